What follows belongs to an exercise in optimizing a design on an open flow for small area, a short achievable clock period and few clock cycles; a production flow would make more cautious choices.
Where RTL was checked, it was by simulation tests only, not by an equivalence proof against the original.
Runs are listed by start time; runs that overlapped did not see each other's results, and the first one shown may already differ from the original design.
Some runs may be left out. An edit can pass the tests and still lose a function that they never use.
Only the layout flow was run in runs 2 and 3; the RTL was not checked for function there.
No activity file was given, so power comes from the tool's default toggle rates.

==> flow/design.v <==
module rhathen_lane (
    input  wire        clk,
    input  wire        rst,
    input  wire        in_valid,
    output wire        in_ready,
    input  wire [31:0] in_instr,
    output reg         done,
    output reg         run_ovf,
    output reg         run_psn,
    output reg         as_valid,
    output reg  [9:0]  as_num,
    input  wire        hp_we,
    input  wire        hp_wspace,       
    input  wire [3:0]  hp_waddr,
    input  wire [31:0] hp_wdata,
    input  wire        hp_wpsn,
    input  wire        hp_rspace,
    input  wire [3:0]  hp_raddr,
    output wire [31:0] hp_rdata,
    output wire        hp_rpsn
);
    localparam MN     = 8;           
    localparam MSTEPS = 32 / MN;
    wire [5:0]  op   = in_instr[31:26];
    wire [1:0]  md   = in_instr[25:24];
    wire [23:0] opnd = in_instr[23:0];
    wire g_ctl   = (op[5:3] == 3'b000);           
    wire i_end   = g_ctl & ~op[2] & (op[1:0] == 2'b11);
    wire i_asrt  = g_ctl & op[2];
    wire i_blog  = (op[5:3] == 3'b001);           
    wire g_10    = (op[5:3] == 3'b010);           
    wire i_edge  = g_10 & (op[2:1] == 2'b00);     
    wire i_bpush = g_10 & (op[2:0] == 3'b010);
    wire i_bpop  = g_10 & ((op[2:0] == 3'b011) | (op[2:0] == 3'b100));
    wire i_zon   = g_10 & (op[2:0] == 3'b101);
    wire i_zoff  = g_10 & (op[2:0] == 3'b110);
    wire i_bst   = (op[5:2] == 4'b0110);          
    wire i_stw   = (op[5:2] == 4'b0111);          
    wire g_w     = (op[5:4] == 2'b10);            
    wire i_ld    = g_w & (op[3:1] == 3'b000);     
    wire i_ldwh  = g_w & (op[3:0] == 4'h2);
    wire i_add   = g_w & (op[3:0] == 4'h4);
    wire i_sub   = g_w & (op[3:0] == 4'h5);
    wire i_mul   = g_w & (op[3:0] == 4'h6);
    wire i_min   = g_w & (op[3:0] == 4'h7);
    wire i_max   = g_w & (op[3:0] == 4'h8);
    wire i_andw  = g_w & (op[3:0] == 4'h9);
    wire i_orw   = g_w & (op[3:0] == 4'hA);
    wire i_xorw  = g_w & (op[3:0] == 4'hB);
    wire i_shl   = g_w & (op[3:0] == 4'hC);
    wire i_shr   = g_w & (op[3:0] == 4'hD);
    wire i_asr   = g_w & (op[3:0] == 4'hE);
    wire i_lim   = g_w & (op[3:0] == 4'hF);
    wire i_cmp   = (op[5:4] == 2'b11);            
    wire uns  = md[1];
    wire kimm = md[0];        
    reg  [1:0] stp;           
    reg  [3:0] lim_a1;        
    reg        lim2;          
    wire mul_last = (stp == MSTEPS - 1);
    assign in_ready = ~((i_mul & ~mul_last) | (i_lim & ~lim2));
    wire fire = in_valid & in_ready;
    reg [31:0] bimg   [0:15];
    reg [15:0] bimg_p;
    reg [31:0] wimg   [0:15];
    reg [15:0] wimg_p;
    wire [3:0] b_ra = in_valid ? opnd[8:5] : hp_raddr;
    wire [3:0] w_ra = in_valid ? (lim2 ? lim_a1 : opnd[3:0]) : hp_raddr;
    wire [31:0] b_rd  = bimg[b_ra];
    wire        b_rdp = bimg_p[b_ra];
    wire [31:0] w_rd  = wimg[w_ra];
    wire        w_rdp = wimg_p[w_ra];
    assign hp_rdata = hp_rspace ? w_rd  : b_rd;
    assign hp_rpsn  = hp_rspace ? w_rdp : b_rdp;
    reg        ba, bap;
    reg [31:0] wa;
    reg        wap;
    reg        ze, zep;
    reg        st_ovf, st_psn;
    reg [15:0] bstk, bstk_p;      
    reg [7:0]  zstk, zstk_p;
    reg [32:0] acc;               
    reg        mchk, muns;        
    wire xb = b_rd[opnd[4:0]];
    wire x  = kimm ? opnd[0] : xb;
    wire xp = ~kimm & b_rdp;
    reg blog_r;
    always @(*) begin
        case (op[2:0])
            3'b000:  blog_r = x;
            3'b001:  blog_r = ~x;
            3'b010:  blog_r = ba & x;
            3'b011:  blog_r = ba & ~x;
            3'b100:  blog_r = ba | x;
            3'b101:  blog_r = ba | ~x;
            default: blog_r = ba ^ x;
        endcase
    end
    wire baze = ba & ze;
    reg  bitval;              
    always @(*) begin
        if (i_edge) bitval = ze ? ba : xb;
        else case (op[1:0])
            2'b00:   bitval = baze;
            2'b01:   bitval = ~ba & ze;
            2'b10:   bitval = baze | xb;
            default: bitval = xb & ~baze;
        endcase
    end
    wire bit_psn = bap | zep | (i_edge & b_rdp);
    reg [31:0] v;
    always @(*) begin
        if (~kimm)
            v = w_rd;
        else if (i_lim) begin
            if (lim2) v = {{20{~uns & opnd[23]}}, opnd[23:12]};
            else      v = {{20{~uns & opnd[11]}}, opnd[11:0]};
        end else
            v = {{8{~uns & opnd[23]}}, opnd};
    end
    wire vp = ~kimm & w_rdp;
    wire        do_add = i_add;
    wire [32:0] ax = {~uns & wa[31], wa};
    wire [32:0] bx = {~uns & v[31], v};
    wire [32:0] bxi = do_add ? bx : ~bx;
    wire [33:0] as_full = {ax[32], ax} + {bxi[32], bxi} + {33'd0, ~do_add};
    wire [31:0] as_r = as_full[31:0];
    wire as_ovf = uns ? (as_full[32] != 1'b0) : (as_full[32] != as_full[31]);
    wire lt     = as_full[33];                  
    wire [31:0] xw = wa ^ v;
    wire eq     = ~|xw;
    wire [4:0]  sh_n   = kimm ? opnd[4:0] : w_rd[4:0];
    wire        sh_big = ~kimm & (|w_rd[31:5]);
    wire        sh_p   = vp;
    wire        sh_fill = i_asr & wa[31];
    reg  [31:0] wa_rev;
    integer k;
    always @(*) for (k = 0; k < 32; k = k + 1) wa_rev[k] = wa[31-k];
    wire [31:0] sh_in  = i_shl ? wa_rev : wa;
    wire [31:0] sh_ext = sh_in >> sh_n;
    wire [31:0] sh_o   = sh_big ? {32{sh_fill}} : sh_ext[31:0];
    reg  [31:0] sh_orev;
    always @(*) for (k = 0; k < 32; k = k + 1) sh_orev[k] = sh_o[31-k];
    wire [31:0] sh_r   = i_shl ? sh_orev : sh_o;
    wire [31:0] shl_mask = ~(32'hFFFF_FFFF >> sh_n);
    wire shl_ovf = sh_big ? (|wa) : (|(wa & shl_mask));
    wire [MN:0]  mchunk = {mul_last & ~uns & wa[MN-1], wa[MN-1:0]};
    wire [33+MN:0] mpp  = $signed(bx) * $signed(mchunk);
    wire [32:0]  macc   = (stp == 2'd0) ? 33'd0 : acc;
    wire [33+MN:0] msum = {{(MN+1){macc[32]}}, macc} + mpp;
    wire mck_ovf = muns ? (acc != 33'd0) : (acc != {33{wa[31]}});
    wire take_v = (i_max | (i_lim & ~lim2)) ? lt : ~lt;
    reg [31:0] wa_n;
    always @(*) begin
        wa_n = wa;
        if (i_ld)
            wa_n = v;
        else if (i_ldwh)
            wa_n = {opnd[15:0], wa[15:0]};
        else if (i_add | i_sub)
            wa_n = as_r;
        else if (i_mul)
            wa_n = {msum[MN-1:0], wa[31:MN]};
        else if (i_min | i_max | i_lim)
            wa_n = take_v ? v : wa;
        else if (i_andw)
            wa_n = wa & v;
        else if (i_orw)
            wa_n = wa | v;
        else if (i_xorw)
            wa_n = xw;
        else if (i_shl | i_shr | i_asr)
            wa_n = sh_r;
    end
    reg cmp_r;
    always @(*) begin
        case (op[2:0])
            3'b000:  cmp_r = eq;
            3'b001:  cmp_r = ~eq;
            3'b010:  cmp_r = lt;
            3'b011:  cmp_r = lt | eq;
            3'b100:  cmp_r = ~(lt | eq);
            default: cmp_r = ~lt;
        endcase
    end
    wire bst_any = fire & (i_bst | i_edge);
    wire stw_any = fire & i_stw;
    wire [31:0] bwd;
    genvar gi;
    generate
        for (gi = 0; gi < 32; gi = gi + 1) begin : g_bwd
            assign bwd[gi] = hp_we ? hp_wdata[gi]
                           : ((opnd[4:0] == gi) ? bitval : b_rd[gi]);
        end
    endgenerate
    wire        bwp = hp_we ? hp_wpsn : (b_rdp | bit_psn);
    wire [31:0] wwd = hp_we ? hp_wdata : wa;
    wire        wwp = hp_we ? hp_wpsn : ((wap | zep) | (~ze & w_rdp));
    generate
        for (gi = 0; gi < 16; gi = gi + 1) begin : g_img
            wire hb = hp_we & ~hp_wspace & (hp_waddr == gi);
            wire hw = hp_we &  hp_wspace & (hp_waddr == gi);
            wire ib = bst_any & (opnd[8:5] == gi);
            wire iw = stw_any & (opnd[3:0] == gi);
            always @(posedge clk) begin
                if (hb | ib) begin
                    bimg[gi]   <= bwd;
                    bimg_p[gi] <= bwp;
                end
                if (hw | (iw & ze))
                    wimg[gi] <= wwd;
                if (hw | iw)
                    wimg_p[gi] <= wwp;
            end
        end
    endgenerate
    wire rd_psn = ((i_blog & ~kimm) | i_edge) & b_rdp
                | ((i_ld | (g_w & ~i_ldwh) | i_cmp) & ~kimm & w_rdp);
    always @(posedge clk) begin
        if (fire & i_bpush) begin
            bstk   <= {bstk[14:0], ba};
            bstk_p <= {bstk_p[14:0], bap};
        end else if (fire & i_bpop) begin
            bstk   <= {1'b0, bstk[15:1]};
            bstk_p <= {1'b0, bstk_p[15:1]};
        end
        if (fire & i_zon) begin
            zstk   <= {zstk[6:0], ze};
            zstk_p <= {zstk_p[6:0], zep};
        end else if (fire & i_zoff) begin
            zstk   <= {1'b0, zstk[7:1]};
            zstk_p <= {1'b0, zstk_p[7:1]};
        end
        if (in_valid & i_mul)
            acc <= msum[MN+32:MN];
        if (in_valid & i_lim & ~lim2)
            lim_a1 <= opnd[3:0] + 4'd1;
    end
    always @(posedge clk) begin
        done     <= 1'b0;
        as_valid <= 1'b0;
        mchk     <= 1'b0;
        if (rst) begin
            ba <= 1'b0; bap <= 1'b0;
            wa <= 32'd0; wap <= 1'b0;
            ze <= 1'b1; zep <= 1'b0;
            st_ovf <= 1'b0; st_psn <= 1'b0;
            run_ovf <= 1'b0; run_psn <= 1'b0;
            as_num <= 10'd0;
            stp <= 2'd0;
            lim2 <= 1'b0;
        end else begin
            if (mchk & mck_ovf) st_ovf <= 1'b1;
            if (in_valid) begin
                if (fire) stp <= 2'd0;
                else      stp <= stp + 2'd1;
                lim2 <= i_lim & ~fire;
                if (~i_cmp) wa <= wa_n;
                if (rd_psn) st_psn <= 1'b1;
                if (g_w & ~i_ld & ~i_ldwh) wap <= wap | vp;
                else if (i_ld)             wap <= vp;
                if (fire) begin
                    if (i_mul) begin
                        mchk <= 1'b1;
                        muns <= uns;
                    end
                    if ((i_add | i_sub) & as_ovf) st_ovf <= 1'b1;
                    if (i_shl & shl_ovf) st_ovf <= 1'b1;
                    if (i_blog) begin
                        ba  <= blog_r;
                        bap <= (op[2:1] == 2'b00) ? xp : (bap | xp);
                    end
                    if (i_edge) begin
                        ba  <= op[0] ? (~ba & xb) : (ba & ~xb);
                        bap <= bap | b_rdp;
                    end
                    if (i_bpop) begin
                        ba  <= op[0] ? (bstk[0] | ba) : (bstk[0] & ba);
                        bap <= bap | bstk_p[0];
                    end
                    if (i_cmp) begin
                        ba  <= cmp_r;
                        bap <= wap | vp;
                    end
                    if (i_zon) begin
                        ze  <= ze & (md[0] ? ~ba : ba);
                        zep <= zep | bap;
                    end
                    if (i_zoff) begin
                        ze  <= zstk[0];
                        zep <= zstk_p[0];
                    end
                    if (i_asrt & (zep | (ze & (~ba | bap)))) begin
                        as_valid <= 1'b1;
                        as_num   <= opnd[9:0];
                    end
                    if (i_end) begin
                        done    <= 1'b1;
                        run_ovf <= st_ovf | (mchk & mck_ovf);
                        run_psn <= st_psn;
                        ba <= 1'b0; bap <= 1'b0;
                        wa <= 32'd0; wap <= 1'b0;
                        ze <= 1'b1; zep <= 1'b0;
                        st_ovf <= 1'b0; st_psn <= 1'b0;
                    end
                end
            end
        end
    end
endmodule
==> flow/run.sh <==
#!/bin/bash
# synth_recipe.tcl (not shown) runs the flow's synth.tcl, then flattens the netlist and writes it again
# the make line also repeats each setting of config.mk as NAME=value (left out here)
make -C /OpenROAD-flow-scripts/flow DESIGN_CONFIG=/design/flow/config.mk WORK_HOME=/design/flow/orfs CLKGATE_MAP_FILE= SYNTH_SCRIPT=/design/flow/synth_recipe.tcl finish
==> flow/config.mk <==
export PLATFORM = sky130hd
export DESIGN_NAME = rhathen_lane
export DESIGN_NICKNAME = rhathen_lane
export VERILOG_FILES = /design/flow/design.v
export SDC_FILE = /design/flow/constraint.sdc
export NUM_CORES = 4
export LEC_CHECK = 0
export CAP_MARGIN = 20
export CORE_MARGIN = 2
export CORE_UTILIZATION = 28
export PLACE_DENSITY = 0.45
export SLEW_MARGIN = 20
==> flow/constraint.sdc <==
create_clock -name core_clock -period 17.0 [get_ports {clk}]
set_input_delay 3.4000 -clock core_clock [delete_from_list [all_inputs] [get_ports {clk}]]
set_output_delay 3.4000 -clock core_clock [all_outputs]
set_load 0.01 [all_outputs]
==> results of run 1 <==
critical path, delay by kind of cell:
kind / cells / cell delay (ns)
buffers and inverters: 7 / 2.25
and+or+nand+nor: 7 / 1.81
xor gates and xnor gates: 1 / 0.15
adders and majority gates: 6 / 2.80
AOI/OAI and AO/OA: 12 / 4.19
path summary, 6_finish.rpt:
check | start | to | slack [ns]
max | in_valid | acc[29] | 2.78
min | run_psn | run_psn | 0.46
max reg2reg | lim2 | acc[29] | 5.77
min reg2reg | run_psn | run_psn | 0.46
per-stage QoR:
| step | setup WS, ns | power [W] |
|---|---|---|
| after floorplan | 5.236 | 0.004260 |
| after global placement | 2.207 | 0.005020 |
| after detailed placement | 2.254 | 0.005017 |
| after CTS | 3.018 | 0.008159 |
| after global routing | 2.322 | 0.008376 |
| final | 2.781 | 0.008161 |
cell type report:
| cell class | count | area (um^2) |
|---|---|---|
| Inverter | 390 | 1464 |
| Multi-Input combinational cell | 4091 | 31560 |
| Sequential cell | 1199 | 35430 |
| Clock buffer | 171 | 3651 |
| Antenna cell | 13 | 32.53 |
| Clock inverter | 85 | 1112 |
| Timing Repair Buffer | 421 | 3513 |
| Fill cell | 24990 | 167000 |
| Tap cell | 3330 | 4167 |
cells in the mapped netlist, types with 21 or more instances:
cell      instances  share of area (%)
a211oi_1         63               0.68
a21o_1           52               0.56
a21oi_1         336                2.4
a221oi_1         74               0.93
a222oi_1         22               0.32
a22o_1           37               0.47
a22oi_1         185                2.0
a31oi_1          56               0.50
and3_1           38               0.34
buf_2            82               0.59
buf_4            22               0.24
buf_6            27               0.44
clkbuf_1        268                1.4
dfxtp_1          57                1.6
edfxtp_1       1142                 49
fa_1            272                7.8
ha_1            195                3.5
inv_1           383                2.1
mux2_2           83                1.3
mux2i_1         158                2.3
mux4_2           24               0.78
nand2_1         556                3.0
nand2b_1         38               0.34
nand3_1         192                1.4
nand4_1          61               0.55
nor2_1          417                2.2
nor2b_1          64               0.57
nor3_1          105               0.75
nor4_1           43               0.39
o211ai_1         53               0.57
o21a_1           42               0.45
o21ai_0         277                2.0
o21ai_1          21               0.15
o221ai_1         36               0.45
o22ai_1          94               0.84
o32ai_1          25               0.31
xnor2_1          61               0.77
xor2_1           50               0.63
routing by layer:
| layer | share of wire (%) | GRT usage [%] |
|---|---|---|
| met1 | 41 | 34.04 |
| met4 | 6.9 | 15.12 |
| met5 | 0.042 | 0 |
| met2 | 43 | 37.88 |
| met3 | 8.5 | 5.290 |
cell families after synthesis:
family,synth area share (%)
compound gates,16.23
xor+xnor,1.435
fa+ha+maj,11.34
buf+inv,4.986
flops,50.85
mux,4.659
simple gates,10.50
power groups by stage:
stage	clock, W	combinational [W]	sequential (W)
6_report	0.00315	0.00169	0.00333
5_1_grt	0.00330	0.00175	0.00333
4_1_cts	0.00320	0.00164	0.00333
3_5_place_dp	0	0.00163	0.00339
3_3_place_gp	0	0.00163	0.00339
2_1_floorplan	0	0.000875	0.00339
sequential cells by signal (all words and copies together) (netlist names), 2 cells and up:
name / count
wimg_p: 16
wa: 32
as_num: 10
stp: 2
bimg_p: 16
bstk: 16
lim_a1: 4
acc: 33
zstk_p: 8
zstk: 8
bstk_p: 16
bimg: 512
wimg: 512
placed cells by master (no fill, tap or decap), types with 43 or more instances in the layout:
cell type           n
dfxtp_1            57
nor2b_1            64
fa_1              272
nand4_1            61
nand2_1           552
nor2_1            396
a31oi_1            55
mux2i_1           158
o21ai_0           211
o211ai_1           53
xnor2_1            61
a211oi_1           62
o21ai_1            61
ha_1              195
inv_1             383
o22ai_1            77
mux2_2             83
clkdlybuf4s50_1   120
buf_4             291
xor2_1             50
nor4_1             43
a22oi_1           185
a221oi_1           74
a21o_1             50
a21oi_1           334
clkbuf_16         141
nor3_1            100
nand3_1           190
edfxtp_1         1142
==> results by group, run 1 <==
Logic synthesis
  – Syn_nets: 6648
  – Number of synthesized flops with an enable pin: 1142
  – Total number of yosys warnings: 3
  – Register area share after synthesis: 50.85%
  – Dominant synthesized flop cell: edfxtp_1
  – Cell Area, Synth: 0.06969 mm^2
  – Post-synthesis cell count: 6102
  – Synth cell types: 120
  – Yosys reg bits: 1199
  – FFs w/ async S/R, synth: 0%
  – Mean post-synth cell area: 11.42 um^2

Timing
  – Final-report max-slew violation count: 0
  – Final hold viol count: 0
  – RSZ-0062 raised after global routing: false
  – Hold_ws: 0.4608 ns
  – Slew @ Worst Pin: 1.259 ns
  – Setup violators final: 0
  – FMAX: 70.33 MHz
  – Final min period: 14.22 ns
  – Worst slew margin: 15.77%
  – Period utilisation layout: 83.64%
  – Final setup TNS: 0 ns
  – Skew final: 0.06108 ns

Clocking
  – Clk Latency, worst-skew pair: 0.83 ns
  – Clock root cell: clkbuf_16
  – Number of hold buffers added after CTS: 0
  – CTS resizes: 0
  – H-tree depth: 4
  – CTS buffer count: 139
  – Sink Count: 1199
  – Max Root-Sink Buffers: 3
  – CTS clk-pin slew, worst paths: 0.06 ns
  – CTS tree: done
  – Postcts setup bufs: 0

Critical path
  – Crit-path max FO: 43
  – CP Class: in -> reg
  – Critical path's largest stage delay: 0.88 ns
  – CP most frequent cell: fa_1
  – Crit path capture type: flop
  – WP data required: 17.51 ns
  – Data arrival, critical path: 14.72 ns
  – CP startpoint kind: input port
  – R2R depth: 33
  – Slowest stage cell, crit path: nor4_2

Drt
  – Vias: 55840
  – Wire length per cell: 33.89 um
  – Number of vias per cell: 5.756
  – WL final: 328.7 mm
  – DRT iter0 DRCs: 7333
  – Antenna viol nets, final: 0
  – DRC viols: 0
  – Pre-antenna DRT Iters: 8

Flow run
  – Max Cap Violations: 0

GRT
  – Pin count of the biggest net entering global routing: 79
  – Wire length of the first global-routing pass: 451.2 mm
  – Total Routing Usage GR: 25.46%
  – Vias in the first global route: 54180
  – Grt ovf: 0
  – Initial antenna violation count: 25

Finish
  – Area grow syn2layout: 16.14%
  – Non-filler cells, final: 9700
  – Layout cell share with drive strength beyond 1: 12.40%
  – Fin util: 32.64%
  – Design area: 0.08094 mm^2
  – Final layout net count: 6788

Power and ir drop
  – Combinational share of power: 20.7%
  – P_sw: 0.002567 W
  – Clock share of power: 38.6%
  – Leak: 28.57 nW
  – Register share of total power: 40.8%
  – PwrDens: 100.8 mW/mm^2
  – Max IR drop VDD: 99.53 uV
  – Switching Share: 31.46%
  – Internal: 0.005594 W

Placed design
  – Total placed instance area: 0.07607 mm^2
  – Final Wtd Congestion: 1.016
  – Port Buffers: 126
  – Placed cell count: 9429
  – Detailed placement HPWL: 226.7 mm

Floorplanning
  – Die area: 0.2529 mm^2
  – Chip width: 502.9 um
  – Row cnt: 183
  – Die Span Y: 502.9 um
  – Starting Density: 28.10%
  – Core Region: 0.2480 mm^2
  – Ports: 127

Run status
  – Run status: finished clean

Worst hold path
  – Worst Hold Class: reg -> reg
  – Worst hold path depth: 2
Testbench counts, summed over its fixed seeds: cycles 20,227.
==> inputs of run 2 (changes only) <==
--- a/flow/design.v
+++ b/flow/design.v
@@ -19,7 +19,7 @@
     output wire [31:0] hp_rdata,
     output wire        hp_rpsn
 );
-    localparam MN     = 8;           
+    localparam MN     = 4;           
     localparam MSTEPS = 32 / MN;
     wire [5:0]  op   = in_instr[31:26];
     wire [1:0]  md   = in_instr[25:24];
@@ -54,10 +54,10 @@
     wire i_cmp   = (op[5:4] == 2'b11);            
     wire uns  = md[1];
     wire kimm = md[0];        
-    reg  [1:0] stp;           
+    reg  [3:0] stp;           
     reg  [3:0] lim_a1;        
     reg        lim2;          
-    wire mul_last = (stp == MSTEPS - 1);
+    wire mul_last = (stp == MSTEPS);
     assign in_ready = ~((i_mul & ~mul_last) | (i_lim & ~lim2));
     wire fire = in_valid & in_ready;
     reg [31:0] bimg   [0:15];
@@ -80,6 +80,7 @@
     reg [15:0] bstk, bstk_p;      
     reg [7:0]  zstk, zstk_p;
     reg [32:0] acc;               
+    reg [32:0] mb;                
     reg        mchk, muns;        
     wire xb = b_rd[opnd[4:0]];
     wire x  = kimm ? opnd[0] : xb;
@@ -144,9 +145,9 @@
     wire [31:0] sh_r   = i_shl ? sh_orev : sh_o;
     wire [31:0] shl_mask = ~(32'hFFFF_FFFF >> sh_n);
     wire shl_ovf = sh_big ? (|wa) : (|(wa & shl_mask));
-    wire [MN:0]  mchunk = {mul_last & ~uns & wa[MN-1], wa[MN-1:0]};
-    wire [33+MN:0] mpp  = $signed(bx) * $signed(mchunk);
-    wire [32:0]  macc   = (stp == 2'd0) ? 33'd0 : acc;
+    wire [MN:0]  mchunk = {mul_last & ~muns & wa[MN-1], wa[MN-1:0]};
+    wire [33+MN:0] mpp  = $signed(mb) * $signed(mchunk);
+    wire [32:0]  macc   = (stp == 4'd1) ? 33'd0 : acc;
     wire [33+MN:0] msum = {{(MN+1){macc[32]}}, macc} + mpp;
     wire mck_ovf = muns ? (acc != 33'd0) : (acc != {33{wa[31]}});
     wire take_v = (i_max | (i_lim & ~lim2)) ? lt : ~lt;
@@ -159,8 +160,9 @@
             wa_n = {opnd[15:0], wa[15:0]};
         else if (i_add | i_sub)
             wa_n = as_r;
-        else if (i_mul)
-            wa_n = {msum[MN-1:0], wa[31:MN]};
+        else if (i_mul) begin
+            if (stp != 4'd0) wa_n = {msum[MN-1:0], wa[31:MN]};
+        end
         else if (i_min | i_max | i_lim)
             wa_n = take_v ? v : wa;
         else if (i_andw)
@@ -231,8 +233,13 @@
             zstk   <= {1'b0, zstk[7:1]};
             zstk_p <= {1'b0, zstk_p[7:1]};
         end
-        if (in_valid & i_mul)
+        if (in_valid & i_mul) begin
+            if (stp == 4'd0) begin
+                mb   <= bx;
+                muns <= uns;
+            end
             acc <= msum[MN+32:MN];
+        end
         if (in_valid & i_lim & ~lim2)
             lim_a1 <= opnd[3:0] + 4'd1;
     end
@@ -247,23 +254,20 @@
             st_ovf <= 1'b0; st_psn <= 1'b0;
             run_ovf <= 1'b0; run_psn <= 1'b0;
             as_num <= 10'd0;
-            stp <= 2'd0;
+            stp <= 4'd0;
             lim2 <= 1'b0;
         end else begin
             if (mchk & mck_ovf) st_ovf <= 1'b1;
             if (in_valid) begin
-                if (fire) stp <= 2'd0;
-                else      stp <= stp + 2'd1;
+                if (fire) stp <= 4'd0;
+                else      stp <= stp + 4'd1;
                 lim2 <= i_lim & ~fire;
                 if (~i_cmp) wa <= wa_n;
                 if (rd_psn) st_psn <= 1'b1;
                 if (g_w & ~i_ld & ~i_ldwh) wap <= wap | vp;
                 else if (i_ld)             wap <= vp;
                 if (fire) begin
-                    if (i_mul) begin
-                        mchk <= 1'b1;
-                        muns <= uns;
-                    end
+                    if (i_mul) mchk <= 1'b1;
                     if ((i_add | i_sub) & as_ovf) st_ovf <= 1'b1;
                     if (i_shl & shl_ovf) st_ovf <= 1'b1;
                     if (i_blog) begin
--- a/flow/config.mk
+++ b/flow/config.mk
@@ -7,6 +7,7 @@
 export LEC_CHECK = 0
 export CAP_MARGIN = 20
 export CORE_MARGIN = 2
-export CORE_UTILIZATION = 28
-export PLACE_DENSITY = 0.45
+export CORE_UTILIZATION = 50
+export PLACE_DENSITY = 0.65
+export SETUP_SLACK_MARGIN = 5
 export SLEW_MARGIN = 20
==> run 2 against run 1 <==
Still clean. Routed wire length fell by 13%. Critical endpoint is now hp_rdata[11]. Clock-buffer cell count fell by 7. Core utilization rose by 25 points. Sequential cell count rose by 35. Register-to-register slack improved by 2.4 ns. Global-route usage rose by 16 points. Clock skew rose by 0.011 ns. Critical path depth fell by 22. Setup slack improved by 2.1 ns. Critical path type is now in -> out. Sequential power rose by 3%. Final area fell by 7.4%.
==> results by group, run 2 <==
Critical path
  – Data arrival, critical path: 8.68 ns
  – WP data required: 13.60 ns
  – Crit path capture type: output port
  – CP startpoint kind: input port
  – Crit-path max FO: 13
  – CP Class: in -> out

Flow run
  – Max Cap Violations: 0

Timing
  – Setup violators final: 0
  – Final-report max-slew violation count: 0
  – Slew @ Worst Pin: 1.344 ns
  – Worst slew margin: 10.37%
  – Period utilisation layout: 71.04%
  – Final hold viol count: 0
  – Final min period: 12.08 ns
  – FMAX: 82.80 MHz
  – Hold_ws: 0.4718 ns
  – Skew final: 0.07255 ns
  – Final setup TNS: 0 ns
  – RSZ-0062 raised after global routing: false

Logic synthesis
  – FFs w/ async S/R, synth: 0%
  – Register area share after synthesis: 55.56%
  – Cell Area, Synth: 0.06564 mm^2
  – Synth cell types: 106
  – Most frequent cell after synthesis: edfxtp_1
  – Post-synthesis cell count: 5603
  – Total number of yosys warnings: 3
  – Post-synth top area cell: edfxtp_1
  – Mean post-synth cell area: 11.71 um^2
  – Yosys reg bits: 1234
  – Syn_nets: 5990
  – Synth top area share: 53.76%
  – Top post-synthesis cells by area: edfxtp_1 54%, fa_1 4.1%, ha_1 3.3%
  – Dominant synthesized flop cell: edfxtp_1
  – Most frequent cells after synthesis: 1175 x edfxtp_1, 574 x nand2_1, 348 x nor2_1
  – Number of synthesized flops with an enable pin: 1175

Clocking
  – CTS buffer count: 135
  – Sink Count: 1234
  – CTS tree: done
  – Max Root-Sink Buffers: 3
  – Clk Latency, worst-skew pair: 0.83 ns
  – Postcts setup bufs: 0
  – Clock root cell: clkbuf_16
  – CTS clk-pin slew, worst paths: 0.06 ns
  – H-tree depth: 4

Run status
  – Run status: finished clean

Drt
  – Pre-antenna DRT Iters: 8
  – DRC viols: 0
  – DRT iter0 DRCs: 8739
  – WL final: 285.8 mm
  – Antenna viol nets, final: 0
  – Number of vias per cell: 7.017
  – Wire length per cell: 37.52 um
  – Vias: 53450

Finish
  – Fillers: 10750
  – Commonest non-fill, non-tap cell in the layout: edfxtp_1
  – Final layout net count: 6151
  – Biggest regs: bimg (512), wimg (512)
  – Commonest cells after routing, fill and taps aside: 1175 x edfxtp_1, 572 x nand2_1, 328 x nor2_1
  – Non-filler cells, final: 7618
  – Area grow syn2layout: 14.21%
  – Layout cell share with drive strength beyond 1: 13.05%

Floorplanning
  – Starting Density: 50.56%
  – Row cnt: 132
  – Die area: 0.1342 mm^2
  – Core Region: 0.1298 mm^2
  – Ports: 127
  – Chip width: 366.3 um
  – Die Span Y: 366.3 um

GRT
  – Total Routing Usage GR: 41.80%
  – Wire length of the first global-routing pass: 395.7 mm
  – Grt ovf: 0
  – Vias in the first global route: 50810
  – Pin count of the biggest net entering global routing: 64
  – Initial antenna violation count: 16

Worst hold path
  – Worst Hold Class: reg -> reg

Power and ir drop
  – PwrDens: 106.3 mW/mm^2
  – Max IR drop VDD: 101.7 uV
  – Leak: 26.15 nW

Placed design
  – Final Wtd Congestion: 1.078
  – Detailed placement HPWL: 197.8 mm
  – Placed cell count: 7365
  – Port Buffers: 126
[run 2: cell types whose count changed after synthesis, sizes merged, moves of 24 or more]
cell / previous run / this run
xor2: 50 / 25
o21a: 43 / 16
edfxtp: 1142 / 1175
nand4: 62 / 34
inv: 384 / 205
buf: 154 / 128
fa: 272 / 133
nand2b: 38 / 62
nor2b: 64 / 19
nor2: 421 / 354
a22o: 37 / 78
nand3: 193 / 149
a22oi: 186 / 145
[run 2: final timing paths]
check             slack, ns   startpoint  depth (start not counted)            to
hold / removal         0.47      run_psn                          2       run_psn
hold reg to reg        0.47      run_psn                          2       run_psn
setup reg to reg       8.21         lim2                         26        wa[30]
setup / recovery       4.92  in_instr[6]                         11  hp_rdata[11]
[run 2: kinds of logic (layout without fill, tap and decap cells)]
kind of cell    after synthesis  after routing  synth area share, %
compound gates             1621           1621                17.23
xor+xnor                    101            101                1.348
fa+ha+maj                   310            310                7.423
buf+inv                     591            857                3.620
flops                      1234           1234                55.56
mux                         271            271                4.680
other cells                   0              7                    0
simple gates               1475           1475                10.15
[run 2: layout make-up]
| class | instances | area, um^2 | area share, % |
|---|---|---|---|
| multi-input combinational | 3778 | 27610 | 36.83 |
| clock inverter | 78 | 1047 | 1.397 |
| antenna | 7 | 17.52 | 0.02337 |
| timing repair buffer | 404 | 3341 | 4.457 |
| inverter | 211 | 792.0 | 1.057 |
| clock buffer | 164 | 3507 | 4.679 |
| tap | 1742 | 2180 | 2.908 |
| sequential | 1234 | 36470 | 48.65 |
[run 2: through the flow]
step / worst slack (ns) / instance area (um^2) / util [%] / power, W
after floorplan: 7.746 / 65640 / - / 0.004296
after global placement: 4.933 / 70190 / 54.07 / 0.004931
after detailed placement: 5.003 / 70250 / 54.11 / 0.004936
after CTS: 5.124 / 74800 / 57.62 / 0.007908
after global routing: 5.000 / 74950 / 57.73 / 0.008137
final: 4.923 / 74960 / 57.74 / 0.007967
[run 2: layer usage]
metal	vias to the layer above	GRT usage, %	part of all wire (%)
li1	21900	-	-
met1	26450	53.19	36
met2	4167	62.03	44
met3	928	11.76	12
met4	16	28.73	8.2
met5	-	0	0.035
[run 2: where the power goes]
part	leakage, nW	internal, W	switching [W]
registers	11.2	0.00341	0.0000160
clock network	2.17	0.00169	0.00133
logic	12.8	0.000459	0.00106
[run 2: critical path, stage by stage]
cell	delay, ns
clkdlybuf4s50_1	0.93
mux2_2	0.68
nand2_1	0.62
nor2_1	0.19
buf_4	0.25
a22o_1	0.18
a221o_1	0.25
nor4_1	0.82
a21oi_1	0.40
mux2_2	0.42
clkdlybuf4s50_1	0.50
[run 2: timing repair]
action                     4_1_cts  5_1_grt
setup endpoints to repair        0        4
resized for setup                0        2
hold buffers                     0        0
==> inputs of run 3 (changes only) <==
--- a/flow/config.mk
+++ b/flow/config.mk
@@ -9,5 +9,4 @@
 export CORE_MARGIN = 2
 export CORE_UTILIZATION = 50
 export PLACE_DENSITY = 0.65
-export SETUP_SLACK_MARGIN = 5
 export SLEW_MARGIN = 20
==> run 3 against run 2 <==
Sequential cell count is the same. Clock skew grew 0.00063 ns. Still clean on timing, DRC and antenna. Synthesized cell count is the same. Clock power is essentially flat. Largest power group unchanged. Cell count is essentially flat. Area after synthesis is the same. Die area is the same.
==> results by group, run 3 <==
Run status
  – Run status: finished clean

Finish
  – Final layout net count: 6151
  – Fillers: 10750
  – Area grow syn2layout: 14.18%
  – Biggest regs: bimg (512), wimg (512)
  – Commonest non-fill, non-tap cell in the layout: edfxtp_1
  – Layout cell share with drive strength beyond 1: 13.03%
  – Commonest cells after routing, fill and taps aside: 1175 x edfxtp_1, 572 x nand2_1, 328 x nor2_1

Drt
  – Met2 WL: 124.0 mm
  – Met3 Wirelength: 34.58 mm
  – DRC viols: 0
  – Number of vias per cell: 7.012
  – Wire length per cell: 37.52 um
  – Max layer used: met5
  – Wire length on met1: 103.4 mm
  – WL final: 285.7 mm
  – Pre-antenna DRT Iters: 7
  – Vias: 53400
  – Antenna viol nets, final: 0
  – DRT iter0 DRCs: 8748

Floorplanning
  – Core Region: 0.1298 mm^2
  – Chip width: 366.3 um
  – Row cnt: 132
  – Starting Density: 50.56%
  – Die area: 0.1342 mm^2
  – Ports: 127
  – Die Span Y: 366.3 um

Timing
  – FMAX: 82.49 MHz
  – Final min period: 12.12 ns
  – Final-report max-slew violation count: 0
  – Setup violators final: 0
  – Skew final: 0.07318 ns
  – Final setup TNS: 0 ns
  – Worst slew margin: 10.88%
  – RSZ-0062 raised after global routing: false
  – Hold_ws: 0.4718 ns
  – Final hold viol count: 0
  – Period utilisation layout: 71.31%
  – Slew @ Worst Pin: 1.337 ns

Clocking
  – CTS tree: done
  – CTS buffer count: 135
  – Sink Count: 1234
  – Clock root cell: clkbuf_16
  – CTS clk-pin slew, worst paths: 0.06 ns
  – Max Root-Sink Buffers: 3
  – Clk Latency, worst-skew pair: 0.83 ns
  – H-tree depth: 4
  – Postcts setup bufs: 0
  – CTS resizes: 0
  – Number of hold buffers added after CTS: 0

Worst hold path
  – HP Start: run_psn
  – Worst Hold Class: reg -> reg

GRT
  – Pin count of the biggest net entering global routing: 64
  – Initial antenna violation count: 16
  – Grt ovf: 0
  – Vias in the first global route: 50810
  – Total Routing Usage GR: 41.80%
  – Wire length of the first global-routing pass: 395.7 mm

Critical path
  – Crit-path leading delay family: buffers and inverters
  – CP startpoint kind: input port
  – CP Launch Point: in_instr[6]
  – Slowest stage cell, crit path: clkdlybuf4s50_1
  – Crit-path max FO: 13
  – CP Class: in -> out
  – Critical path's largest stage delay: 0.94 ns
  – Data arrival, critical path: 8.72 ns
  – Critical path cell sequence: clkdlybuf4s50_1 > mux2_2 > nand2_1 > nor2_1 > buf_4 > a22o_1 > a221o_1 > nor4_1 > a21oi_1 > mux2_2 > clkdlybuf4s50_1
  – Crit path capture type: output port
  – R2r startpoint: lim2
  – WP data required: 13.60 ns
  – CP bufs+invs: 3

Logic synthesis
  – Register area share after synthesis: 55.56%
  – Top post-synthesis cells by area: edfxtp_1 54%, fa_1 4.1%, ha_1 3.3%
  – Yosys reg bits: 1234
  – Synth cell types: 106
  – Syn_nets: 5990
  – Dominant synthesized flop cell: edfxtp_1
  – Post-synthesis cell count: 5603
  – FFs w/ async S/R, synth: 0%
  – Most frequent cell after synthesis: edfxtp_1
  – Mean post-synth cell area: 11.71 um^2
  – Cell Area, Synth: 0.06564 mm^2
  – Number of synthesized flops with an enable pin: 1175
  – Most frequent cells after synthesis: 1175 x edfxtp_1, 574 x nand2_1, 348 x nor2_1
  – Post-synth top area cell: edfxtp_1
  – Synth top area share: 53.76%
  – Total number of yosys warnings: 3

Placed design
  – Final Wtd Congestion: 1.078
  – Detailed placement HPWL: 197.8 mm
  – Port Buffers: 126

Power and ir drop
  – PwrDens: 106.3 mW/mm^2
  – Leak: 26.15 nW
  – Max IR drop VDD: 101.6 uV

Flow run
  – Max Cap Violations: 0
## run 3: worst paths after layout
check / end / slack, ns / cells past startpoint
max: hp_rdata[11] / 4.88 / 11
min: run_psn / 0.47 / 2
max reg2reg: wa[2] / 8.20 / 23
min reg2reg: run_psn / 0.47 / 2
## run 3: cells by family after synthesis
| kind of cell | after synthesis | synth area share (%) |
|---|---|---|
| compound gates | 1621 | 17.23 |
| xor+xnor | 101 | 1.348 |
| fa+ha+maj | 310 | 7.423 |
| buf+inv | 591 | 3.620 |
| flops | 1234 | 55.56 |
| mux | 271 | 4.680 |
| simple gates | 1475 | 10.15 |
## run 3: metal layers
layer	GRT usage (%)	up-vias
met2	62.03	4088
met1	53.19	26440
met5	0	-
li1	-	21890
met4	28.73	22
met3	11.76	965
## run 3: metrics by stage
| step | std cells | power [W] | utilization, % | area (um^2) | setup slack (ns) |
|---|---|---|---|---|---|
| 6_report | 7616 | 0.007964 | 57.73 | 74950 | 4.877 |
| 5_1_grt | 7612 | 0.008136 | 57.73 | 74940 | 4.855 |
| 4_1_cts | 7607 | 0.007908 | 57.62 | 74800 | 5.124 |
| 3_5_place_dp | 7365 | 0.004936 | 54.11 | 70250 | 5.003 |
| 3_3_place_gp | 7362 | 0.004931 | 54.07 | 70190 | 4.933 |
| 2_1_floorplan | 5603 | 0.004296 | - | 65640 | 7.746 |
## run 3: where the power goes
| group | internal [W] | switching, W | total (W) |
|---|---|---|---|
| clock network | 0.00169 | 0.00133 | 0.00302 |
| logic | 0.000459 | 0.00106 | 0.00152 |
| registers | 0.00341 | 0.0000160 | 0.00343 |
## run 3: layout make-up
type	instances	area, um^2	share of cell area [%]
Antenna cell	5	12.51	0.01669
Inverter	211	792.0	1.057
Clock buffer	164	3507	4.679
Multi-Input combinational cell	3778	27610	36.83
Timing Repair Buffer	404	3337	4.452
Tap cell	1742	2180	2.908
Sequential cell	1234	36470	48.66
Clock inverter	78	1047	1.397
## run 3: worst min-delay path, stage by stage, from the launching register on
cell     delay, ns
dfxtp_1       0.31
nand2_1       0.05
a21oi_1       0.06
==> inputs of run 4 (changes only) <==
--- a/flow/design.v
+++ b/flow/design.v
@@ -57,8 +57,11 @@
     reg  [3:0] stp;           
     reg  [3:0] lim_a1;        
     reg        lim2;          
+    wire busy     = (stp != 4'd0);
     wire mul_last = (stp == MSTEPS);
-    assign in_ready = ~((i_mul & ~mul_last) | (i_lim & ~lim2));
+    wire uses_wa = g_w | i_stw | i_cmp | i_end;
+    wire act  = in_valid & ~(busy & uses_wa);     
+    assign in_ready = ~(busy & uses_wa) & ~(i_lim & ~lim2);
     wire fire = in_valid & in_ready;
     reg [31:0] bimg   [0:15];
     reg [15:0] bimg_p;
@@ -134,17 +137,19 @@
     wire        sh_big = ~kimm & (|w_rd[31:5]);
     wire        sh_p   = vp;
     wire        sh_fill = i_asr & wa[31];
-    reg  [31:0] wa_rev;
+    wire [4:0]  rot_n = i_shl ? (5'd0 - sh_n) : sh_n;
+    wire [31:0] rt0 = rot_n[0] ? {wa[0],     wa[31:1]}   : wa;
+    wire [31:0] rt1 = rot_n[1] ? {rt0[1:0],  rt0[31:2]}  : rt0;
+    wire [31:0] rt2 = rot_n[2] ? {rt1[3:0],  rt1[31:4]}  : rt1;
+    wire [31:0] rt3 = rot_n[3] ? {rt2[7:0],  rt2[31:8]}  : rt2;
+    wire [31:0] rot = rot_n[4] ? {rt3[15:0], rt3[31:16]} : rt3;
+    wire [31:0] keep_r = 32'hFFFF_FFFF >> sh_n;
+    reg  [31:0] keep_l;
     integer k;
-    always @(*) for (k = 0; k < 32; k = k + 1) wa_rev[k] = wa[31-k];
-    wire [31:0] sh_in  = i_shl ? wa_rev : wa;
-    wire [31:0] sh_ext = sh_in >> sh_n;
-    wire [31:0] sh_o   = sh_big ? {32{sh_fill}} : sh_ext[31:0];
-    reg  [31:0] sh_orev;
-    always @(*) for (k = 0; k < 32; k = k + 1) sh_orev[k] = sh_o[31-k];
-    wire [31:0] sh_r   = i_shl ? sh_orev : sh_o;
-    wire [31:0] shl_mask = ~(32'hFFFF_FFFF >> sh_n);
-    wire shl_ovf = sh_big ? (|wa) : (|(wa & shl_mask));
+    always @(*) for (k = 0; k < 32; k = k + 1) keep_l[k] = keep_r[31-k];
+    wire [31:0] keep = i_shl ? keep_l : keep_r;
+    wire [31:0] sh_r = sh_big ? {32{sh_fill}} : (rot & keep);
+    wire shl_ovf = sh_big ? (|wa) : (|(rot & ~keep_l));
     wire [MN:0]  mchunk = {mul_last & ~muns & wa[MN-1], wa[MN-1:0]};
     wire [33+MN:0] mpp  = $signed(mb) * $signed(mchunk);
     wire [32:0]  macc   = (stp == 4'd1) ? 33'd0 : acc;
@@ -160,9 +165,6 @@
             wa_n = {opnd[15:0], wa[15:0]};
         else if (i_add | i_sub)
             wa_n = as_r;
-        else if (i_mul) begin
-            if (stp != 4'd0) wa_n = {msum[MN-1:0], wa[31:MN]};
-        end
         else if (i_min | i_max | i_lim)
             wa_n = take_v ? v : wa;
         else if (i_andw)
@@ -233,14 +235,13 @@
             zstk   <= {1'b0, zstk[7:1]};
             zstk_p <= {1'b0, zstk_p[7:1]};
         end
-        if (in_valid & i_mul) begin
-            if (stp == 4'd0) begin
-                mb   <= bx;
-                muns <= uns;
-            end
-            acc <= msum[MN+32:MN];
+        if (fire & i_mul) begin
+            mb   <= bx;
+            muns <= uns;
         end
-        if (in_valid & i_lim & ~lim2)
+        if (busy)
+            acc <= msum[MN+32:MN];
+        if (act & i_lim & ~lim2)
             lim_a1 <= opnd[3:0] + 4'd1;
     end
     always @(posedge clk) begin
@@ -258,16 +259,24 @@
             lim2 <= 1'b0;
         end else begin
             if (mchk & mck_ovf) st_ovf <= 1'b1;
-            if (in_valid) begin
-                if (fire) stp <= 4'd0;
-                else      stp <= stp + 4'd1;
-                lim2 <= i_lim & ~fire;
+            if (act) begin
+                lim2 <= i_lim & ~lim2;
                 if (~i_cmp) wa <= wa_n;
                 if (rd_psn) st_psn <= 1'b1;
                 if (g_w & ~i_ld & ~i_ldwh) wap <= wap | vp;
                 else if (i_ld)             wap <= vp;
+            end
+            if (busy) begin
+                wa <= {msum[MN-1:0], wa[31:MN]};
+                if (mul_last) begin
+                    stp  <= 4'd0;
+                    mchk <= 1'b1;
+                end else
+                    stp <= stp + 4'd1;
+            end
+            if (in_valid) begin
                 if (fire) begin
-                    if (i_mul) mchk <= 1'b1;
+                    if (i_mul) stp <= 4'd1;
                     if ((i_add | i_sub) & as_ovf) st_ovf <= 1'b1;
                     if (i_shl & shl_ovf) st_ovf <= 1'b1;
                     if (i_blog) begin
==> flow/flow/run.sh (new file) <==
#!/bin/bash
set -o pipefail
bash standard.sh SETUP_SLACK_MARGIN=7 finish > standard.log 2>&1
==> flow/standard.sh (new file) <==
#!/bin/bash
# synth_recipe.tcl (not shown) runs the flow's synth.tcl, then flattens the netlist and writes it again
# the make line also repeats each setting of config.mk as NAME=value (left out here)
make -C /OpenROAD-flow-scripts/flow DESIGN_CONFIG=/design/flow/config.mk WORK_HOME=/design/flow/orfs CLKGATE_MAP_FILE= SYNTH_SCRIPT=/design/flow/synth_recipe.tcl "${@:-finish}"
--- a/flow/config.mk
+++ b/flow/config.mk
@@ -7,6 +7,6 @@
 export LEC_CHECK = 0
 export CAP_MARGIN = 20
 export CORE_MARGIN = 2
-export CORE_UTILIZATION = 50
-export PLACE_DENSITY = 0.65
+export CORE_UTILIZATION = 40
+export PLACE_DENSITY = 0.55
 export SLEW_MARGIN = 20
removed: flow/run.sh
==> run 4 against run 3 <==
Area after synthesis is 1.3% lower. Non-clock buffer count grew 158. Final area grew 4.4%. Core utilization shrank 9.1 points. First-iteration DRC count shrank 19%. Via count fell by 3.7%. Die area rose by 23%. Sequential share of layout area fell by 2.0 points. Setup slack improved by 2.0 ns.
==> results by group, run 4 <==
Drt
  – Wire length per cell: 34.09 um
  – Antenna viol nets, final: 0
  – Pre-antenna DRT Iters: 6
  – WL final: 272.3 mm
  – Number of vias per cell: 6.442
  – Vias: 51450
  – DRT iter0 DRCs: 7092
  – DRC viols: 0

Timing
  – Final setup TNS: 0 ns
  – Final hold viol count: 0
  – Hold_ws: 0.4601 ns
  – Worst slew margin: 10.08%
  – Final-report max-slew violation count: 0
  – RSZ-0062 raised after global routing: true
  – Period utilisation layout: 59.55%
  – Final min period: 10.12 ns
  – Slew @ Worst Pin: 1.349 ns
  – FMAX: 98.77 MHz
  – Skew final: 0.05189 ns
  – Setup violators final: 0

Floorplanning
  – Ports: 127
  – Row cnt: 147
  – Chip width: 406.4 um
  – Core Region: 0.1608 mm^2
  – Die Span Y: 406.4 um
  – Die area: 0.1652 mm^2
  – Starting Density: 40.30%

Power and ir drop
  – Max IR drop VDD: 114.4 uV
  – PwrDens: 126.4 mW/mm^2
  – Leak: 27.68 nW

GRT
  – Wire length of the first global-routing pass: 376.4 mm
  – Pin count of the biggest net entering global routing: 67
  – Vias in the first global route: 49150
  – Total Routing Usage GR: 32.37%
  – Grt ovf: 0
  – Initial antenna violation count: 20

Finish
  – Final layout net count: 6110
  – Commonest cells after routing, fill and taps aside: 1175 x edfxtp_1, 491 x nand2_1, 345 x buf_4
  – Biggest regs: bimg (512), wimg (512)
  – Layout cell share with drive strength beyond 1: 18.40%
  – Commonest non-fill, non-tap cell in the layout: edfxtp_1
  – Fillers: 14370
  – Area grow syn2layout: 20.77%

Worst hold path
  – Worst Hold Class: reg -> reg

Flow run
  – Max Cap Violations: 0

Logic synthesis
  – Most frequent cells after synthesis: 1175 x edfxtp_1, 497 x nand2_1, 330 x a21oi_1
  – Yosys reg bits: 1234
  – Post-synth top area cell: edfxtp_1
  – Most frequent cell after synthesis: edfxtp_1
  – Number of synthesized flops with an enable pin: 1175
  – Synth cell types: 94
  – Register area share after synthesis: 56.29%
  – Post-synthesis cell count: 5361
  – Dominant synthesized flop cell: edfxtp_1
  – Mean post-synth cell area: 12.08 um^2
  – Syn_nets: 5752
  – FFs w/ async S/R, synth: 0%
  – Top post-synthesis cells by area: edfxtp_1 54%, fa_1 4.1%, ha_1 3.5%
  – Cell Area, Synth: 0.06478 mm^2
  – Synth top area share: 54.47%
  – Total number of yosys warnings: 3

Clocking
  – Max Root-Sink Buffers: 3
  – Clock root cell: clkbuf_16
  – Clk Latency, worst-skew pair: 0.81 ns
  – CTS buffer count: 138
  – H-tree depth: 4
  – CTS tree: done
  – Sink Count: 1234
  – Number of hold buffers added after CTS: 0
  – CTS clk-pin slew, worst paths: 0.06 ns

Critical path
  – Crit-path max FO: 24
  – Slowest stage cell, crit path: clkdlybuf4s50_1
  – CP Class: in -> out
  – Critical path's largest stage delay: 0.50 ns
  – CP startpoint kind: input port
  – Crit path capture type: output port
  – WP data required: 13.60 ns
  – Data arrival, critical path: 6.72 ns
  – Critical path cell sequence: clkdlybuf4s50_1 > buf_8 > mux2i_4 > a21o_4 > buf_4 > buf_6 > nand4_1 > buf_12 > o21ai_0 > o22a_1 > nand4_1 > mux2_4 > clkdlybuf4s50_1

Placed design
  – Port Buffers: 126
  – Detailed placement HPWL: 171.1 mm
  – Final Wtd Congestion: 1.054

Run status
  – Run status: finished clean
run 4: cells by family after synthesis:
| group | share of synthesized area, % |
|---|---|
| and+or+nand+nor | 8.738 |
| xor gates and xnor gates | 1.478 |
| buffers and inverters | 3.566 |
| adders and majority gates | 7.583 |
| muxes | 5.764 |
| DFF | 56.29 |
| AOI/OAI and AO/OA | 16.58 |
run 4: area by class of cell:
| class | instances | area (um^2) | share of cell area, % |
|---|---|---|---|
| timing repair buffer | 562 | 5667 | 7.243 |
| antenna | 11 | 27.53 | 0.03519 |
| inverter | 212 | 798.3 | 1.020 |
| sequential | 1234 | 36470 | 46.62 |
| multi-input combinational | 3571 | 28150 | 35.98 |
| clock buffer | 163 | 3547 | 4.534 |
| tap | 2160 | 2703 | 3.455 |
| clock inverter | 74 | 868.3 | 1.110 |
run 4: worst max-delay path: cells and delay by family:
kind | cells | cell delay (ns)
buffers and inverters | 6 | 1.64
and+or+nand+nor | 2 | 0.42
muxes | 2 | 0.61
AOI/OAI and AO/OA | 3 | 0.60
run 4: timing repair:
action,CTS,global route
setup buffers,135,35
pin swaps,66,29
cloned,20,4
gates resized for setup,357,83
endpoints found under the hold margin,0,0
endpoints found under the setup margin,67,46
run 4: through the flow:
stage | setup WS (ns) | power, W | cell area, um^2 | instances | utilization [%]
6_report | 6.876 | 0.009892 | 78230 | 7987 | 48.67
5_1_grt | 6.808 | 0.01029 | 78220 | 7983 | 48.66
4_1_cts | 6.865 | 0.009776 | 77450 | 7937 | 48.18
3_3_place_gp | 4.768 | 0.006657 | 69850 | 7544 | 43.45
3_5_place_dp | 4.752 | 0.006688 | 69900 | 7545 | 43.48
2_1_floorplan | 7.770 | 0.005580 | 64780 | 5361 | -
run 4: routing by layer:
metal	GRT usage [%]	part of all wire, %	vias to the layer above
li1	-	-	21330
met5	0	0.086	-
met4	18.43	6.4	20
met3	10.29	12	777
met1	41.21	37	25840
met2	48.62	44	3483
run 4: path summary, 6_finish.rpt:
check / depth (start not counted) / slack, ns / startpoint / to
worst max register to register: 28 / 8.47 / wa[3] / acc[32]
worst min-delay path: 2 / 0.46 / run_psn / run_psn
worst max-delay path: 13 / 6.88 / in_instr[1] / hp_rdata[21]
worst min register to register: 2 / 0.46 / run_psn / run_psn
run 4: power by group:
group / switching, W / internal (W)
logic: 0.00210 / 0.00118
clock network: 0.00132 / 0.00164
registers: 0.0000923 / 0.00356
Testbench counts for the RTL of run 4, summed over its fixed seeds: cycles 21,313.
==> inputs of run 5 (changes only) <==
==> flow/flow/run.sh (replaced) <==
#!/bin/bash
set -o pipefail
bash standard.sh SETUP_SLACK_MARGIN=8.5 \
    "BUFFER_PORTS_ARGS=-buffer_cell sky130_fd_sc_hd__buf_4" \
    finish > standard.log 2>&1
==> run 5 against run 4 <==
The layout now fails its checks (max-capacitance violations, max-slew violations). Sequential cell count did not move. Sequential share of layout area fell by 2.8 points. Combinational power rose by 13%. Highest routed layer unchanged.
==> results by group, run 5 <==
Clocking
  – Clk Latency, worst-skew pair: 0.83 ns
  – Clock root cell: clkbuf_16
  – CTS buffer count: 136
  – Sink Count: 1234
  – Number of hold buffers added after CTS: 0
  – CTS tree: done
  – CTS clk-pin slew, worst paths: 0.06 ns
  – Max Root-Sink Buffers: 3
  – H-tree depth: 4

Logic synthesis
  – Most frequent cell after synthesis: edfxtp_1
  – FFs w/ async S/R, synth: 0%
  – Most frequent cells after synthesis: 1175 x edfxtp_1, 497 x nand2_1, 330 x a21oi_1
  – Register area share after synthesis: 56.29%
  – Cell Area, Synth: 0.06478 mm^2
  – Total number of yosys warnings: 3
  – Synth cell types: 94
  – Mean post-synth cell area: 12.08 um^2
  – Top post-synthesis cells by area: edfxtp_1 54%, fa_1 4.1%, ha_1 3.5%
  – Post-synthesis cell count: 5361
  – Syn_nets: 5752
  – Synth top area share: 54.47%
  – Number of synthesized flops with an enable pin: 1175
  – Yosys reg bits: 1234
  – Dominant synthesized flop cell: edfxtp_1
  – Post-synth top area cell: edfxtp_1

Floorplanning
  – Die Span Y: 406.4 um
  – Starting Density: 40.30%
  – Row cnt: 147
  – Core Region: 0.1608 mm^2
  – Ports: 127
  – Chip width: 406.4 um
  – Die area: 0.1652 mm^2

Finish
  – Layout cell share with drive strength beyond 1: 27.54%
  – Design area: 0.08328 mm^2
  – Commonest cells after routing, fill and taps aside: 1175 x edfxtp_1, 509 x buf_4, 460 x nand2_1
  – Area grow syn2layout: 28.57%
  – Final layout net count: 6337
  – Commonest non-fill, non-tap cell in the layout: edfxtp_1
  – Fin util: 51.81%
  – Biggest regs: bimg (512), wimg (512)

Drt
  – Wire length per cell: 35.94 um
  – Antenna viol nets, final: 0
  – WL final: 295.6 mm
  – Number of vias per cell: 6.611
  – DRC viols: 0
  – Vias: 54370
  – Pre-antenna DRT Iters: 8
  – DRT iter0 DRCs: 8400

GRT
  – Wire length of the first global-routing pass: 399.3 mm
  – Pin count of the biggest net entering global routing: 72
  – Vias in the first global route: 50580
  – Total Routing Usage GR: 34.54%
  – Grt ovf: 0
  – Initial antenna violation count: 23

Timing
  – Final min period: 9.331 ns
  – Setup violators final: 0
  – Final setup TNS: 0 ns
  – Period utilisation layout: 54.89%
  – Final-report max-slew violation count: 3
  – Final hold viol count: 0
  – Hold_ws: 0.4610 ns
  – FMAX: 107.2 MHz
  – RSZ-0062 raised after global routing: true
  – Slew @ Worst Pin: 1.554 ns
  – Worst slew margin: -4.402%
  – Skew final: 0.09778 ns

Critical path
  – Crit-path max FO: 7
  – CP bufs+invs: 6
  – CP most frequent cell: buf_6
  – WP data required: 13.60 ns
  – Crit-path leading delay family: buffers and inverters
  – Slowest stage cell, crit path: mux2_4
  – CP Class: in -> out
  – Data arrival, critical path: 5.93 ns
  – Critical path cell sequence: buf_16 > mux2i_4 > a21o_4 > buf_6 > buf_12 > buf_6 > nor3_2 > buf_4 > a32o_2 > a221oi_2 > and3_4 > o21ai_4 > mux2_4 > buf_6
  – CP startpoint kind: input port
  – Crit path capture type: output port
  – Critical path's largest stage delay: 0.37 ns

Power and ir drop
  – Leak: 29.90 nW
  – Internal: 0.006719 W
  – Combinational share of power: 35.6%
  – Register share of total power: 35.0%
  – P_sw: 0.003741 W
  – PwrDens: 125.6 mW/mm^2
  – Clock share of power: 29.4%
  – Max IR drop VDD: 106.8 uV
  – Total power: 0.01046 W
  – Switching Share: 35.76%

Placed design
  – Total placed instance area: 0.06983 mm^2
  – Final Wtd Congestion: 1.014
  – Detailed placement HPWL: 172.5 mm
  – Port Buffers: 126

Flow run
  – Max Cap Violations: 1

Run status
  – Run status: complete, but fails checks
  – SO Viols: max-capacitance violations, max-slew violations

Worst hold path
  – Worst Hold Class: reg -> reg
## run 5: changes by cell type in the layout (fill, tap and decap cells not counted), sizes merged, moves of 5 or more
cell,change
inv,-6
bufbuf,+6
dlygate4sd2,-19
bufinv,+5
buf,+334
clkdlybuf4s50,-88
clkbuf,+13
dlymetal6s2s,-11
## run 5: per-stage QoR
stage	cells	worst slack [ns]
final	8224	7.669
after global routing	8220	7.673
after CTS	8089	7.779
after detailed placement	7523	5.168
after global placement	7523	5.200
after floorplan	5361	8.211
## run 5: worst reg2reg max path: cells and delay by family, from the launching register on
| kind | cells | cell delay, ns |
|---|---|---|
| and+or+nand+nor | 3 | 0.67 |
| buffers and inverters | 5 | 1.17 |
| xor gates and xnor gates | 1 | 0.10 |
| adders and majority gates | 5 | 2.23 |
| AOI/OAI and AO/OA | 14 | 3.26 |
| DFF | 1 | 0.32 |
## run 5: what timing repair did
| action | in CTS | in global routing |
|---|---|---|
| hold endpoints to repair | 0 | 0 |
| gates cloned | 53 | 13 |
| endpoints found under the setup margin | 101 | 69 |
| pin swaps | 206 | 192 |
| gates resized for setup | 661 | 245 |
| setup buffers | 267 | 109 |
## run 5: path summary, 6_finish.rpt
| path | slack [ns] | from | cells past startpoint | end |
|---|---|---|---|---|
| worst max register to register | 9.03 | wa[3] | 28 | acc[32] |
| worst min register to register | 0.46 | run_psn | 2 | run_psn |
| worst min-delay path | 0.46 | run_psn | 2 | run_psn |
| worst max-delay path | 7.67 | in_instr[3] | 14 | hp_rdata[11] |
## run 5: kinds of logic after synthesis
group                    Yosys count  share of synthesized area, %
AO/OA/AOI/OAI                   1570                         16.58
buffers and inverters            561                         3.566
multiplexers                     330                         5.764
XOR/XNOR                         105                         1.478
flip-flops                      1234                         56.29
AND/OR/NAND/NOR                 1248                         8.738
adder cells (fa/ha/maj)          313                         7.583
## run 5: final cells by class
cell class              instances  area, um^2
multi-input cells            3573       29860
well taps                    2160        2703
inverters                     212       809.5
repair buffers                789        8825
diodes                         10       25.02
flip-flops and latches       1234       36470
clock inverters                76        1042
fillers                     13730       77470
clock buffers                 170        3551
## run 5: per-layer routing
| metal | wire [um] | vias to the layer above | track usage, % |
|---|---|---|---|
| met4 | 19320 | 41 | 17.90 |
| met5 | 566 | - | 0.8029 |
| li1 | - | 21850 | - |
| met1 | 110200 | 27160 | 44.92 |
| met3 | 43030 | 1030 | 14.06 |
| met2 | 122400 | 4292 | 49.16 |
## run 5: power by group through the flow
stage               logic, W  registers, W  clock network (W)
floorplan            0.00194       0.00368                  0
global placement     0.00295       0.00372                  0
detailed placement   0.00296       0.00372                  0
CTS                  0.00345       0.00366            0.00309
global route         0.00394       0.00367            0.00320
finish               0.00372       0.00366            0.00307
==> inputs of run 6 (changes only) <==
--- a/flow/config.mk
+++ b/flow/config.mk
@@ -8,5 +8,7 @@
 export CAP_MARGIN = 20
 export CORE_MARGIN = 2
 export CORE_UTILIZATION = 40
+export CTS_CLUSTER_DIAMETER = 60
+export CTS_CLUSTER_SIZE = 20
 export PLACE_DENSITY = 0.55
 export SLEW_MARGIN = 20
==> run 6 against run 5 <==
The run now finishes clean. Total power fell by 6.2%. Die area did not move. Fmax rose by 0.18%. Area after synthesis is the same. Non-clock buffer count decreased by 63. Final area down 2.6%. Critical path type unchanged. Largest cell class unchanged. Highest routed layer unchanged.
==> results by group, run 6 <==
Logic synthesis
  – Post-synthesis cell count: 5361
  – Largest family of logic cells by synthesized area: compound AO/OA/AOI/OAI gates
  – Synth cell types: 94
  – Synth top area share: 54.47%
  – Mean post-synth cell area: 12.08 um^2
  – Post-synth top area cell: edfxtp_1
  – Total number of yosys warnings: 3
  – FFs w/ async S/R, synth: 0%
  – Yosys reg bits: 1234
  – Xor and xnor area share after synthesis: 1.478%
  – Mux contribution to synthesized area: 5.764%
  – Most frequent cells after synthesis: 1175 x edfxtp_1, 497 x nand2_1, 330 x a21oi_1
  – Simple-gate area share of the yosys netlist: 8.738%
  – Cell Area, Synth: 0.06478 mm^2
  – Most frequent cell after synthesis: edfxtp_1
  – Dominant synthesized flop cell: edfxtp_1
  – Syn_nets: 5752
  – Register area share after synthesis: 56.29%
  – Adder-Cell Fraction of Synth Area: 7.583%
  – Post-synthesis compound-gate area fraction: 16.58%
  – Number of synthesized flops with an enable pin: 1175
  – Top post-synthesis cells by area: edfxtp_1 54%, fa_1 4.1%, ha_1 3.5%

Power and ir drop
  – Leak: 28.88 nW
  – Max IR drop VDD: 92.61 uV
  – PwrDens: 120.9 mW/mm^2
  – Total power: 0.009807 W

Worst hold path
  – Worst hold path depth: 2
  – Worst Hold Path EP: run_psn
  – Worst Hold Class: reg -> reg
  – HP Start: run_psn

Run status
  – Run status: finished clean

Drt
  – WL final: 288.2 mm
  – Wire length per cell: 35.60 um
  – Antenna viol nets, final: 0
  – Number of vias per cell: 6.585
  – DRT iter0 DRCs: 7962
  – DRC viols: 0
  – Pre-antenna DRT Iters: 9
  – Vias: 53310

Critical path
  – Crit-path max FO: 5
  – Slack of the worst reg-to-reg path: 8.97 ns
  – Crit path capture type: output port
  – Reg2reg end: acc[32]
  – WP data required: 13.60 ns
  – Data arrival, critical path: 5.91 ns
  – CP Launch Point: in_instr[3]
  – CP Class: in -> out
  – R2r startpoint: wa[3]
  – R2R depth: 28
  – CP startpoint kind: input port

Clocking
  – H-tree depth: 3
  – CTS tree: done
  – Sink Count: 1234
  – CTS clk-pin slew, worst paths: 0.07 ns
  – Max Root-Sink Buffers: 3
  – Clk Latency, worst-skew pair: 0.80 ns
  – Clock root cell: clkbuf_16
  – CTS buffer count: 108
  – Number of hold buffers added after CTS: 0

Timing
  – RSZ-0062 raised after global routing: true
  – Final-report max-slew violation count: 0
  – Slew @ Worst Pin: 1.233 ns
  – Final setup TNS: 0 ns
  – Final hold viol count: 0
  – Period utilisation layout: 54.79%
  – Setup violators final: 0
  – FMAX: 107.4 MHz
  – Skew final: 0.09083 ns
  – Final min period: 9.314 ns
  – Worst slew margin: 17.68%

Floorplanning
  – Chip width: 406.4 um
  – Ports: 127
  – Die Span Y: 406.4 um
  – Die area: 0.1652 mm^2
  – Starting Density: 40.30%
  – Core Region: 0.1608 mm^2
  – Row cnt: 147

Finish
  – Commonest non-fill, non-tap cell in the layout: edfxtp_1
  – Design area: 0.08111 mm^2
  – Area grow syn2layout: 25.21%
  – Fillers: 14000
  – Biggest regs: bimg (512), wimg (512)
  – Layout cell share with drive strength beyond 1: 26.32%
  – Final layout net count: 6246
  – Commonest cells after routing, fill and taps aside: 1175 x edfxtp_1, 516 x buf_4, 475 x nand2_1

GRT
  – Pin count of the biggest net entering global routing: 72
  – Initial antenna violation count: 20
  – Vias in the first global route: 49320
  – Grt ovf: 0
  – Total Routing Usage GR: 33.57%
  – Wire length of the first global-routing pass: 389.1 mm

Placed design
  – Total placed instance area: 0.06983 mm^2
  – Final Wtd Congestion: 1.014
  – Port Buffers: 126
  – Detailed placement HPWL: 172.5 mm

Flow run
  – Max Cap Violations: 0
## run 6: layer usage
layer | share of wire, % | routed length [um] | vias to the layer above | track usage (%)
li1 | - | - | 21640 | -
met1 | 38 | 109600 | 26680 | 44.46
met2 | 42 | 120300 | 4024 | 48.29
met3 | 14 | 40190 | 930 | 12.30
met4 | 6.1 | 17680 | 30 | 16.52
met5 | 0.17 | 491 | - | 0.9218
## run 6: power breakdown
part / internal [W] / switching (W) / total [W]
clock: 0.00130 / 0.00132 / 0.00262
combinational: 0.00132 / 0.00221 / 0.00352
sequential: 0.00356 / 0.000105 / 0.00366
## run 6: through the flow
step,utilization [%],instances,hold WS (ns),setup slack [ns]
6_report,50.45,8095,0.4614,7.686
5_1_grt,50.45,8091,0.5163,7.682
4_1_cts,48.82,7945,0.4646,7.755
3_5_place_dp,43.44,7523,0.4545,5.168
3_3_place_gp,43.41,7523,0.4507,5.200
2_1_floorplan,-,5361,0.4316,8.211
## run 6: worst max-delay path by stage
| stage | end | slack (ns) | depth (start not counted) |
|---|---|---|---|
| 6_report | hp_rdata[11] | 7.69 | 13 |
| 5_1_grt | hp_rdata[27] | 7.68 | 13 |
| 4_1_cts | hp_rdata[27] | 7.76 | 13 |
| 3_5_place_dp | wa[30] | 5.17 | 27 |
| 3_3_place_gp | wa[30] | 5.20 | 25 |
| 2_1_floorplan | hp_rdata[10] | 8.21 | 13 |
## run 6: timing repair
item / in CTS / in global routing
pin swaps: 117 / 136
resized for setup: 500 / 261
gates cloned: 38 / 11
setup buffers: 199 / 131
setup endpoints to repair: 101 / 69
## run 6: final cells by class
class	count	area (um^2)	share of cell area (%)
diodes	5	12.51	0.01543
clock buffers	113	2763	3.406
flip-flops and latches	1234	36470	44.97
inverters	212	809.5	0.9981
clock inverters	72	945.9	1.166
well taps	2160	2703	3.332
repair buffers	726	7655	9.438
multi-input cells	3573	29750	36.68
## run 6: kinds of logic after synthesis
family | after synthesis
xor+xnor | 105
buf+inv | 561
mux | 330
flops | 1234
simple gates | 1248
compound gates | 1570
fa+ha+maj | 313
## run 6: critical path, stage by stage
cell	delay, ns
buf_16	0.13
mux2i_4	0.19
a21o_4	0.26
buf_12	0.13
buf_16	0.12
buf_4	0.11
mux2_4	0.29
a221oi_2	0.22
a21oi_1	0.09
o221ai_2	0.24
o21ai_4	0.18
mux2_4	0.39
buf_6	0.15
==> inputs of run 7 (changes only) <==
--- a/flow/design.v
+++ b/flow/design.v
@@ -239,8 +239,7 @@
             mb   <= bx;
             muns <= uns;
         end
-        if (busy)
-            acc <= msum[MN+32:MN];
+        acc <= msum[MN+32:MN];
         if (act & i_lim & ~lim2)
             lim_a1 <= opnd[3:0] + 4'd1;
     end
==> flow/flow/run.sh (replaced) <==
#!/bin/bash
set -o pipefail
bash standard.sh SETUP_SLACK_MARGIN=7 \
    "BUFFER_PORTS_ARGS=-buffer_cell sky130_fd_sc_hd__buf_4" \
    finish > standard.log 2>&1
--- a/flow/config.mk
+++ b/flow/config.mk
@@ -8,7 +8,5 @@
 export CAP_MARGIN = 20
 export CORE_MARGIN = 2
 export CORE_UTILIZATION = 40
-export CTS_CLUSTER_DIAMETER = 60
-export CTS_CLUSTER_SIZE = 20
 export PLACE_DENSITY = 0.55
 export SLEW_MARGIN = 20
==> run 7 against run 6 <==
Via count decreased by 3.9%. Area after synthesis about the same. First-iteration DRC count increased by 2.4%. Die area about the same. Synthesized cell count increased by 1.0%. Worst hold slack got worse by 0.0030 ns. Sequential share of layout area increased by 3.1 points. Critical path type unchanged. Critical endpoint is now hp_rdata[0]. Largest cell class unchanged.
==> results by group, run 7 <==
Critical path
  – CP most frequent cell: buf_4
  – Data arrival, critical path: 6.69 ns
  – R2R depth: 28
  – Crit path capture type: output port
  – Critical path's largest stage delay: 0.62 ns
  – Crit-path max FO: 19
  – CP startpoint kind: input port
  – Slowest stage cell, crit path: o31ai_2
  – WP data required: 13.60 ns
  – Critical path cell sequence: buf_4 > mux2i_1 > buf_4 > a21o_4 > buf_16 > nor2_2 > a32oi_1 > o22ai_2 > nor3_1 > buf_4 > o31ai_2 > buf_4
  – R2r startpoint: lim2
  – CP Class: in -> out
  – Reg2reg end: st_ovf
  – Slack of the worst reg-to-reg path: 8.80 ns

Floorplanning
  – Core Region: 0.1608 mm^2
  – Chip width: 406.6 um
  – Die area: 0.1653 mm^2
  – Die Span Y: 406.6 um
  – Starting Density: 40.33%
  – Row cnt: 147
  – Ports: 127

Power and ir drop
  – Max IR drop VDD: 113.8 uV
  – PwrDens: 140.7 mW/mm^2
  – Combinational share of power: 36.8%
  – P_sw: 0.003915 W
  – Register share of total power: 35.0%
  – Internal: 0.006658 W
  – Switching Share: 37.03%
  – Leak: 26.57 nW
  – Clock share of power: 28.2%

Drt
  – Vias: 51210
  – Number of vias per cell: 6.483
  – WL final: 275.5 mm
  – Pre-antenna DRT Iters: 7
  – DRT iter0 DRCs: 8154
  – Antenna viol nets, final: 0
  – Wire length per cell: 34.88 um
  – DRC viols: 0

Timing
  – PnR worst setup slack: 6.912 ns
  – Final min period: 10.09 ns
  – Worst slew margin: 18.23%
  – RSZ-0062 raised after global routing: true
  – Setup violators final: 0
  – Final setup TNS: 0 ns
  – Skew final: 0.03371 ns
  – Slew @ Worst Pin: 1.227 ns
  – FMAX: 99.12 MHz
  – Final hold viol count: 0
  – Hold_ws: 0.4584 ns
  – Final-report max-slew violation count: 0
  – Period utilisation layout: 59.34%

Worst hold path
  – Worst Hold Class: reg -> reg
  – HP Start: run_psn
  – Worst hold path depth: 2
  – Worst Hold Path EP: run_psn

Logic synthesis
  – Post-synthesis cell count: 5415
  – Post-synth top area cell: edfxtp_1
  – Syn_nets: 5806
  – FFs w/ async S/R, synth: 0%
  – Dominant synthesized flop cell: edfxtp_1
  – Mean post-synth cell area: 11.97 um^2
  – Synth cell types: 107
  – Synth top area share: 52.89%
  – Yosys reg bits: 1234
  – Top post-synthesis cells by area: edfxtp_1 53%, fa_1 4.1%, ha_1 3.5%
  – Total number of yosys warnings: 3
  – Cell Area, Synth: 0.06483 mm^2
  – Most frequent cells after synthesis: 1142 x edfxtp_1, 505 x nand2_1, 311 x a21oi_1
  – Register area share after synthesis: 55.73%
  – Number of synthesized flops with an enable pin: 1142
  – Most frequent cell after synthesis: edfxtp_1

Finish
  – Biggest regs: bimg (512), wimg (512)
  – Area grow syn2layout: 15.91%
  – Commonest non-fill, non-tap cell in the layout: edfxtp_1
  – Commonest cells after routing, fill and taps aside: 1142 x edfxtp_1, 501 x nand2_1, 355 x buf_4
  – Final layout net count: 6007
  – Layout cell share with drive strength beyond 1: 16.05%

Run status
  – Run status: finished clean

Clocking
  – CTS tree: done
  – Number of hold buffers added after CTS: 0
  – Clk Latency, worst-skew pair: 0.80 ns
  – H-tree depth: 4
  – CTS buffer count: 140
  – CTS clk-pin slew, worst paths: 0.05 ns
  – Max Root-Sink Buffers: 3
  – Sink Count: 1234
  – Clock root cell: clkbuf_16

GRT
  – Total Routing Usage GR: 32.75%
  – Wire length of the first global-routing pass: 380.1 mm
  – Grt ovf: 0
  – Vias in the first global route: 48360
  – Initial antenna violation count: 31
  – Pin count of the biggest net entering global routing: 67

Placed design
  – Port Buffers: 126
  – Detailed placement HPWL: 180.2 mm
  – Final Wtd Congestion: 1.020
  – Dpl ws: 4.676 ns

Flow run
  – Max Cap Violations: 0
-- run 7: cell types whose count changed after synthesis, moves of 24 or more --
cell / change
o31ai_1: -32
edfxtp_1: -33
nand3_1: +108
a22oi_1: -73
a221oi_1: -39
clkbuf_1: -26
a211oi_1: -32
dfxtp_1: +33
xor2_1: +24
-- run 7: layout make-up --
class / count / area [um^2]
Antenna cell: 13 / 32.53
Clock buffer: 185 / 3810
Clock inverter: 67 / 649.4
Fill cell: 14600 / 85610
Inverter: 225 / 849.6
Multi-Input combinational cell: 3621 / 27490
Sequential cell: 1234 / 36130
Tap cell: 2160 / 2703
Timing Repair Buffer: 394 / 3475
-- run 7: per-stage QoR --
step	total power (W)	instance area (um^2)	utilization (%)	cells
final	0.01057	75150	46.75	7899
after floorplan	0.006170	64830	-	5415
after global placement	0.007446	69530	43.25	7591
after global routing	0.01105	75110	46.73	7886
after detailed placement	0.007472	69580	43.28	7594
after CTS	0.01050	74860	46.57	7877
-- run 7: power by group through the flow --
stage	clock (W)	combinational, W	sequential (W)
2_1_floorplan	0	0.00249	0.00368
3_3_place_gp	0	0.00369	0.00376
3_5_place_dp	0	0.00371	0.00376
4_1_cts	0.00301	0.00379	0.00370
5_1_grt	0.00312	0.00422	0.00371
6_report	0.00298	0.00389	0.00370
-- run 7: kinds of logic (layout without fill, tap and decap cells) --
logic type      after synthesis  after routing  share of synthesized area [%]
xor+xnor                    108            108                          1.567
fa+ha+maj                   313            313                          7.577
flops                      1234           1234                          55.73
buf+inv                     563            871                          3.626
compound gates             1450           1453                          15.33
other cells                   0             13                              0
simple gates               1386           1386                          9.898
mux                         361            361                          6.266
-- run 7: critical path, delay by kind of cell --
family / cells / cell delay, ns
mux: 1 / 0.11
buf+inv: 5 / 1.08
compound gates: 4 / 1.42
simple gates: 2 / 0.61
-- run 7: worst max-delay path by stage --
| stage | start | to | cells after the start |
|---|---|---|---|
| after floorplan | in_valid | hp_rpsn | 11 |
| after global placement | in_valid | st_ovf | 24 |
| after detailed placement | in_valid | st_ovf | 24 |
| after CTS | in_valid | st_ovf | 30 |
| after global routing | hp_raddr[2] | hp_rdata[14] | 13 |
| final | in_instr[1] | hp_rdata[0] | 12 |
-- run 7: repair_timing --
| action | CTS | global route |
|---|---|---|
| setup buffers | 19 | 7 |
| gates cloned | 12 | 2 |
| pin swaps | 15 | 10 |
| gates resized for setup | 83 | 35 |
| endpoints found under the setup margin | 67 | 46 |
-- run 7: metal layers --
metal  wire (um)  up-vias  global-route usage [%]
li1            -    21180                       -
met1      106600    25620                   43.00
met2      118200     3611                   48.43
met3       35560      769                   11.25
met4       14910       34                   15.52
met5         285        -                       0
Testbench counts for the RTL of run 7, summed over its fixed seeds: cycles 21,313.
==> inputs of run 8 (changes only) <==
==> flow/flow/run.sh (replaced) <==
#!/bin/bash
set -o pipefail
bash standard.sh SETUP_SLACK_MARGIN=8.5 \
    "BUFFER_PORTS_ARGS=-buffer_cell sky130_fd_sc_hd__buf_4" \
    finish > standard.log 2>&1
--- a/flow/config.mk
+++ b/flow/config.mk
@@ -8,5 +8,7 @@
 export CAP_MARGIN = 20
 export CORE_MARGIN = 2
 export CORE_UTILIZATION = 40
+export CTS_CLUSTER_DIAMETER = 60
+export CTS_CLUSTER_SIZE = 20
 export PLACE_DENSITY = 0.55
 export SLEW_MARGIN = 20
==> run 8 against run 7 <==
Cell count is 3.5% higher. Synthesized cell count stayed put. First-iteration DRC count is 6.0% higher. Die area stayed put. Routed wire length is 6.1% higher. Clock power is 12% lower. Sequential cell count stayed put. Highest routed layer unchanged.
==> results by group, run 8 <==
Power and ir drop
  – Register share of total power: 34.4%
  – P_sw: 0.004163 W
  – Combinational share of power: 41.3%
  – Clock share of power: 24.3%
  – Max IR drop VDD: 133.2 uV
  – PwrDens: 132.1 mW/mm^2
  – Internal: 0.006625 W
  – Leak: 29.23 nW
  – Switching Share: 38.59%

Logic synthesis
  – Post-synthesis compound-gate area fraction: 15.33%
  – Synth top area share: 52.89%
  – Number of synthesized flops with an enable pin: 1142
  – Syn_nets: 5806
  – Post-synth top area cell: edfxtp_1
  – FFs w/ async S/R, synth: 0%
  – Total number of yosys warnings: 3
  – Dominant synthesized flop cell: edfxtp_1
  – Mux contribution to synthesized area: 6.266%
  – Most frequent cell after synthesis: edfxtp_1
  – Cell Area, Synth: 0.06483 mm^2
  – Mean post-synth cell area: 11.97 um^2
  – Adder-Cell Fraction of Synth Area: 7.577%
  – Simple-gate area share of the yosys netlist: 9.898%
  – Yosys reg bits: 1234
  – Xor and xnor area share after synthesis: 1.567%
  – Largest family of logic cells by synthesized area: compound AO/OA/AOI/OAI gates
  – Most frequent cells after synthesis: 1142 x edfxtp_1, 505 x nand2_1, 311 x a21oi_1
  – Register area share after synthesis: 55.73%
  – Post-synthesis cell count: 5415
  – Synth cell types: 107
  – Top post-synthesis cells by area: edfxtp_1 53%, fa_1 4.1%, ha_1 3.5%

Drt
  – Wire length per cell: 35.77 um
  – Vias: 54070
  – DRC viols: 0
  – Pre-antenna DRT Iters: 8
  – Antenna viol nets, final: 0
  – WL final: 292.4 mm
  – DRT iter0 DRCs: 8647
  – Number of vias per cell: 6.615

Floorplanning
  – Die Span Y: 406.6 um
  – Row cnt: 147
  – Chip width: 406.6 um
  – Ports: 127
  – Core Region: 0.1608 mm^2
  – Starting Density: 40.33%
  – Die area: 0.1653 mm^2

Finish
  – Fillers: 13890
  – Non-filler cells, final: 8174
  – Layout cell share with drive strength beyond 1: 26.36%
  – Commonest cells after routing, fill and taps aside: 1142 x edfxtp_1, 495 x buf_4, 475 x nand2_1
  – Commonest non-fill, non-tap cell in the layout: edfxtp_1
  – Multi-input logic area: 0.03014 mm^2
  – Final layout net count: 6319
  – Area grow syn2layout: 25.96%
  – Reg area: 0.03614 mm^2
  – Biggest regs: bimg (512), wimg (512)

Clocking
  – Sink Count: 1234
  – H-tree depth: 3
  – CTS tree: done
  – CTS buffer count: 107
  – Clk Latency, worst-skew pair: 0.82 ns
  – Number of hold buffers added after CTS: 0
  – CTS clk-pin slew, worst paths: 0.05 ns
  – Clock root cell: clkbuf_16
  – Max Root-Sink Buffers: 3

Placed design
  – Detailed placement HPWL: 177.6 mm
  – Placed cell count: 7587
  – Port Buffers: 126
  – Final Wtd Congestion: 1.025

GRT
  – Pin count of the biggest net entering global routing: 69
  – Grt ovf: 0
  – Initial antenna violation count: 19
  – Vias in the first global route: 49940
  – Total Routing Usage GR: 34.01%
  – Wire length of the first global-routing pass: 395.5 mm

Critical path
  – Slowest stage cell, crit path: or3b_4
  – CP startpoint kind: input port
  – Crit-path leading delay family: compound AO/OA/AOI/OAI gates
  – Crit path capture type: output port
  – Data arrival, critical path: 6.11 ns
  – CP Launch Point: in_instr[1]
  – Critical path's largest stage delay: 0.44 ns
  – CP bufs+invs: 3
  – CP Class: in -> out
  – WP data required: 13.60 ns
  – Crit-path max FO: 5
  – R2r startpoint: lim2
  – CP most frequent cell: mux2i_4
  – Critical path cell sequence: buf_16 > mux2i_4 > a21o_4 > buf_12 > mux2i_4 > o32ai_4 > a2111oi_4 > or3b_4 > and3_4 > a21o_1 > buf_6

Flow run
  – Max Cap Violations: 0

Timing
  – Setup violators final: 0
  – RSZ-0062 raised after global routing: true
  – Skew final: 0.1068 ns
  – Slew @ Worst Pin: 1.294 ns
  – Period utilisation layout: 55.93%
  – Final-report max-slew violation count: 0
  – Worst slew margin: 13.76%
  – Final setup TNS: 0 ns
  – Final min period: 9.508 ns
  – Final hold viol count: 0
  – FMAX: 105.2 MHz

Worst hold path
  – HP Start: run_psn
  – Worst Hold Class: reg -> reg

Run status
  – Run status: finished clean
[run 8: cell count changes in the layout (fill, tap and decap cells not counted), sizes merged]
cell	before	now
clkinvlp	3	8
a21o	45	47
bufbuf	9	18
diode	13	6
buf	382	705
inv	225	239
clkbuf	188	125
nand2	508	509
clkinv	56	47
[run 8: cell families (layout without fill, tap and decap cells)]
logic type | after synthesis | in the layout
adders and majority gates | 313 | 313
AOI/OAI and AO/OA | 1450 | 1455
other | 0 | 6
DFF | 1234 | 1234
muxes | 361 | 361
and+or+nand+nor | 1386 | 1387
buffers and inverters | 563 | 1150
xor gates and xnor gates | 108 | 108
[run 8: power groups by stage]
| stage | combinational (W) | clock (W) | sequential [W] |
|---|---|---|---|
| final | 0.00446 | 0.00262 | 0.00371 |
| after detailed placement | 0.00370 | 0 | 0.00376 |
| after CTS | 0.00405 | 0.00262 | 0.00370 |
| after floorplan | 0.00253 | 0 | 0.00368 |
| after global routing | 0.00477 | 0.00273 | 0.00372 |
| after global placement | 0.00367 | 0 | 0.00377 |
[run 8: worst register-to-register path, delay by kind of cell, from the launching register on]
family / cells / cell delay [ns]
xor+xnor: 2 / 0.48
flops: 1 / 1.00
buf+inv: 4 / 0.69
compound gates: 20 / 3.63
mux: 2 / 0.81
fa+ha+maj: 1 / 0.37
simple gates: 2 / 0.59
[run 8: routing by layer]
layer  track usage, %  wire [um]
met4            17.27      19870
met3            13.12      43810
met1            44.18     106900
met5           0.4460        342
met2            49.19     121500
[run 8: final timing paths]
kind | to | slack (ns) | depth (start not counted)
worst max-delay path | hp_rdata[2] | 7.49 | 11
worst min-delay path | run_psn | 0.45 | 2
worst max register to register | st_ovf | 9.39 | 31
worst min register to register | run_psn | 0.45 | 2
[run 8: layout make-up]
class | instances | share of cell area, %
Inverter | 225 | 1.060
Antenna cell | 6 | 0.01839
Clock inverter | 77 | 1.183
Tap cell | 2160 | 3.309
Clock buffer | 112 | 3.302
Timing Repair Buffer | 736 | 9.965
Multi-Input combinational cell | 3624 | 36.91
Sequential cell | 1234 | 44.25
[run 8: per-stage QoR]
stage	util [%]	instance area (um^2)	total power (W)	worst slack (ns)	hold slack (ns)
CTS	49.00	78760	0.01037	7.549	0.4554
global route	50.79	81650	0.01121	7.526	0.4884
global placement	43.36	69700	0.007437	4.999	0.4498
detailed placement	43.40	69770	0.007465	4.958	0.4488
floorplan	-	65450	0.006208	7.880	0.4439
finish	50.80	81660	0.01079	7.492	0.4517
[run 8: repair_timing]
action,in CTS,in global routing
pin swaps,107,188
resized for setup,534,329
endpoints found under the setup margin,580,68
setup buffers,205,129
cloned,43,15
==> inputs of run 9 (changes only) <==
==> flow/flow/run.sh (replaced) <==
#!/bin/bash
set -o pipefail
bash standard.sh SETUP_SLACK_MARGIN=8 \
    "BUFFER_PORTS_ARGS=-buffer_cell sky130_fd_sc_hd__buf_4" \
    finish > standard.log 2>&1
--- a/flow/config.mk
+++ b/flow/config.mk
@@ -7,8 +7,8 @@
 export LEC_CHECK = 0
 export CAP_MARGIN = 20
 export CORE_MARGIN = 2
-export CORE_UTILIZATION = 40
-export CTS_CLUSTER_DIAMETER = 60
-export CTS_CLUSTER_SIZE = 20
-export PLACE_DENSITY = 0.55
+export CORE_UTILIZATION = 43
+export CTS_CLUSTER_DIAMETER = 70
+export CTS_CLUSTER_SIZE = 24
+export PLACE_DENSITY = 0.58
 export SLEW_MARGIN = 20
==> run 9 against run 8 <==
Clock-buffer cell count down 18. Synthesized cell count unchanged. Fmax down 1.1%. Global-route usage up 2.3 points. Area after synthesis unchanged. Highest routed layer unchanged.
==> results by group, run 9 <==
Run status
  – Run status: finished clean

Logic synthesis
  – Register area share after synthesis: 55.73%
  – Most frequent cells after synthesis: 1142 x edfxtp_1, 505 x nand2_1, 311 x a21oi_1
  – Most frequent cell after synthesis: edfxtp_1
  – Syn_nets: 5806
  – Cell Area, Synth: 0.06483 mm^2
  – Mean post-synth cell area: 11.97 um^2
  – Synth top area share: 52.89%
  – Yosys reg bits: 1234
  – FFs w/ async S/R, synth: 0%
  – Top post-synthesis cells by area: edfxtp_1 53%, fa_1 4.1%, ha_1 3.5%
  – Post-synthesis cell count: 5415
  – Number of synthesized flops with an enable pin: 1142
  – Dominant synthesized flop cell: edfxtp_1
  – Synth cell types: 107
  – Post-synth top area cell: edfxtp_1
  – Total number of yosys warnings: 3

Drt
  – DRT iter0 DRCs: 8395
  – Number of vias per cell: 6.760
  – DRC viols: 0
  – Vias: 54250
  – Pre-antenna DRT Iters: 12
  – Antenna viol nets, final: 0
  – Wire length per cell: 35.92 um
  – WL final: 288.3 mm

Critical path
  – Crit path capture type: output port
  – CP startpoint kind: input port
  – Critical path cell sequence: buf_12 > mux2i_4 > buf_6 > buf_4 > a21o_2 > nand3_1 > a21oi_1 > a2111oi_1 > a21oi_1 > mux2_2 > buf_4
  – Slowest stage cell, crit path: a21oi_1
  – Critical path's largest stage delay: 0.49 ns
  – WP data required: 13.60 ns
  – Data arrival, critical path: 6.22 ns
  – CP Class: in -> out
  – Crit-path max FO: 16

Finish
  – Biggest regs: bimg (512), wimg (512)
  – Commonest non-fill, non-tap cell in the layout: edfxtp_1
  – Area grow syn2layout: 24.81%
  – Fillers: 12460
  – Final layout net count: 6316
  – Layout cell share with drive strength beyond 1: 25.73%
  – Commonest cells after routing, fill and taps aside: 1142 x edfxtp_1, 516 x buf_4, 479 x nand2_1

GRT
  – Initial antenna violation count: 28
  – Vias in the first global route: 50000
  – Grt ovf: 0
  – Pin count of the biggest net entering global routing: 58
  – Total Routing Usage GR: 36.29%
  – Wire length of the first global-routing pass: 392.1 mm

Timing
  – Hold_ws: 0.4637 ns
  – RSZ-0062 raised after global routing: true
  – Final setup TNS: 0 ns
  – Slew @ Worst Pin: 1.260 ns
  – Final min period: 9.616 ns
  – Final hold viol count: 0
  – FMAX: 104.0 MHz
  – Final-report max-slew violation count: 0
  – Skew final: 0.08627 ns
  – Worst slew margin: 16.00%
  – Period utilisation layout: 56.56%
  – Setup violators final: 0

Floorplanning
  – Row cnt: 142
  – Core Region: 0.1498 mm^2
  – Die area: 0.1539 mm^2
  – Ports: 127
  – Die Span Y: 392.3 um
  – Starting Density: 43.29%
  – Chip width: 392.3 um

Clocking
  – CTS tree: done
  – Sink Count: 1234
  – CTS buffer count: 89
  – Max Root-Sink Buffers: 3
  – CTS clk-pin slew, worst paths: 0.08 ns
  – Clock root cell: clkbuf_16
  – Number of hold buffers added after CTS: 0
  – H-tree depth: 3
  – Clk Latency, worst-skew pair: 0.80 ns

Power and ir drop
  – Total power: 0.01044 W
  – Max IR drop VDD: 96.06 uV
  – PwrDens: 129.0 mW/mm^2
  – Leak: 28.96 nW

Worst hold path
  – Worst Hold Class: reg -> reg

Flow run
  – Max Cap Violations: 0

Placed design
  – Final Wtd Congestion: 0.9919
  – Port Buffers: 126
  – Detailed placement HPWL: 178.1 mm
## run 9: path summary, 6_finish.rpt
path,from,end,slack [ns],depth (start not counted)
worst max-delay path,in_instr[1],hp_rdata[11],7.38,11
worst min-delay path,run_psn,run_psn,0.46,2
worst max register to register,wa[3],acc[32],9.10,28
worst min register to register,run_psn,run_psn,0.46,2
## run 9: per-layer routing
layer	part of all wire [%]	vias to the layer above	track usage, %
met3	15	1063	15.55
met2	41	4368	51.13
li1	-	21800	-
met4	6.6	38	18.31
met5	0.093	-	0
met1	37	26990	47.44
## run 9: power by group
part           internal (W)  total [W]  switching, W
clock               0.00110    0.00237       0.00127
sequential          0.00354    0.00370      0.000167
combinational       0.00167    0.00436       0.00268
total               0.00632     0.0104       0.00412
## run 9: final cells by class
class                      instances  area (um^2)  area share (%)
sequential                      1234        36140           44.66
clock buffer                      94         2246           2.776
multi-input combinational       3624        29920           36.98
inverter                         225        858.3           1.061
tap                             2016         2522           3.117
antenna                           15        37.54         0.04639
timing repair buffer             751         8244           10.19
clock inverter                    66        949.7           1.174
## run 9: timing repair
action                                  in CTS  in global routing
resized for setup                          527                313
pin swaps                                  125                141
setup buffers                              221                124
cloned                                      49                 10
endpoints found under the setup margin     579                 67
## run 9: logic make-up (layout without fill, tap and decap cells)
| group | after synthesis | after routing | synth area share (%) |
|---|---|---|---|
| xor+xnor | 108 | 108 | 1.567 |
| mux | 361 | 361 | 6.266 |
| other cells | 0 | 15 | 0 |
| compound gates | 1450 | 1454 | 15.33 |
| buf+inv | 563 | 1136 | 3.626 |
| fa+ha+maj | 313 | 313 | 7.577 |
| flops | 1234 | 1234 | 55.73 |
| simple gates | 1386 | 1388 | 9.898 |
## run 9: worst max-delay path: cells and delay by family
kind,cells,cell delay [ns]
multiplexers,2,0.61
buffers and inverters,4,0.65
AND/OR/NAND/NOR,1,0.15
AO/OA/AOI/OAI,4,1.39
## run 9: stage by stage
stage / std cells / instance area, um^2 / util (%) / worst slack, ns
3_3_place_gp: 7445 / 69390 / 46.33 / 4.994
4_1_cts: 7876 / 78100 / 52.15 / 7.538
3_5_place_dp: 7446 / 69410 / 46.34 / 4.948
5_1_grt: 8014 / 80890 / 54.01 / 7.406
2_1_floorplan: 5415 / 65080 / - / 7.879
6_report: 8025 / 80920 / 54.03 / 7.384
==> inputs of run 10 (changes only) <==
==> flow/flow/run.sh (replaced) <==
#!/bin/bash
set -o pipefail
bash standard.sh SETUP_SLACK_MARGIN=7.5 \
    "BUFFER_PORTS_ARGS=-buffer_cell sky130_fd_sc_hd__buf_4" \
    finish > standard.log 2>&1
--- a/flow/config.mk
+++ b/flow/config.mk
@@ -7,8 +7,8 @@
 export LEC_CHECK = 0
 export CAP_MARGIN = 20
 export CORE_MARGIN = 2
-export CORE_UTILIZATION = 43
-export CTS_CLUSTER_DIAMETER = 70
-export CTS_CLUSTER_SIZE = 24
-export PLACE_DENSITY = 0.58
+export CORE_UTILIZATION = 40
+export CTS_CLUSTER_DIAMETER = 60
+export CTS_CLUSTER_SIZE = 20
+export PLACE_DENSITY = 0.55
 export SLEW_MARGIN = 20
==> run 10 against run 9 <==
Die area rose by 7.4%. Fmax rose by 0.51%. Routed wire length fell by 3.5%. Cell count fell by 0.90%. Global-route usage fell by 3.5 points. Largest power group unchanged. Area after synthesis did not move. Still clean. Via count fell by 3.7%. Core utilization fell by 6.2 points. Worst hold slack improved by 0.027 ns. Sequential share of layout area rose by 2.4 points. First-iteration DRC count rose by 0.37%. Clock-buffer cell count rose by 27.
==> results by group, run 10 <==
Logic synthesis
  – Post-synthesis cell count: 5415
  – Dominant synthesized flop cell: edfxtp_1
  – Synth top area share: 52.89%
  – Total number of yosys warnings: 3
  – Most frequent cell after synthesis: edfxtp_1
  – Most frequent cells after synthesis: 1142 x edfxtp_1, 505 x nand2_1, 311 x a21oi_1
  – Synth cell types: 107
  – Mean post-synth cell area: 11.97 um^2
  – Syn_nets: 5806
  – Yosys reg bits: 1234
  – Post-synth top area cell: edfxtp_1
  – FFs w/ async S/R, synth: 0%
  – Cell Area, Synth: 0.06483 mm^2
  – Number of synthesized flops with an enable pin: 1142
  – Register area share after synthesis: 55.73%
  – Top post-synthesis cells by area: edfxtp_1 53%, fa_1 4.1%, ha_1 3.5%

Flow run
  – Max Cap Violations: 0

Timing
  – Final-report max-slew violation count: 0
  – Skew final: 0.07230 ns
  – Setup violators final: 0
  – Final hold viol count: 0
  – Slew @ Worst Pin: 1.188 ns
  – RSZ-0062 raised after global routing: true
  – Final setup TNS: 0 ns
  – Final min period: 9.567 ns
  – Period utilisation layout: 56.28%
  – FMAX: 104.5 MHz
  – Worst slew margin: 20.27%
  – PnR worst setup slack: 7.433 ns

Critical path
  – Slack of the worst reg-to-reg path: 9.16 ns
  – Data arrival, critical path: 6.17 ns
  – Critical path's largest stage delay: 0.46 ns
  – Reg2reg end: st_ovf
  – R2r startpoint: lim2
  – Crit-path max FO: 6
  – CP Class: in -> out
  – R2R depth: 24
  – CP startpoint kind: input port
  – Slowest stage cell, crit path: a222oi_1
  – CP most frequent cell: mux2_4
  – WP data required: 13.60 ns
  – Critical path cell sequence: buf_16 > mux2_4 > o21ai_4 > buf_12 > buf_16 > mux2_4 > a22o_1 > a222oi_1 > a21oi_1 > buf_4 > mux2_4 > buf_6
  – Crit path capture type: output port

Placed design
  – Placed cell count: 7583
  – Detailed placement HPWL: 179.4 mm
  – Total placed instance area: 0.06946 mm^2
  – Port Buffers: 126
  – Dpl ws: 4.426 ns
  – Final Wtd Congestion: 1.012

GRT
  – Grt ovf: 0
  – Pin count of the biggest net entering global routing: 68
  – Wire length of the first global-routing pass: 381.2 mm
  – Initial antenna violation count: 35
  – Vias in the first global route: 48470
  – Total Routing Usage GR: 32.79%

Drt
  – DRT iter0 DRCs: 8426
  – WL final: 278.3 mm
  – Vias: 52220
  – Wire length per cell: 34.99 um
  – Pre-antenna DRT Iters: 7
  – Antenna viol nets, final: 0
  – Number of vias per cell: 6.566
  – DRC viols: 0

Power and ir drop
  – P_sw: 0.004004 W
  – Combinational share of power: 39.0%
  – Clock share of power: 24.9%
  – Register share of total power: 36.1%
  – Internal: 0.006288 W
  – Max IR drop VDD: 93.26 uV
  – Switching Share: 38.90%
  – PwrDens: 133.9 mW/mm^2
  – Leak: 27.15 nW

Floorplanning
  – Ports: 127
  – Core Region: 0.1608 mm^2
  – Row cnt: 147
  – Chip width: 406.6 um
  – Die area: 0.1653 mm^2
  – Die Span Y: 406.6 um
  – Starting Density: 40.33%

Finish
  – Reg area: 0.03613 mm^2
  – Multi-input logic area: 0.02837 mm^2
  – Fillers: 14410
  – Final layout net count: 6086
  – Biggest regs: bimg (512), wimg (512)
  – Commonest cells after routing, fill and taps aside: 1142 x edfxtp_1, 492 x nand2_1, 404 x buf_4
  – Non-filler cells, final: 7953
  – Commonest non-fill, non-tap cell in the layout: edfxtp_1
  – Design area: 0.07686 mm^2
  – Fin util: 47.81%
  – Layout cell share with drive strength beyond 1: 19.54%
  – Area grow syn2layout: 18.55%

Clocking
  – Max Root-Sink Buffers: 3
  – H-tree depth: 3
  – CTS tree: done
  – CTS clk-pin slew, worst paths: 0.07 ns
  – Sink Count: 1234
  – Clock root cell: clkbuf_16
  – CTS buffer count: 105
  – Clk Latency, worst-skew pair: 0.80 ns

Worst hold path
  – Worst Hold Class: reg -> reg
  – HP Start: run_ovf
  – Worst hold path depth: 2
  – Worst Hold Path EP: run_ovf

Run status
  – Run status: finished clean
run 10: critical path: cells and delay by family:
family | cells | cell delay (ns)
multiplexers | 3 | 0.95
AO/OA/AOI/OAI | 4 | 0.98
buffers and inverters | 5 | 0.82
run 10: metal layers:
| metal | GRT usage, % | up-vias | wire, um |
|---|---|---|---|
| met5 | 0 | - | 283 |
| met4 | 14.42 | 42 | 15530 |
| met3 | 11.92 | 822 | 39670 |
| met2 | 46.82 | 4016 | 115200 |
| met1 | 44.52 | 26010 | 107600 |
| li1 | - | 21330 | - |
run 10: area by class of cell:
cell class | instances | share of cell area, %
Sequential cell | 1234 | 47.01
Multi-Input combinational cell | 3622 | 36.92
Clock buffer | 121 | 3.510
Tap cell | 2160 | 3.516
Antenna cell | 11 | 0.03581
Timing Repair Buffer | 507 | 6.704
Clock inverter | 73 | 1.197
Inverter | 225 | 1.105
run 10: worst max path at each step:
stage | from | to | cells after the start
after CTS | in_valid | wa[11] | 26
after floorplan | in_valid | hp_rpsn | 11
after global routing | in_instr[3] | hp_rdata[5] | 12
after global placement | in_valid | st_ovf | 29
final | in_instr[3] | hp_rdata[5] | 12
after detailed placement | in_valid | st_ovf | 29
run 10: logic make-up (layout without fill, tap and decap cells):
logic type / count (synthesis) / after routing / share of synthesized area (%)
adders and majority gates: 313 / 313 / 7.577
AOI/OAI and AO/OA: 1450 / 1453 / 15.33
other: 0 / 11 / 0
buffers and inverters: 563 / 926 / 3.626
DFF: 1234 / 1234 / 55.73
and+or+nand+nor: 1386 / 1386 / 9.898
xor gates and xnor gates: 108 / 109 / 1.567
muxes: 361 / 361 / 6.266
run 10: metrics by stage:
| step | hold WS [ns] | power [W] |
|---|---|---|
| after floorplan | 0.4439 | 0.006171 |
| after global placement | 0.4707 | 0.007423 |
| after detailed placement | 0.4758 | 0.007445 |
| after CTS | 0.4916 | 0.01013 |
| after global routing | 0.5244 | 0.01075 |
| final | 0.4911 | 0.01029 |
run 10: repair_timing:
action	in CTS	in global routing
resized for setup	278	97
hold buffers	0	0
endpoints found under the setup margin	67	57
cloned	25	5
pin swaps	42	43
setup buffers	66	69
run 10: power groups by stage:
stage,registers [W],logic [W],clock network (W)
floorplan,0.00368,0.00249,0
global placement,0.00378,0.00365,0
detailed placement,0.00377,0.00367,0
CTS,0.00371,0.00384,0.00258
global route,0.00372,0.00434,0.00269
finish,0.00372,0.00401,0.00256
==> inputs of run 11 (changes only) <==
==> flow/flow/run.sh (replaced) <==
#!/bin/bash
set -o pipefail
bash standard.sh SETUP_SLACK_MARGIN=7 \
    "BUFFER_PORTS_ARGS=-buffer_cell sky130_fd_sc_hd__buf_4" \
    finish > standard.log 2>&1
==> run 11 against run 10 <==
Area after synthesis unchanged. Via count down 2.2%. Synthesized cell count unchanged. Die area unchanged. Fmax down 5.3%. First-iteration DRC count down 9.5%. Worst hold slack worse by 0.028 ns. Critical path depth unchanged. Still clean. Setup slack worse by 0.53 ns. Sequential power about the same. Register-to-register slack worse by 0.39 ns. Largest power group unchanged. Critical path type unchanged.
==> results by group, run 11 <==
Run status
  – Run status: finished clean

Finish
  – Design area: 0.07447 mm^2
  – Layout cell share with drive strength beyond 1: 16.23%
  – Final layout net count: 5980
  – Biggest regs: bimg (512), wimg (512)
  – Commonest non-fill, non-tap cell in the layout: edfxtp_1
  – Commonest cells after routing, fill and taps aside: 1142 x edfxtp_1, 500 x nand2_1, 360 x buf_4
  – Area grow syn2layout: 14.87%
  – Fillers: 14690

Critical path
  – Data arrival, critical path: 6.70 ns
  – Slack of the worst reg-to-reg path: 8.77 ns
  – R2r startpoint: lim2
  – Crit path capture type: output port
  – Crit-path max FO: 19
  – CP Class: in -> out
  – WP data required: 13.60 ns
  – CP Launch Point: in_instr[1]
  – CP startpoint kind: input port

GRT
  – Vias in the first global route: 48010
  – Pin count of the biggest net entering global routing: 67
  – Initial antenna violation count: 29
  – Grt ovf: 0
  – Total Routing Usage GR: 32.56%
  – Wire length of the first global-routing pass: 378.3 mm

Logic synthesis
  – Number of synthesized flops with an enable pin: 1142
  – FFs w/ async S/R, synth: 0%
  – Mean post-synth cell area: 11.97 um^2
  – Synth cell types: 107
  – Yosys reg bits: 1234
  – Post-synth top area cell: edfxtp_1
  – Total number of yosys warnings: 3
  – Synth top area share: 52.89%
  – Register area share after synthesis: 55.73%
  – Syn_nets: 5806
  – Dominant synthesized flop cell: edfxtp_1
  – Top post-synthesis cells by area: edfxtp_1 53%, fa_1 4.1%, ha_1 3.5%
  – Cell Area, Synth: 0.06483 mm^2
  – Post-synthesis cell count: 5415
  – Most frequent cell after synthesis: edfxtp_1
  – Most frequent cells after synthesis: 1142 x edfxtp_1, 505 x nand2_1, 311 x a21oi_1

Timing
  – Period utilisation layout: 59.42%
  – Final setup TNS: 0 ns
  – Final min period: 10.10 ns
  – Setup violators final: 0
  – Final hold viol count: 0
  – Slew @ Worst Pin: 1.210 ns
  – Skew final: 0.06756 ns
  – RSZ-0062 raised after global routing: true
  – FMAX: 98.99 MHz
  – Worst slew margin: 19.36%
  – Final-report max-slew violation count: 0

Placed design
  – Detailed placement HPWL: 180.2 mm
  – Port Buffers: 126
  – Final Wtd Congestion: 1.020
  – Total placed instance area: 0.06958 mm^2

Floorplanning
  – Core Region: 0.1608 mm^2
  – Starting Density: 40.33%
  – Chip width: 406.6 um
  – Ports: 127
  – Row cnt: 147
  – Die Span Y: 406.6 um
  – Die area: 0.1653 mm^2

Clocking
  – H-tree depth: 3
  – Number of hold buffers added after CTS: 0
  – Clk Latency, worst-skew pair: 0.80 ns
  – Clock root cell: clkbuf_16
  – CTS tree: done
  – CTS clk-pin slew, worst paths: 0.07 ns
  – Max Root-Sink Buffers: 3
  – Sink Count: 1234
  – CTS buffer count: 107

Drt
  – WL final: 274.6 mm
  – Vias: 51050
  – DRT iter0 DRCs: 7623
  – Pre-antenna DRT Iters: 10
  – Number of vias per cell: 6.506
  – Wire length per cell: 35.00 um
  – DRC viols: 0
  – Antenna viol nets, final: 0

Power and ir drop
  – PwrDens: 137.1 mW/mm^2
  – Leak: 26.23 nW
  – Max IR drop VDD: 147.0 uV

Worst hold path
  – HP Start: run_psn
  – Worst Hold Class: reg -> reg

Flow run
  – Max Cap Violations: 0
-- run 11: timing repair --
item,in CTS,in global routing
setup buffers,19,12
setup endpoints to repair,67,29
resized for setup,84,41
cloned,13,1
pin swaps,16,12
-- run 11: cell type report --
type	instances	area, um^2	area share, %
flip-flops and latches	1234	36130	48.52
multi-input cells	3621	27540	36.98
repair buffers	400	3526	4.735
clock buffers	123	2769	3.718
well taps	2160	2703	3.629
clock inverters	72	923.4	1.240
inverters	225	849.6	1.141
diodes	11	27.53	0.03696
-- run 11: cell families (layout without fill, tap and decap cells) --
kind of cell,after synthesis,after routing,share of synthesized area (%)
AOI/OAI and AO/OA,1450,1453,15.33
xor gates and xnor gates,108,108,1.567
adders and majority gates,313,313,7.577
buffers and inverters,563,820,3.626
DFF,1234,1234,55.73
muxes,361,361,6.266
other,0,11,0
and+or+nand+nor,1386,1386,9.898
-- run 11: power by group --
part / internal (W) / switching (W) / leakage (nW) / total, W
Combinational: 0.00141 / 0.00248 / 13.3 / 0.00389
Sequential: 0.00354 / 0.000160 / 11.1 / 0.00370
Clock: 0.00133 / 0.00128 / 1.77 / 0.00262
Total: 0.00629 / 0.00392 / 26.2 / 0.0102
-- run 11: path summary, 6_finish.rpt --
check	endpoint	depth (start not counted)
max	hp_rdata[5]	12
min	run_psn	2
max reg2reg	st_ovf	25
min reg2reg	run_psn	2
-- run 11: critical path, stage by stage --
cell	delay [ns]
buf_4	0.19
mux2i_1	0.16
buf_4	0.24
a21o_4	0.28
buf_16	0.22
nor3_2	0.12
buf_4	0.20
a22o_1	0.25
a222oi_1	0.67
a21oi_2	0.30
mux2_4	0.43
buf_4	0.17
-- run 11: metal layers --
metal	up-vias	part of all wire, %	global-route usage (%)
li1	21100	-	-
met1	25710	39	42.91
met2	3472	43	48.57
met3	740	13	10.88
met4	32	5.3	14.62
met5	-	0.085	0
-- run 11: metrics by stage --
| step | cells | setup slack, ns | total power (W) | utilization, % | hold WS, ns |
|---|---|---|---|---|---|
| floorplan | 5415 | 7.279 | 0.006170 | - | 0.4439 |
| global route | 7837 | 6.888 | 0.01067 | 46.31 | 0.4964 |
| global placement | 7591 | 4.768 | 0.007446 | 43.25 | 0.4458 |
| finish | 7846 | 6.898 | 0.01021 | 46.33 | 0.4636 |
| CTS | 7821 | 7.002 | 0.01013 | 46.11 | 0.4631 |
| detailed placement | 7594 | 4.676 | 0.007472 | 43.28 | 0.4536 |

==> re-timing with driven ports <==
Ports are ideal in the flow. The routed layouts listed here were re-timed in OpenROAD. Step 1 assumes that a clkbuf_16 drives the clock port and a buf_2 every other input. Step 2, shift: input delay + t, output delay - t, t = (earliest + latest rising clock arrival at the registers) / 2. This alone moves slack from input paths to output paths. Three values: ideal, step 1, step 2; two values: the first two.
| run | t (ns) | setup slack, ns | latest minus earliest clock arrival (ns) |
|---|---|---|---|
| run 1 | 0.883 | 2.781 / 2.811 / 1.927 | 0.067 / 0.067 |
| run 2 | 0.885 | 4.923 / 4.894 / 4.786 | 0.072 / 0.073 |
| run 3 | 0.885 | 4.877 / 4.849 / 4.760 | 0.073 / 0.073 |
| run 4 | 0.865 | 6.876 / 6.849 / 6.282 | 0.054 / 0.053 |
| run 5 | 0.868 | 7.669 / 7.355 / 6.905 | 0.098 / 0.098 |
| run 6 | 0.842 | 7.686 / 7.363 / 7.063 | 0.093 / 0.093 |
| run 7 | 0.866 | 6.912 / 6.664 / 5.973 | 0.034 / 0.034 |
| run 8 | 0.850 | 7.492 / 7.212 / 6.779 | 0.111 / 0.112 |
| run 9 | 0.832 | 7.384 / 7.057 / 6.651 | 0.095 / 0.096 |
| run 10 | 0.849 | 7.433 / 7.185 / 6.495 | 0.075 / 0.076 |
| run 11 | 0.846 | 6.898 / 6.777 / 6.048 | 0.075 / 0.075 |
For run 7, which loses most, drivers alone change the setup slack by -0.248 ns; drivers and shift together by -0.939 ns.
